Source: an optimization exercise on an open RTL-to-GDS flow (aim: small area, a short achievable clock period and few clock cycles per item). Production flows keep margins and buffers that such runs may drop. RTL that was checked went through simulation tests only; none was proved equivalent to the original. Runs are listed by start time; runs that overlapped did not see each other's results, and the first one shown may already differ from the original design. Not every run is shown, and edits may drop behaviour that the tests do not exercise. No functional check of the RTL was part of runs 4, 5 and 7. Power is estimated from default activity; no workload was simulated.

--- flow/design.v ---
module rs_encoder (
    input  wire        clk,
    input  wire        rst,
    input  wire        in_valid,
    output wire        in_ready,
    input  wire [31:0] in_data,
    input  wire [5:0]  in_k,
    input  wire [4:0]  in_m,        
    output wire        out_valid,
    input  wire        out_ready,
    output wire [31:0] out_data,
    output wire [3:0]  out_row,
    output wire        out_last
);
    function automatic [7:0] gf_mul(input [7:0] a, input [7:0] b);
        reg [7:0] p;
        reg [7:0] x;
        integer n;
        begin
            p = 8'h00;
            x = a;
            for (n = 0; n < 8; n = n + 1) begin
                if (b[n]) p = p ^ x;
                x = {x[6:0], 1'b0} ^ (x[7] ? 8'h1D : 8'h00);
            end
            gf_mul = p;
        end
    endfunction
    function automatic [31:0] gf_mul_word(input [7:0] c, input [31:0] w);
        begin
            gf_mul_word = {gf_mul(c, w[31:24]), gf_mul(c, w[23:16]),
                           gf_mul(c, w[15:8]),  gf_mul(c, w[7:0])};
        end
    endfunction
    function automatic [7:0] inv64(input [5:0] v);
        begin
            case (v)
      6'd0: inv64 = 8'h36;
      6'd1: inv64 = 8'h5F;
      6'd2: inv64 = 8'hF8;
      6'd3: inv64 = 8'hD5;
      6'd4: inv64 = 8'h92;
      6'd5: inv64 = 8'h4E;
      6'd6: inv64 = 8'hA6;
      6'd7: inv64 = 8'h04;
      6'd8: inv64 = 8'h30;
      6'd9: inv64 = 8'h88;
      6'd10: inv64 = 8'h2B;
      6'd11: inv64 = 8'h1E;
      6'd12: inv64 = 8'h16;
      6'd13: inv64 = 8'h67;
      6'd14: inv64 = 8'h45;
      6'd15: inv64 = 8'h93;
      6'd16: inv64 = 8'h38;
      6'd17: inv64 = 8'h23;
      6'd18: inv64 = 8'h68;
      6'd19: inv64 = 8'h8C;
      6'd20: inv64 = 8'h81;
      6'd21: inv64 = 8'h1A;
      6'd22: inv64 = 8'h25;
      6'd23: inv64 = 8'h61;
      6'd24: inv64 = 8'h13;
      6'd25: inv64 = 8'hC1;
      6'd26: inv64 = 8'hCB;
      6'd27: inv64 = 8'h63;
      6'd28: inv64 = 8'h97;
      6'd29: inv64 = 8'h0E;
      6'd30: inv64 = 8'h37;
      6'd31: inv64 = 8'h41;
      6'd32: inv64 = 8'h24;
      6'd33: inv64 = 8'h57;
      6'd34: inv64 = 8'hCA;
      6'd35: inv64 = 8'h5B;
      6'd36: inv64 = 8'hB9;
      6'd37: inv64 = 8'hC4;
      6'd38: inv64 = 8'h17;
      6'd39: inv64 = 8'h4D;
      6'd40: inv64 = 8'h52;
      6'd41: inv64 = 8'h8D;
      6'd42: inv64 = 8'hEF;
      6'd43: inv64 = 8'hB3;
      6'd44: inv64 = 8'h20;
      6'd45: inv64 = 8'hEC;
      6'd46: inv64 = 8'h2F;
      6'd47: inv64 = 8'h32;
      6'd48: inv64 = 8'h28;
      6'd49: inv64 = 8'hD1;
      6'd50: inv64 = 8'h11;
      6'd51: inv64 = 8'hD9;
      6'd52: inv64 = 8'hE9;
      6'd53: inv64 = 8'hFB;
      6'd54: inv64 = 8'hDA;
      6'd55: inv64 = 8'h79;
      6'd56: inv64 = 8'hDB;
      6'd57: inv64 = 8'h77;
      6'd58: inv64 = 8'h06;
      6'd59: inv64 = 8'hBB;
      6'd60: inv64 = 8'h84;
      6'd61: inv64 = 8'hCD;
      6'd62: inv64 = 8'hFE;
      6'd63: inv64 = 8'hFC;
            endcase
        end
    endfunction
    function automatic [7:0] cauchy(input [3:0] j, input [5:0] i);
        begin
            cauchy = inv64({2'b00, j} ^ i);
        end
    endfunction
    localparam S_IN  = 1'b0;
    localparam S_OUT = 1'b1;
    reg        state;
    reg [5:0]  idx;         
    reg [3:0]  row;         
    reg [3:0]  last_row;    
    wire [31:0] acc [0:15];   
    wire in_fire  = in_valid && in_ready;
    wire out_fire = out_valid && out_ready;
    wire in_end   = (idx == in_k - 6'd1);
    assign in_ready  = (state == S_IN);
    assign out_valid = (state == S_OUT);
    assign out_data  = acc[row];
    assign out_row   = row;
    assign out_last  = (row == last_row);
    always @(posedge clk) begin
        if (rst) begin
            state <= S_IN;
            idx   <= 6'd0;
            row   <= 4'd0;
        end else if (state == S_IN) begin
            if (in_fire) begin
                if (in_end) begin
                    idx      <= 6'd0;
                    row      <= 4'd0;
                    last_row <= in_m[3:0] - 4'd1;
                    state    <= S_OUT;
                end else begin
                    idx <= idx + 6'd1;
                end
            end
        end else begin
            if (out_fire) begin
                if (out_last) begin
                    state <= S_IN;
                end else begin
                    row <= row + 4'd1;
                end
            end
        end
    end
    genvar j;
    generate
        for (j = 0; j < 16; j = j + 1) begin : g_row
            reg [31:0] acc_q;
            always @(posedge clk) begin
                if (in_fire) begin
                    if (idx == 6'd0)
                        acc_q <= gf_mul_word(cauchy(j, idx), in_data);
                    else
                        acc_q <= acc_q ^ gf_mul_word(cauchy(j, idx), in_data);
                end
            end
            assign acc[j] = acc_q;
        end
    endgenerate
endmodule
--- flow/config.mk ---
export PLATFORM = sky130hd
export DESIGN_NAME = rs_encoder
export DESIGN_NICKNAME = rs_encoder
export VERILOG_FILES = /design/flow/design.v
export SDC_FILE = /design/flow/constraint.sdc
export NUM_CORES = 4
export LEC_CHECK = 0
export CAP_MARGIN = 20
export CELL_PAD_IN_SITES_DETAIL_PLACEMENT = 1
export CELL_PAD_IN_SITES_GLOBAL_PLACEMENT = 2
export CORE_MARGIN = 2
export CORE_UTILIZATION = 25
export PLACE_DENSITY = 0.45
export SLEW_MARGIN = 20
--- flow/constraint.sdc ---
create_clock -name core_clock -period 10.0 [get_ports {clk}]
set_input_delay 2.0000 -clock core_clock [delete_from_list [all_inputs] [get_ports {clk}]]
set_output_delay 2.0000 -clock core_clock [all_outputs]
set_load 0.01 [all_outputs]
--- flow/run.sh ---
#!/bin/bash
# synth_recipe.tcl (not shown) runs the flow's synth.tcl, then flattens the netlist and writes it again
# the make line also repeats each setting of config.mk as NAME=value (left out here)
make -C /OpenROAD-flow-scripts/flow DESIGN_CONFIG=/design/flow/config.mk WORK_HOME=/design/flow/orfs CLKGATE_MAP_FILE= SYNTH_SCRIPT=/design/flow/synth_recipe.tcl finish
==> results.yml, run 1 <==
layout:
  area_growth_pct: 10.8
  drive_above_1_share: 0.0842
  nNetsFinal: 12572
cts:
  post_cts_buffers: 0
  cts.path.max_buffers: 4
  hold_buffers: 0
  cts_buffers: 105
  cts-resized-gates: 0
  clock-sinks: 535
  htreeDepth: 3
  cts_tree: "done"
  clk_latency_ns: 0.92
  clkTransAtPathRegs_ns: 0.05
  cts-root-buf: "clkbuf_16"
floorplan:
  start_util: 0.251
  die-width_um: 623
  row_count: 227
  die_y_um: 623
  pin_count: 86
  core_region_area_um2: 382000
  dieArea_um2: 388000
power:
  ir_worst_vdd_mv: 0.147
  p_switching_mw: 13.9
  p_per_area_nw_per_um2: 262
  swShare: 0.499
  pwr-share-comb: 0.600
  totalPowerFinal_mw: 27.8
  p_int_mw: 13.9
  p_seq_frac: 0.269
  power_leakage_nw: 37.6
  clock_power_share: 0.130
worst_setup_path:
  worstPathRequired_ns: 8.00
  worstSetupPathType: "reg2out"
  cp-end-kind: "output port"
  worstSetupStartpointType: "flip-flop"
  crit_path_max_fanout: 24
  critical_path.reg2reg.startpoint: "idx[1]$_SDFFE_PP0P_"
  ff2ff_path_depth: 14
  worstPathArrival_ns: 5.89
  timing.rr.end: "g_row[1].acc_q[11]$_DFFE_PP_"
  r2r_slack_ns: 2.88
detailed_routing:
  wl_mm: 756
  via_per_inst: 5.67
  route.detailed.drc: 0
  drtPass1Iterations: 8
  vias: 99992
  first_iter_violations: 11615
  wl_per_cell_um: 42.9
  ant_nets: 0
sta:
  timing.fmax_mhz: 127
  setup_viol: 0
  tightest_slew_ns: 1.33
  whs_ns: 0.542
  rsz0062_at_grt: "false"
  min_period_over_period: 0.789
  fin_ws_ns: 2.11
  hold_viol_final: 0
  skew_ns: 0.0923
  fin_crit_ns: 7.89
  slew_violations: 0
  relSlewSlack: 0.112
global_routing:
  antenna_found_initial: 97
  grt_max_degree: 108
  grt_pass1_wl_mm: 990
  overflow: 0
  track_usage: 0.377
  grt_pass1_vias: 97702
worst_hold_path:
  holdPathEnd: "state$_SDFF_PP0_"
  min-delay-path-class: "reg2reg"
  hp-start: "state$_SDFF_PP0_"
  hold_depth: 2
synthesis:
  synth_warnings: 1
  synth.most_common_cell: "nand2_1"
  syn_nets: 13070
  ys_async_sr_fraction: 0
  yosysTopAreaCell: "xnor2_1"
  synth.yosys.seq_area_share: 0.166
  ys_top_cells_by_area: "xnor2_1 (29%), edfxtp_1 (16%), nand2_1 (16%)"
  synth_edf_count: 516
  yosys-top-cells-count: "nand2_1 (4063), xnor2_1 (3123), clkbuf_1 (733)"
  postSynthCellCount: 12984
  avgSynthCellArea_um2: 7.37
  synth-main-ff-cell: "edfxtp_1"
  synth_seq_cells: 535
  syn_area_um2: 95700
  synth.distinct_cells: 115
  synth_top_area_frac: 0.286
placed_design:
  port_buffers: 84
  dp_hpwl_mm: 520
  place_ws_ns: 2.94
  gp_congestion: 0.935
run:
  cap_violations: 0
status:
  status: "complete, no violations"
[power groups by stage]
| stage | sequential (mW) | clock, mW | combinational (mW) |
|---|---|---|---|
| CTS | 7.34 | 3.70 | 16.7 |
| finish | 7.48 | 3.63 | 16.7 |
| floorplan | 4.95 | 0 | 12.3 |
| detailed placement | 7.36 | 0 | 16.5 |
| global route | 7.36 | 3.73 | 17.8 |
| global placement | 7.36 | 0 | 16.3 |
[how the worst max path moves through the flow]
stage | from | to | slack (ns)
2_1_floorplan | in_valid | flip-flop | -1.46
5_1_grt | row[1]$_SDFFE_PP0P_ | out_data[24] | 2.31
6_report | row[0]$_SDFFE_PP0P_ | out_data[24] | 2.11
3_3_place_gp | idx[1]$_SDFFE_PP0P_ | g_row[1].acc_q[11]$_DFFE_PP_ | 3.01
3_5_place_dp | idx[1]$_SDFFE_PP0P_ | g_row[1].acc_q[11]$_DFFE_PP_ | 2.94
4_1_cts | row[0]$_SDFFE_PP0P_ | out_data[24] | 2.27
[layout by cell type, fill, tap and decap left out, drive strengths merged, types with 63 or more instances in the layout]
cell	n
a211oi	63
a21oi	278
a221oi	120
a22o	63
a22oi	312
a31oi	96
buf	546
clkbuf	157
edfxtp	516
mux2i	95
nand2	4063
nand2b	82
nand3	94
nor2	459
nor2b	81
nor3	81
o211ai	63
o21ai	480
xnor2	3155
xnor3	171
xor2	687
[sequential cells by signal, indices dropped and copies added, names as in the netlist, named ones only]
register / count
idx: 6
row: 4
g_row.acc_q: 512
last_row: 4
state: 1
[kinds of logic (layout without fill, tap and decap cells)]
group	after synthesis	count (layout)	share of synthesized area
simple gates	5078	5078	0.213
xor+xnor	4022	4022	0.400
compound gates	1848	1848	0.134
buf+inv	1276	853	0.0562
flops	535	535	0.166
mux	185	185	0.0263
fa+ha+maj	40	40	0.00520
other cells	0	35	0
[per-stage QoR]
| step | setup TNS (ns) | cell area (um2) | utilization | cells |
|---|---|---|---|---|
| after floorplan | -182.20 | 95800 | - | 12984 |
| after global placement | 0 | 103000 | 0.269 | 17406 |
| after detailed placement | 0 | 103000 | 0.270 | 17414 |
| after CTS | 0 | 106000 | 0.277 | 17596 |
| after global routing | 0 | 106000 | 0.278 | 17603 |
| final | 0 | 106000 | 0.278 | 17634 |
[cell type report]
type,count,area [um2]
clock buffers,142,2820
flip-flops and latches,535,15900
well taps,5038,6300
diodes,35,87.6
fillers,45671,276000
inverters,58,230
clock inverters,40,186
multi-input cells,11173,75300
repair buffers,613,5250
[worst max-delay path, cell delays in order (launching register included)]
cell and delay, ns:
dfxtp_1 0.51, ha_1 0.47, and3_2 0.74, buf_4 0.71, a22o_1 0.47, a221oi_1 0.10, buf_4 0.23, and3_1 0.23
a41oi_1 0.81, clkdlybuf4s50_1 0.70
[layer usage]
metal	vias up	wire (um)	global-route usage	share of wire
met1	53096	327000	0.501	0.43
met5	-	276	0	0.00036
met3	994	56600	0.0705	0.075
met2	4281	329000	0.584	0.43
li1	41581	-	-	-
met4	40	44200	0.187	0.058
Testbench counts, summed over its fixed seeds: cycles 66,383, stripes 2,400.
==> inputs of run 2 (changes only) <==
==> flow/design.v (replaced) <==
module rs_encoder (
    input  wire        clk,
    input  wire        rst,
    input  wire        in_valid,
    output wire        in_ready,
    input  wire [31:0] in_data,
    input  wire [5:0]  in_k,
    input  wire [4:0]  in_m,        
    output wire        out_valid,
    input  wire        out_ready,
    output wire [31:0] out_data,
    output wire [3:0]  out_row,
    output wire        out_last
);
    function automatic [26:0] cexp(input [7:0] c);
        begin
            cexp[0] = c[7];
            cexp[1] = c[6];
            cexp[2] = c[6]^c[7];
            cexp[3] = c[5];
            cexp[4] = c[4];
            cexp[5] = c[4]^c[5];
            cexp[6] = c[5]^c[7];
            cexp[7] = c[4]^c[6];
            cexp[8] = c[4]^c[5]^c[6]^c[7];
            cexp[9] = c[3];
            cexp[10] = c[2];
            cexp[11] = c[2]^c[3];
            cexp[12] = c[1];
            cexp[13] = c[0];
            cexp[14] = c[0]^c[1];
            cexp[15] = c[1]^c[3];
            cexp[16] = c[0]^c[2];
            cexp[17] = c[0]^c[1]^c[2]^c[3];
            cexp[18] = c[3]^c[7];
            cexp[19] = c[2]^c[6];
            cexp[20] = c[2]^c[3]^c[6]^c[7];
            cexp[21] = c[1]^c[5];
            cexp[22] = c[0]^c[4];
            cexp[23] = c[0]^c[1]^c[4]^c[5];
            cexp[24] = c[1]^c[3]^c[5]^c[7];
            cexp[25] = c[0]^c[2]^c[4]^c[6];
            cexp[26] = c[0]^c[1]^c[2]^c[3]^c[4]^c[5]^c[6]^c[7];
        end
    endfunction
    function automatic [26:0] dexp(input [7:0] d);
        begin
            dexp[0] = d[5];
            dexp[1] = d[1]^d[2]^d[3]^d[4]^d[6];
            dexp[2] = d[1]^d[2]^d[3]^d[4]^d[5]^d[6];
            dexp[3] = d[2]^d[6];
            dexp[4] = d[4]^d[7];
            dexp[5] = d[2]^d[4]^d[6]^d[7];
            dexp[6] = d[2]^d[5]^d[6];
            dexp[7] = d[1]^d[2]^d[3]^d[6]^d[7];
            dexp[8] = d[1]^d[3]^d[5]^d[7];
            dexp[9] = d[3]^d[5]^d[6]^d[7];
            dexp[10] = d[2]^d[4]^d[5];
            dexp[11] = d[2]^d[3]^d[4]^d[6]^d[7];
            dexp[12] = d[2]^d[3]^d[4]^d[7];
            dexp[13] = d[0]^d[2]^d[4]^d[6];
            dexp[14] = d[0]^d[3]^d[6]^d[7];
            dexp[15] = d[2]^d[4]^d[5]^d[6];
            dexp[16] = d[0]^d[5]^d[6];
            dexp[17] = d[0]^d[2]^d[4];
            dexp[18] = d[3]^d[6]^d[7];
            dexp[19] = d[1]^d[3]^d[5]^d[6];
            dexp[20] = d[1]^d[5]^d[7];
            dexp[21] = d[3]^d[4]^d[6]^d[7];
            dexp[22] = d[0]^d[2]^d[6]^d[7];
            dexp[23] = d[0]^d[2]^d[3]^d[4];
            dexp[24] = d[4];
            dexp[25] = d[0]^d[1]^d[2]^d[3]^d[5]^d[7];
            dexp[26] = d[0]^d[1]^d[2]^d[3]^d[4]^d[5]^d[7];
        end
    endfunction
    function automatic [7:0] lcomb(input [26:0] p);
        begin
            lcomb[7] = p[13]^p[14]^p[16]^p[17]^p[22]^p[23]^p[25]^p[26];
            lcomb[6] = p[12]^p[13]^p[15]^p[16]^p[21]^p[22]^p[24]^p[25];
            lcomb[5] = p[9]^p[11]^p[13]^p[14]^p[18]^p[20]^p[22]^p[23];
            lcomb[4] = p[10]^p[11]^p[12]^p[13]^p[19]^p[20]^p[21]^p[22];
            lcomb[3] = p[0]^p[1]^p[6]^p[8]^p[13]^p[14]^p[16]^p[17];
            lcomb[2] = p[0]^p[2]^p[7]^p[8]^p[12]^p[13]^p[15]^p[16];
            lcomb[1] = p[3]^p[4]^p[6]^p[7]^p[9]^p[11]^p[13]^p[14];
            lcomb[0] = p[3]^p[5]^p[6]^p[8]^p[10]^p[11]^p[12]^p[13];
        end
    endfunction
    function automatic [7:0] untow(input [7:0] y);
        begin
            untow[0] = y[0]^y[1]^y[3]^y[7];
            untow[1] = y[1]^y[2]^y[4]^y[5]^y[6]^y[7];
            untow[2] = y[1]^y[2]^y[3]^y[5];
            untow[3] = y[2]^y[3]^y[4]^y[5];
            untow[4] = y[1]^y[3]^y[5]^y[7];
            untow[5] = y[7];
            untow[6] = y[1]^y[2]^y[3];
            untow[7] = y[1]^y[3]^y[4]^y[5]^y[7];
        end
    endfunction
    function automatic [7:0] cinv(input [5:0] v);
        begin
            case (v)
            6'd0: cinv = 8'hFC;
            6'd1: cinv = 8'h52;
            6'd2: cinv = 8'hE2;
            6'd3: cinv = 8'h42;
            6'd4: cinv = 8'h0D;
            6'd5: cinv = 8'h04;
            6'd6: cinv = 8'hB1;
            6'd7: cinv = 8'h67;
            6'd8: cinv = 8'hDB;
            6'd9: cinv = 8'h50;
            6'd10: cinv = 8'h87;
            6'd11: cinv = 8'h3A;
            6'd12: cinv = 8'h70;
            6'd13: cinv = 8'hC3;
            6'd14: cinv = 8'h0F;
            6'd15: cinv = 8'h0C;
            6'd16: cinv = 8'h91;
            6'd17: cinv = 8'hCD;
            6'd18: cinv = 8'hAF;
            6'd19: cinv = 8'h37;
            6'd20: cinv = 8'h1B;
            6'd21: cinv = 8'h5D;
            6'd22: cinv = 8'hEA;
            6'd23: cinv = 8'hE4;
            6'd24: cinv = 8'h16;
            6'd25: cinv = 8'h72;
            6'd26: cinv = 8'h78;
            6'd27: cinv = 8'hA4;
            6'd28: cinv = 8'h6B;
            6'd29: cinv = 8'h6D;
            6'd30: cinv = 8'hFD;
            6'd31: cinv = 8'h68;
            6'd32: cinv = 8'hEB;
            6'd33: cinv = 8'h18;
            6'd34: cinv = 8'h79;
            6'd35: cinv = 8'h35;
            6'd36: cinv = 8'h8A;
            6'd37: cinv = 8'h14;
            6'd38: cinv = 8'h71;
            6'd39: cinv = 8'h45;
            6'd40: cinv = 8'h7E;
            6'd41: cinv = 8'h36;
            6'd42: cinv = 8'h93;
            6'd43: cinv = 8'h80;
            6'd44: cinv = 8'h8C;
            6'd45: cinv = 8'hD2;
            6'd46: cinv = 8'hE0;
            6'd47: cinv = 8'h9B;
            6'd48: cinv = 8'hC6;
            6'd49: cinv = 8'h25;
            6'd50: cinv = 8'h56;
            6'd51: cinv = 8'h6F;
            6'd52: cinv = 8'hB4;
            6'd53: cinv = 8'hA3;
            6'd54: cinv = 8'h2E;
            6'd55: cinv = 8'hF9;
            6'd56: cinv = 8'h2F;
            6'd57: cinv = 8'h94;
            6'd58: cinv = 8'h27;
            6'd59: cinv = 8'hCA;
            6'd60: cinv = 8'h7D;
            6'd61: cinv = 8'h5F;
            6'd62: cinv = 8'hC5;
            6'd63: cinv = 8'h85;
            endcase
        end
    endfunction
    function automatic [31:0] mulw(input [7:0] c, input [31:0] w);
        reg [26:0] ce;
        begin
            ce   = cexp(c);
            mulw = {lcomb(ce & dexp(w[31:24])), lcomb(ce & dexp(w[23:16])),
                    lcomb(ce & dexp(w[15:8])),  lcomb(ce & dexp(w[7:0]))};
        end
    endfunction
    function automatic [31:0] untoww(input [31:0] y);
        begin
            untoww = {untow(y[31:24]), untow(y[23:16]), untow(y[15:8]), untow(y[7:0])};
        end
    endfunction
    reg        sv, mv;
    reg [31:0] sd, md;
    reg [5:0]  sk, mk;
    reg [4:0]  sm, mm;
    wire       pop;                  
    wire       mfree = ~mv | pop;
    assign in_ready = ~sv;
    always @(posedge clk) begin
        if (~sv) begin
            sd <= in_data; sk <= in_k; sm <= in_m;
        end
        if (mfree) begin
            md <= sv ? sd : in_data;
            mk <= sv ? sk : in_k;
            mm <= sv ? sm : in_m;
        end
    end
    always @(posedge clk) begin
        if (rst) begin
            sv <= 1'b0;
            mv <= 1'b0;
        end else if (mfree) begin
            mv <= sv | in_valid;
            sv <= 1'b0;
        end else if (in_valid) begin
            sv <= 1'b1;
        end
    end
    reg  [5:0] idx;                  
    reg        pass;                 
    reg        act;                  
    reg  [3:0] cb;                   
    reg  [3:0] tail;                 
    reg  [4:0] fr;                   
    reg [15:0] lastf;                
    wire [3:0] base  = act ? cb : tail;
    wire       two   = mm[4] | (mm[3] & |mm[2:0]);
    wire       room  = (fr >= mm);
    wire       go    = mv & (act | room);
    wire       alloc = go & ~act;
    wire       lastp = ~two | pass;
    wire       lastw = (idx == mk - 6'd1);
    assign pop = go & lastp;
    wire        load;                
    reg  [3:0]  head;
    reg  [15:0] en_v;
    reg  [63:0] cf_v;
    integer u;
    reg  [3:0] jr;
    reg  [3:0] sl;
    always @(*) begin
        en_v = 16'd0;
        cf_v = 64'd0;
        for (u = 0; u < 8; u = u + 1) begin
            jr[2:0] = u[2:0] - base[2:0];
            jr[3]   = pass;
            sl = base + jr;
            if ({1'b0, jr} < mm) en_v[{sl[3], u[2:0]}] = go;
            cf_v[u*8 +: 8] = cinv({idx[5:4], idx[3:0] ^ jr});
        end
    end
    always @(posedge clk) begin
        if (rst) begin
            idx   <= 6'd0;
            pass  <= 1'b0;
            act   <= 1'b0;
            tail  <= 4'd0;
            fr    <= 5'd16;
            lastf <= 16'd0;
        end else begin
            if (go) pass <= ~lastp;
            if (pop) idx <= lastw ? 6'd0 : idx + 6'd1;
            if (pop & lastw) act <= 1'b0;
            else if (alloc) act <= 1'b1;
            if (alloc) begin
                cb   <= tail;
                tail <= tail + mm[3:0];
            end
            fr <= fr - (alloc ? mm : 5'd0) + {4'd0, load};
            if (load) lastf[head] <= 1'b0;
            if (alloc) lastf[tail + mm[3:0] - 4'd1] <= 1'b1;
        end
    end
    reg        bclr, bdone;
    reg [15:0] ben;
    reg [31:0] bd;
    reg [63:0] bc;
    reg [4:0]  bm;
    always @(posedge clk) begin
        bd   <= md;
        bc   <= cf_v;
        bclr <= (idx == 6'd0);
        bm   <= mm;
    end
    always @(posedge clk) begin
        if (rst) begin
            ben   <= 16'd0;
            bdone <= 1'b0;
        end else begin
            ben   <= en_v;
            bdone <= pop & lastw;
        end
    end
    reg [31:0] acc [0:15];
    genvar s;
    generate
        for (s = 0; s < 16; s = s + 1) begin : g_slot
            always @(posedge clk) begin
                if (ben[s])
                    acc[s] <= (bclr ? 32'd0 : acc[s]) ^ mulw(bc[(s%8)*8 +: 8], bd);
            end
        end
    endgenerate
    reg        ov, olq;
    reg [31:0] od;
    reg [3:0]  orq, ocnt;
    reg [4:0]  ndone;                
    assign load      = (ndone != 5'd0) & (~ov | out_ready);
    assign out_valid = ov;
    assign out_data  = od;
    assign out_row   = orq;
    assign out_last  = olq;
    always @(posedge clk) begin
        if (load) begin
            od  <= untoww(acc[head]);
            olq <= lastf[head];
            orq <= ocnt;
        end
    end
    always @(posedge clk) begin
        if (rst) begin
            ov    <= 1'b0;
            head  <= 4'd0;
            ocnt  <= 4'd0;
            ndone <= 5'd0;
        end else begin
            if (load) begin
                ov   <= 1'b1;
                head <= head + 4'd1;
                ocnt <= lastf[head] ? 4'd0 : ocnt + 4'd1;
            end else if (out_ready) begin
                ov   <= 1'b0;
            end
            ndone <= ndone + (bdone ? bm : 5'd0) - {4'd0, load};
        end
    end
endmodule
==> run 2 against run 1 <==
  * Cell count fell by 39%
  * Flip-flop and latch count grew 272
  * Clock skew shrank 0.037 ns
  * First-iteration DRC count decreased by 54%
  * Synthesized area decreased by 32%
==> results.yml, run 2 <==
status:
  status: "complete, no violations"
sta:
  rsz0062_at_grt: "false"
  relSlewSlack: 0.0848
  timing.fmax_mhz: 199
  slew_violations: 0
  hold_viol_final: 0
  tightest_slew_ns: 1.36
  min_period_over_period: 0.503
  skew_ns: 0.0550
  tns_ns: 0
  fin_crit_ns: 5.03
  setup_viol: 0
synthesis:
  synth_warnings: 2
  syn_nets: 7282
  avgSynthCellArea_um2: 9.13
  synth.most_common_cell: "xnor2_1"
  ys_top_cells_by_area: "edfxtp_1 (27%), xnor2_1 (22%), dfxtp_1 (6.5%)"
  ys_async_sr_fraction: 0
  yosysTopAreaCell: "edfxtp_1"
  syn_area_um2: 65300
  synth_top_area_frac: 0.274
  synth-main-ff-cell: "edfxtp_1"
  postSynthCellCount: 7146
  synth.yosys.seq_area_share: 0.339
  synth_edf_count: 596
  synth.distinct_cells: 84
  synth_seq_cells: 807
  yosys-top-cells-count: "xnor2_1 (1603), nor2_1 (662), nand2_1 (604)"
worst_hold_path:
  min-delay-path-class: "reg2reg"
cts:
  cts-root-buf: "clkbuf_16"
  hold_buffers: 0
  cts_tree: "done"
  clock-sinks: 807
  clkTransAtPathRegs_ns: 0.06
  cts.path.max_buffers: 3
  post_cts_buffers: 0
  cts-resized-gates: 0
  clk_latency_ns: 0.81
  htreeDepth: 3
  cts_buffers: 107
layout:
  nNetsFinal: 7259
  fillers: 29642
  mostFrequentLayoutCell: "xnor2_1"
  layout_common_cells: "xnor2_1 (1546), nor2_1 (662), nand2_1 (602)"
  largestRegisters: "acc (512), bc (64)"
  regMostFlops: "acc"
  drive_above_1_share: 0.104
  largest_register_ff_count: 512
  area_growth_pct: 14.4
detailed_routing:
  first_iter_violations: 5324
  route.detailed.drc: 0
  drtPass1Iterations: 8
  wl_mm: 381
  ant_nets: 0
  wl_per_cell_um: 35.7
  via_per_inst: 5.13
  vias: 54728
worst_setup_path:
  cp_top_family: "buffers and inverters"
  crit_path_max_fanout: 55
  max_stage_delay_ns: 0.69
  worstSetupPathType: "reg2reg"
  slowest_stage: "ha_4"
  path_cells: "inv_1 > ha_4 > buf_4 > nor3_1 > nand2_2 > buf_4 > a41oi_1 > xnor2_1 > xor2_1 > xnor2_1 > xor2_1"
  cp_num_buf_inv: 3
  worstSetupStartpointType: "flip-flop"
  worstPathArrival_ns: 5.57
  worstPathRequired_ns: 10.54
  cp-end-kind: "flip-flop"
global_routing:
  overflow: 0
  grt_pass1_wl_mm: 509
  grt_pass1_vias: 54385
  track_usage: 0.282
  grt_max_degree: 153
  antenna_found_initial: 11
floorplan:
  pin_count: 86
  core_region_area_um2: 260000
  dieArea_um2: 265000
  start_util: 0.251
  die_y_um: 515
  row_count: 187
  die-width_um: 515
placed_design:
  port_buffers: 85
  dp_hpwl_mm: 289
  gp_congestion: 0.983
run:
  cap_violations: 0
run 2: cell count changes in the layout (fill, tap and decap cells not counted), moves of 74 or more:
cell | previous run | this run
nand2b_1 | 81 | 258
nor2b_1 | 74 | 348
o21ai_0 | 458 | 367
buf_4 | 501 | 287
o22ai_1 | 13 | 87
dfxtp_1 | 12 | 183
nand2_1 | 4061 | 602
xnor3_1 | 168 | 29
a22oi_1 | 312 | 162
nor2_1 | 448 | 662
edfxtp_1 | 516 | 596
xnor2_1 | 3101 | 1546
xor2_1 | 649 | 327
a21oi_1 | 270 | 361
run 2: kinds of logic after synthesis:
family          Yosys count  share of synthesized area
simple gates           2103                      0.151
xor+xnor               2037                      0.290
compound gates         1393                      0.134
flops                   807                      0.339
buf+inv                 573                     0.0360
mux                     144                     0.0320
fa+ha+maj                89                     0.0174
run 2: area by class of cell:
type                            instances  area (um2)  area share
Antenna cell                           54         135     0.00181
Clock buffer                          140        2880      0.0386
Clock inverter                         60         547     0.00732
Inverter                               67         251     0.00337
Multi-Input combinational cell       5766       41400       0.554
Sequential cell                       807       22200       0.297
Tap cell                             3402        4260      0.0570
Timing Repair Buffer                  374        3030      0.0405
run 2: path summary, 6_finish.rpt:
check	cells after the start	to	from	slack [ns]
min reg2reg	0	bd[0]$_DFF_P_	md[0]$_DFFE_PP_	0.33
max reg2reg	11	od[7]$_DFFE_PP_	head[0]$_SDFFE_PP0P_	4.97
max	11	od[7]$_DFFE_PP_	head[0]$_SDFFE_PP0P_	4.97
min	0	bd[0]$_DFF_P_	md[0]$_DFFE_PP_	0.33
run 2: metrics by stage:
step	cell area, um2	setup slack (ns)	std cells	util	hold WS [ns]
4_1_cts	74500	4.90	10615	0.287	0.324
2_1_floorplan	65300	4.81	7146	-	0.323
3_3_place_gp	71000	4.06	10414	0.273	0.329
3_5_place_dp	71100	4.24	10415	0.274	0.334
5_1_grt	74700	4.72	10666	0.288	0.330
6_report	74700	4.97	10670	0.288	0.329
run 2: per-layer routing:
| metal | vias up | part of all wire | GRT usage |
|---|---|---|---|
| met5 | - | 0 | 0 |
| met3 | 380 | 0.040 | 0.0246 |
| met4 | 0 | 0.040 | 0.109 |
| met1 | 28416 | 0.49 | 0.410 |
| met2 | 1501 | 0.43 | 0.427 |
| li1 | 24431 | - | - |
Testbench counts for the RTL of run 2, summed over its fixed seeds: cycles 68,809, stripes 2,400.
Power of run 2 is left out: the tool's default activity adds up to more than one toggle a clock period on the data nets, which glitch-free logic cannot reach.
==> inputs of run 3 (changes only) <==
--- a/flow/config.mk
+++ b/flow/config.mk
@@ -11,4 +11,5 @@
 export CORE_MARGIN = 2
 export CORE_UTILIZATION = 25
 export PLACE_DENSITY = 0.45
+export SETUP_SLACK_MARGIN = 5
 export SLEW_MARGIN = 20
==> run 3 against run 2 <==
  * Count of clock-buffer cells in the layout decreased by 5
  * Core utilization about the same
  * Non-clock buffer count decreased by 7
  * Setup slack improved by 0.25 ns
  * Register-to-register slack improved by 0.27 ns
  * Design area about the same
  * Synthesized area unchanged
  * Flip-flop and latch count unchanged
  * Critical path type is now in2reg
  * Critical endpoint is now fr[4]$_SDFF_PP1_
==> results.yml, run 3 <==
worst_setup_path:
  cp-end-kind: "flip-flop"
  crit_path_max_fanout: 49
  r2r_slack_ns: 5.24
  worstSetupPathType: "in2reg"
  ff2ff_path_depth: 9
  critical_path.reg2reg.startpoint: "bc[4]$_DFF_P_"
  worstSetupStartpointType: "primary input"
  worstPathArrival_ns: 5.48
  timing.rr.end: "acc[8][26]$_DFFE_PP_"
  worstPathRequired_ns: 10.70
detailed_routing:
  drtPass1Iterations: 6
  ant_nets: 0
  met3WireLength_mm: 17.3
  top_layer: "met4"
  wl_met2_mm: 165
  vias: 54700
  first_iter_violations: 5438
  wl_met1_mm: 181
  wl_per_cell_um: 35.6
  wl_mm: 379
  route.detailed.drc: 0
  via_per_inst: 5.13
sta:
  timing.fmax_mhz: 209
  tightest_slew_ns: 1.37
  skew_ns: 0.0656
  rsz0062_at_grt: "false"
  hold_viol_final: 0
  fin_crit_ns: 4.78
  min_period_over_period: 0.478
  relSlewSlack: 0.0768
  tns_ns: 0
  setup_viol: 0
  slew_violations: 0
  whs_ns: 0.295
cts:
  cts-root-buf: "clkbuf_16"
  cts.path.max_buffers: 3
  cts_buffers: 105
  cts_tree: "done"
  clkTransAtPathRegs_ns: 0.07
  post_cts_buffers: 0
  clock-sinks: 807
  clk_latency_ns: 0.82
  hold_buffers: 0
  htreeDepth: 3
layout:
  regMostFlops: "acc"
  final_area_um2: 74600
  largest_register_ff_count: 512
  layout_common_cells: "xnor2_1 (1558), nor2_1 (660), nand2_1 (602)"
  stdcell_count: 10654
  largestRegisters: "acc (512), bc (64)"
  area_growth_pct: 14.4
  drive_above_1_share: 0.101
  nNetsFinal: 7250
  mostFrequentLayoutCell: "xnor2_1"
floorplan:
  die-width_um: 515
  row_count: 187
  start_util: 0.251
  die_y_um: 515
  pin_count: 86
  core_region_area_um2: 260000
  dieArea_um2: 265000
worst_hold_path:
  holdPathEnd: "bd[14]$_DFF_P_"
  min-delay-path-class: "reg2reg"
  hp-start: "md[14]$_DFFE_PP_"
  hold_depth: 0
global_routing:
  grt_pass1_vias: 54467
  antenna_found_initial: 11
  overflow: 0
  track_usage: 0.280
  grt_max_degree: 194
  grt_pass1_wl_mm: 508
synthesis:
  synth.yosys.seq_area_share: 0.339
  postSynthCellCount: 7146
  synth_seq_cells: 807
  synth.most_common_cell: "xnor2_1"
  yosysTopAreaCell: "edfxtp_1"
  avgSynthCellArea_um2: 9.13
  synth_top_area_frac: 0.274
  synth.distinct_cells: 84
  ys_top_cells_by_area: "edfxtp_1 (27%), xnor2_1 (22%), dfxtp_1 (6.5%)"
  ys_async_sr_fraction: 0
  synth_warnings: 2
  synth-main-ff-cell: "edfxtp_1"
  syn_area_um2: 65300
  syn_nets: 7282
  yosys-top-cells-count: "xnor2_1 (1603), nor2_1 (662), nand2_1 (604)"
  synth_edf_count: 596
placed_design:
  port_buffers: 85
  dp_cells: 10409
  dp_hpwl_mm: 289
  dpl-instance-area_um2: 71000
  gp_congestion: 0.978
run:
  cap_violations: 0
status:
  status: "complete, no violations"
-- run 3: cell counts after synthesis --
No cell type changed its count.
-- run 3: what timing repair did --
action                                  in CTS  in global routing
endpoints found under the setup margin      10                 11
resized for setup                            1                  3
pin swaps                                    0                  0
-- run 3: logic make-up (layout without fill, tap and decap cells) --
| group | after synthesis | in the layout | share of synthesized area |
|---|---|---|---|
| buf+inv | 573 | 629 | 0.0360 |
| xor+xnor | 2037 | 2037 | 0.290 |
| mux | 144 | 144 | 0.0320 |
| fa+ha+maj | 89 | 89 | 0.0174 |
| other cells | 0 | 50 | 0 |
| compound gates | 1393 | 1393 | 0.134 |
| simple gates | 2103 | 2103 | 0.151 |
| flops | 807 | 807 | 0.339 |
-- run 3: final cells by class --
type	count	area [um2]
inverter	67	251
multi-input combinational	5766	41300
tap	3402	4260
antenna	50	125
sequential	807	22200
timing repair buffer	367	3050
clock inverter	60	639
clock buffer	135	2830
fill	29576	185000
-- run 3: worst max-delay path, stage by stage --
cell	delay (ns)
clkdlybuf4s50_1	0.44
nand2b_1	0.13
nor2b_4	0.14
buf_4	0.57
inv_1	0.18
ha_1	0.33
inv_1	0.05
ha_1	0.21
fa_1	0.43
a21o_1	0.19
a21oi_1	0.19
xnor2_1	0.11
and3_1	0.18
or3_1	0.32
-- run 3: how the worst max path moves through the flow --
stage | start | endpoint | slack, ns
after detailed placement | out_ready | fr[4]$_SDFF_PP1_ | 4.32
after floorplan | out_ready | ndone[4]$_SDFF_PP0_ | 5.43
after global routing | out_ready | fr[4]$_SDFF_PP1_ | 5.02
final | out_ready | fr[4]$_SDFF_PP1_ | 5.22
after CTS | head[0]$_SDFFE_PP0P_ | od[15]$_DFFE_PP_ | 5.03
after global placement | out_ready | fr[4]$_SDFF_PP1_ | 4.21
-- run 3: metal layers --
layer,track usage,vias up
li1,-,24388
met1,0.402,28370
met2,0.427,1574
met3,0.0313,368
met4,0.106,0
met5,0,-
-- run 3: stage by stage --
stage           util  setup WS [ns]
2_1_floorplan      -           5.43
3_3_place_gp   0.273           4.21
3_5_place_dp   0.273           4.32
4_1_cts        0.287           5.03
5_1_grt        0.287           5.02
6_report       0.287           5.22
Power of run 3 is left out for the same reason.
==> inputs of run 4 (changes only) <==
--- a/flow/design.v
+++ b/flow/design.v
@@ -225,7 +225,7 @@
     wire       lastw = (idx == mk - 6'd1);
     assign pop = go & lastp;
     wire        load;                
-    reg  [3:0]  head;
+    reg  [15:0] hoh;                 
     reg  [15:0] en_v;
     reg  [63:0] cf_v;
     integer u;
@@ -260,7 +260,7 @@
                 tail <= tail + mm[3:0];
             end
             fr <= fr - (alloc ? mm : 5'd0) + {4'd0, load};
-            if (load) lastf[head] <= 1'b0;
+            if (load) lastf <= lastf & ~hoh;
             if (alloc) lastf[tail + mm[3:0] - 4'd1] <= 1'b1;
         end
     end
@@ -303,24 +303,32 @@
     assign out_data  = od;
     assign out_row   = orq;
     assign out_last  = olq;
+    reg [31:0] hsel;
+    integer h;
+    always @(*) begin
+        hsel = 32'd0;
+        for (h = 0; h < 16; h = h + 1)
+            hsel = hsel | (acc[h] & {32{hoh[h]}});
+    end
+    wire hlast = |(lastf & hoh);
     always @(posedge clk) begin
         if (load) begin
-            od  <= untoww(acc[head]);
-            olq <= lastf[head];
+            od  <= untoww(hsel);
+            olq <= hlast;
             orq <= ocnt;
         end
     end
     always @(posedge clk) begin
         if (rst) begin
             ov    <= 1'b0;
-            head  <= 4'd0;
+            hoh   <= 16'd1;
             ocnt  <= 4'd0;
             ndone <= 5'd0;
         end else begin
             if (load) begin
                 ov   <= 1'b1;
-                head <= head + 4'd1;
-                ocnt <= lastf[head] ? 4'd0 : ocnt + 4'd1;
+                hoh  <= {hoh[14:0], hoh[15]};
+                ocnt <= hlast ? 4'd0 : ocnt + 4'd1;
             end else if (out_ready) begin
                 ov   <= 1'b0;
             end
==> run 4 against run 3 <==
  * Setup slack got worse by 0.24 ns
  * Global-route usage increased by 1.9 points
  * Non-clock buffer count increased by 18
  * Clock skew increased by 0.0072 ns
  * Critical path type is now reg2reg
  * Worst hold slack improved by 0.041 ns
  * Routed wire length increased by 9.1%
  * Critical path depth decreased by 7
  * Via count increased by 1.8%
  * Register-to-register slack got worse by 0.26 ns
  * Maximum frequency decreased by 4.7%
==> results.yml, run 4 <==
status:
  status: "complete, no violations"
floorplan:
  dieArea_um2: 270000
  core_region_area_um2: 265000
  start_util: 0.251
  row_count: 189
  pin_count: 86
  die_y_um: 519
  die-width_um: 519
sta:
  setup_viol: 0
  fin_crit_ns: 5.02
  tightest_slew_ns: 1.35
  hold_viol_final: 0
  rsz0062_at_grt: "false"
  timing.fmax_mhz: 199
  skew_ns: 0.0728
  tns_ns: 0
  relSlewSlack: 0.0966
  min_period_over_period: 0.502
  slew_violations: 0
worst_setup_path:
  ff2ff_path_depth: 7
  worstSetupPathType: "reg2reg"
  crit_top_cell: "xnor2_1"
  path_cells: "xnor3_1 > buf_4 > xnor2_1 > a22oi_1 > xnor2_1 > xnor3_1 > xnor2_1"
  crit_path_max_fanout: 21
  max_stage_delay_ns: 1.08
  worstPathArrival_ns: 5.60
  worstSetupStartpointType: "flip-flop"
  slowest_stage: "dfxtp_1"
  cp-end-kind: "flip-flop"
  worstPathRequired_ns: 10.58
cts:
  cts.path.max_buffers: 3
  clock-sinks: 819
  hold_buffers: 0
  cts-resized-gates: 0
  clk_latency_ns: 0.85
  cts_buffers: 109
  post_cts_buffers: 0
  htreeDepth: 3
  clkTransAtPathRegs_ns: 0.07
  cts_tree: "done"
  cts-root-buf: "clkbuf_16"
placed_design:
  gp_congestion: 1.02
  dp_hpwl_mm: 309
  port_buffers: 85
global_routing:
  grt_pass1_wl_mm: 544
  antenna_found_initial: 22
  grt_pass1_vias: 55657
  grt_max_degree: 179
  track_usage: 0.299
  overflow: 0
synthesis:
  syn_nets: 7046
  synth_top_area_frac: 0.269
  ys_top_cells_by_area: "edfxtp_1 (27%), xnor2_1 (18%), dfxtp_1 (6.7%)"
  avgSynthCellArea_um2: 9.60
  postSynthCellCount: 6916
  synth_seq_cells: 819
  synth.yosys.seq_area_share: 0.337
  synth_warnings: 2
  yosysTopAreaCell: "edfxtp_1"
  synth.distinct_cells: 87
  yosys-top-cells-count: "xnor2_1 (1371), nor2_1 (664), edfxtp_1 (596)"
  ys_async_sr_fraction: 0
  synth.most_common_cell: "xnor2_1"
  synth-main-ff-cell: "edfxtp_1"
  synth_edf_count: 596
  syn_area_um2: 66400
worst_hold_path:
  min-delay-path-class: "reg2reg"
  hold_depth: 0
detailed_routing:
  top_layer: "met5"
  wl_mm: 414
  ant_nets: 0
  route.detailed.drc: 0
  met3WireLength_mm: 21.3
  via_per_inst: 5.28
  vias: 55689
  wl_per_cell_um: 39.2
  first_iter_violations: 5868
  drtPass1Iterations: 5
  wl_met2_mm: 184
  wl_met1_mm: 187
layout:
  mostFrequentLayoutCell: "xnor2_1"
  largestRegisters: "acc (512), bc (64)"
  nNetsFinal: 7048
  regMostFlops: "acc"
  layout_common_cells: "xnor2_1 (1285), nor2_1 (664), edfxtp_1 (596)"
  area_growth_pct: 15.2
  largest_register_ff_count: 512
  drive_above_1_share: 0.117
run:
  cap_violations: 0
## run 4: changes by cell type after synthesis, moves of 33 or more
cell / change
a21oi_1: -101
a221oi_1: +51
a222oi_1: -33
a22o_1: +73
buf_2: -50
clkbuf_1: +42
mux2i_1: +47
nand2_1: -48
nor3_1: +61
o21ai_0: -146
xnor2_1: -232
xnor3_1: +131
xor2_1: -36
## run 4: metal layers
| layer | up-vias | GRT usage |
|---|---|---|
| li1 | 24019 | - |
| met1 | 29295 | 0.411 |
| met2 | 1890 | 0.467 |
| met3 | 479 | 0.0386 |
| met4 | 6 | 0.132 |
| met5 | - | 0 |
## run 4: path summary, 6_finish.rpt
check        slack, ns       startpoint             endpoint
max               4.98   bd[14]$_DFF_P_  acc[9][9]$_DFFE_PP_
min               0.34  md[9]$_DFFE_PP_        bd[9]$_DFF_P_
max reg2reg       4.98   bd[14]$_DFF_P_  acc[9][9]$_DFFE_PP_
min reg2reg       0.34  md[9]$_DFFE_PP_        bd[9]$_DFF_P_
## run 4: cell type report
type                            instances  area [um2]
Sequential cell                       819       22400
Inverter                               52         195
Antenna cell                           10        25.0
Fill cell                           29737      188000
Tap cell                             3533        4420
Multi-Input combinational cell       5551       42700
Clock inverter                         52         576
Clock buffer                          152        2990
Timing Repair Buffer                  385        3160
## run 4: critical path, delay by kind of cell, from the launching register on
kind	cells	cell delay, ns
AOI/OAI and AO/OA	1	0.33
xor gates and xnor gates	5	3.06
buffers and inverters	1	0.25
DFF	1	1.08
## run 4: through the flow
stage	setup slack, ns	util	std cells	hold slack, ns	instance area [um2]
floorplan	5.38	-	6916	0.323	66400
finish	4.98	0.289	10554	0.336	76500
global placement	4.96	0.275	10339	0.326	72800
CTS	5.16	0.289	10543	0.339	76400
global route	5.05	0.289	10547	0.355	76500
detailed placement	5.01	0.275	10339	0.328	72900
## run 4: logic make-up after synthesis
logic type,synth area share
AND/OR/NAND/NOR,0.155
XOR/XNOR,0.300
AO/OA/AOI/OAI,0.126
flip-flops,0.337
buffers and inverters,0.0344
multiplexers,0.0319
adder cells (fa/ha/maj),0.0160
Power of run 4 is left out for the same reason.
==> inputs of run 5 (changes only) <==
--- a/flow/design.v
+++ b/flow/design.v
@@ -217,6 +217,7 @@
     reg  [4:0] fr;                   
     reg [15:0] lastf;                
     wire [3:0] base  = act ? cb : tail;
+    wire [4:0] fr_a  = fr - (alloc ? mm : 5'd0);
     wire       two   = mm[4] | (mm[3] & |mm[2:0]);
     wire       room  = (fr >= mm);
     wire       go    = mv & (act | room);
@@ -259,7 +260,7 @@
                 cb   <= tail;
                 tail <= tail + mm[3:0];
             end
-            fr <= fr - (alloc ? mm : 5'd0) + {4'd0, load};
+            fr <= load ? fr_a + 5'd1 : fr_a;
             if (load) lastf <= lastf & ~hoh;
             if (alloc) lastf[tail + mm[3:0] - 4'd1] <= 1'b1;
         end
@@ -298,6 +299,7 @@
     reg [31:0] od;
     reg [3:0]  orq, ocnt;
     reg [4:0]  ndone;                
+    wire [4:0] nd_a  = ndone + (bdone ? bm : 5'd0);
     assign load      = (ndone != 5'd0) & (~ov | out_ready);
     assign out_valid = ov;
     assign out_data  = od;
@@ -332,7 +334,7 @@
             end else if (out_ready) begin
                 ov   <= 1'b0;
             end
-            ndone <= ndone + (bdone ? bm : 5'd0) - {4'd0, load};
+            ndone <= load ? nd_a - 5'd1 : nd_a;
         end
     end
 endmodule
==> flow/flow/run.sh (new file) <==
#!/bin/bash
bash standard.sh SETUP_SLACK_MARGIN=6.3 finish > standard.log 2>&1
==> flow/standard.sh (new file) <==
#!/bin/bash
# synth_recipe.tcl (not shown) runs the flow's synth.tcl, then flattens the netlist and writes it again
# the make line also repeats each setting of config.mk as NAME=value (left out here)
make -C /OpenROAD-flow-scripts/flow DESIGN_CONFIG=/design/flow/config.mk WORK_HOME=/design/flow/orfs CLKGATE_MAP_FILE= SYNTH_SCRIPT=/design/flow/synth_recipe.tcl "${@:-finish}"
--- a/flow/config.mk
+++ b/flow/config.mk
@@ -9,7 +9,7 @@
 export CELL_PAD_IN_SITES_DETAIL_PLACEMENT = 1
 export CELL_PAD_IN_SITES_GLOBAL_PLACEMENT = 2
 export CORE_MARGIN = 2
-export CORE_UTILIZATION = 25
-export PLACE_DENSITY = 0.45
+export CORE_UTILIZATION = 55
+export PLACE_DENSITY = 0.65
 export SETUP_SLACK_MARGIN = 5
 export SLEW_MARGIN = 20
removed: flow/run.sh
==> run 5 against run 4 <==
  * Now fails the layout checks on capacitance limit, slew limit
  * First-iteration DRC count increased by 90%
  * Die area decreased by 54%
  * Clock skew down 0.0073 ns
  * Core utilization up 34 points
  * Non-clock buffer count decreased by 28
  * Synthesized area decreased by 0.51%
  * Synthesized cell count about the same
  * Sequential share of layout area grew 0.77 points
  * Global-route usage increased by 27 points
  * Critical path depth up 1
  * Highest routed layer unchanged
==> results.yml, run 5 <==
placed_design:
  gp_congestion: 1.26
  port_buffers: 85
  dp_hpwl_mm: 238
layout:
  largestRegisters: "acc (512), bc (64)"
  mostFrequentLayoutCell: "xnor2_1"
  drive_above_1_share: 0.125
  largest_register_ff_count: 512
  layout_common_cells: "xnor2_1 (1191), nor2_1 (685), edfxtp_1 (596)"
  nNetsFinal: 6995
  area_growth_pct: 13.2
  regMostFlops: "acc"
global_routing:
  grt_pass1_wl_mm: 484
  overflow: 0
  grt_max_degree: 233
  antenna_found_initial: 44
  grt_pass1_vias: 61935
  track_usage: 0.566
synthesis:
  synth_seq_cells: 819
  syn_nets: 7042
  synth.most_common_cell: "xnor2_1"
  synth_edf_count: 596
  synth.yosys.seq_area_share: 0.338
  yosys-top-cells-count: "xnor2_1 (1329), nor2_1 (689), edfxtp_1 (596)"
  synth.distinct_cells: 80
  synth-main-ff-cell: "edfxtp_1"
  ys_top_cells_by_area: "edfxtp_1 (27%), xnor2_1 (18%), dfxtp_1 (6.8%)"
  postSynthCellCount: 6917
  syn_area_um2: 66100
  yosysTopAreaCell: "edfxtp_1"
  ys_async_sr_fraction: 0
  synth_warnings: 2
  avgSynthCellArea_um2: 9.55
  synth_top_area_frac: 0.271
sta:
  slew_violations: 1
  tightest_slew_ns: 1.50
  min_period_over_period: 0.405
  tns_ns: 0
  relSlewSlack: -0.00325
  skew_ns: 0.0654
  hold_viol_final: 0
  rsz0062_at_grt: "true"
  whs_ns: 0.338
  setup_viol: 0
  timing.fmax_mhz: 247
  fin_crit_ns: 4.05
cts:
  cts_buffers: 93
  clock-sinks: 819
  clk_latency_ns: 0.80
  clkTransAtPathRegs_ns: 0.07
  cts-root-buf: "clkbuf_16"
  htreeDepth: 3
  cts.path.max_buffers: 3
  cts_tree: "done"
worst_hold_path:
  holdPathEnd: "bd[10]$_DFF_P_"
  hold_depth: 0
  hp-start: "md[10]$_DFFE_PP_"
  min-delay-path-class: "reg2reg"
worst_setup_path:
  r2r_slack_ns: 5.95
  worstSetupPathType: "reg2reg"
  worstPathRequired_ns: 10.48
  cp-end-kind: "flip-flop"
  worstPathArrival_ns: 4.53
  worstSetupStartpointType: "flip-flop"
  crit_path_max_fanout: 19
  critical_path.reg2reg.startpoint: "bc[45]$_DFF_P_"
  timing.rr.end: "acc[13][2]$_DFFE_PP_"
  ff2ff_path_depth: 8
detailed_routing:
  drtPass1Iterations: 10
  wl_per_cell_um: 41.7
  vias: 63075
  via_per_inst: 7.33
  wl_mm: 358
  first_iter_violations: 11156
  route.detailed.drc: 0
  ant_nets: 0
status:
  failed_checks: "capacitance limit, slew limit"
  status: "complete, but fails checks"
floorplan:
  die_y_um: 351
  die-width_um: 351
  start_util: 0.553
  pin_count: 86
  row_count: 127
  dieArea_um2: 123000
  core_region_area_um2: 119000
run:
  cap_violations: 2
run 5: worst max-delay path by stage:
stage                               start               endpoint  slack [ns]  cells after the start
after detailed placement        out_ready    ndone[4]$_SDFF_PP0_        5.40                     10
final                      bc[45]$_DFF_P_   acc[13][2]$_DFFE_PP_        5.95                      8
after CTS                  bd[26]$_DFF_P_   acc[1][27]$_DFFE_PP_        6.30                      7
after floorplan           mm[0]$_DFFE_PP_       fr[4]$_SDFF_PP1_        6.31                     16
after global routing       bd[20]$_DFF_P_  acc[13][23]$_DFFE_PP_        6.12                      8
after global placement          out_ready    ndone[4]$_SDFF_PP0_        5.47                     10
run 5: worst max-delay path: stages (launching register included):
cell and delay (ns):
dfxtp_1 0.31, buf_4 0.51, xnor3_2 0.80, nor2_1 0.22
xnor2_1 0.07, o21ai_0 0.83, xnor2_1 0.32, xnor2_1 0.50
xnor2_1 0.19
run 5: logic make-up (layout without fill, tap and decap cells):
family / after synthesis / count (layout) / synth area share
flip-flops: 819 / 819 / 0.338
adder cells (fa/ha/maj): 78 / 78 / 0.0151
buffers and inverters: 549 / 577 / 0.0328
other: 0 / 43 / 0
multiplexers: 158 / 158 / 0.0307
AND/OR/NAND/NOR: 2226 / 2226 / 0.160
XOR/XNOR: 1919 / 1921 / 0.302
AO/OA/AOI/OAI: 1168 / 1168 / 0.121
run 5: metrics by stage:
| stage | area (um2) | worst slack [ns] | std cells | utilization |
|---|---|---|---|---|
| final | 74800 | 5.95 | 8602 | 0.626 |
| after global routing | 74700 | 6.12 | 8567 | 0.625 |
| after CTS | 73600 | 6.30 | 8527 | 0.616 |
| after detailed placement | 69500 | 5.40 | 8336 | 0.582 |
| after global placement | 69400 | 5.47 | 8336 | 0.581 |
| after floorplan | 66100 | 6.31 | 6917 | - |
run 5: cell type report:
type                       count  area [um2]
fill                       12853       44700
multi-input combinational   5551       43800
sequential                   819       22500
timing repair buffer         357        3130
clock buffer                 119        2510
tap                         1612        2020
clock inverter                53         581
inverter                      47         191
antenna                       43         108
timing repair inverter         1        5.00
run 5: repair_timing:
| item | CTS | global route |
|---|---|---|
| setup buffers | 14 | 27 |
| pin swaps | 3 | 14 |
| endpoints found under the setup margin | 534 | 282 |
| hold endpoints to repair | 0 | 0 |
| gates resized for setup | 133 | 120 |
| hold buffers | 0 | 0 |
| cloned | 5 | 0 |
run 5: layer usage:
metal / share of wire / track usage
met1: 0.33 / 0.630
met2: 0.40 / 0.781
met3: 0.16 / 0.291
met4: 0.11 / 0.499
met5: 0.0039 / 0.0628
Power of run 5 is left out for the same reason.
==> inputs of run 6 (changes only) <==
--- a/flow/design.v
+++ b/flow/design.v
@@ -181,32 +181,16 @@
             untoww = {untow(y[31:24]), untow(y[23:16]), untow(y[15:8]), untow(y[7:0])};
         end
     endfunction
-    reg        sv, mv;
-    reg [31:0] sd, md;
-    reg [5:0]  sk, mk;
-    reg [4:0]  sm, mm;
+    reg        rdy, mv;
+    reg [31:0] md;
+    reg [5:0]  mk;
+    reg [4:0]  mm;
     wire       pop;                  
-    wire       mfree = ~mv | pop;
-    assign in_ready = ~sv;
+    wire       push = in_valid & rdy;
+    assign in_ready = rdy;
     always @(posedge clk) begin
-        if (~sv) begin
-            sd <= in_data; sk <= in_k; sm <= in_m;
-        end
-        if (mfree) begin
-            md <= sv ? sd : in_data;
-            mk <= sv ? sk : in_k;
-            mm <= sv ? sm : in_m;
-        end
-    end
-    always @(posedge clk) begin
-        if (rst) begin
-            sv <= 1'b0;
-            mv <= 1'b0;
-        end else if (mfree) begin
-            mv <= sv | in_valid;
-            sv <= 1'b0;
-        end else if (in_valid) begin
-            sv <= 1'b1;
+        if (rdy) begin
+            md <= in_data; mk <= in_k; mm <= in_m;
         end
     end
     reg  [5:0] idx;                  
@@ -225,6 +209,13 @@
     wire       lastp = ~two | pass;
     wire       lastw = (idx == mk - 6'd1);
     assign pop = go & lastp;
+    wire       pass_n = go ? ~lastp : pass;
+    wire       act_n  = (pop & lastw) ? 1'b0 : (alloc | act);
+    wire [4:0] m_n    = push ? in_m : mm;
+    wire       two_n  = m_n[4] | (m_n[3] & |m_n[2:0]);
+    wire       mv_n   = push | (mv & ~pop);
+    wire       go_n   = act_n | (fr_a >= m_n);
+    wire       rdy_n  = ~mv_n | (go_n & (~two_n | (~push & pass_n)));
     wire        load;                
     reg  [15:0] hoh;                 
     reg  [15:0] en_v;
@@ -250,6 +241,8 @@
             act   <= 1'b0;
             tail  <= 4'd0;
             fr    <= 5'd16;
+            mv    <= 1'b0;
+            rdy   <= 1'b1;
             lastf <= 16'd0;
         end else begin
             if (go) pass <= ~lastp;
@@ -261,6 +254,8 @@
                 tail <= tail + mm[3:0];
             end
             fr <= load ? fr_a + 5'd1 : fr_a;
+            mv  <= push | (mv & ~pop);
+            rdy <= rdy_n;
             if (load) lastf <= lastf & ~hoh;
             if (alloc) lastf[tail + mm[3:0] - 4'd1] <= 1'b1;
         end
==> flow/flow/run.sh (replaced) <==
#!/bin/bash
bash standard.sh SETUP_SLACK_MARGIN=6.5 finish > standard.log 2>&1
--- a/flow/config.mk
+++ b/flow/config.mk
@@ -9,7 +9,7 @@
 export CELL_PAD_IN_SITES_DETAIL_PLACEMENT = 1
 export CELL_PAD_IN_SITES_GLOBAL_PLACEMENT = 2
 export CORE_MARGIN = 2
-export CORE_UTILIZATION = 55
-export PLACE_DENSITY = 0.65
+export CORE_UTILIZATION = 25
+export PLACE_DENSITY = 0.45
 export SETUP_SLACK_MARGIN = 5
 export SLEW_MARGIN = 20
==> run 6 against run 5 <==
  * Clock skew increased by 0.022 ns
  * The run now finishes clean
  * Sequential share of layout area is 3.2 points lower
  * Setup slack better by 0.34 ns
  * Design area rose by 7.7%
  * Worst hold slack better by 0.0043 ns
  * Critical path type unchanged
  * Maximum frequency increased by 9.2%
  * Die area rose by 120%
==> results.yml, run 6 <==
worst_setup_path:
  worstSetupStartpointType: "flip-flop"
  cp-startpoint: "mm[0]$_DFFE_PP_"
  slowest_stage: "or4_4"
  worstPathRequired_ns: 10.73
  critical_path.reg2reg.startpoint: "mm[0]$_DFFE_PP_"
  worstPathArrival_ns: 4.43
  path_cells: "ha_1 > nand2b_4 > a21o_1 > a21oi_2 > a2bb2oi_2 > nor2_4 > and2_4 > ha_4 > inv_2 > fa_2 > a21o_1 > a21oi_2 > xnor2_1 > or4_4 > and2_4 > ha_4 > a221oi_2 > o31ai_1"
  crit_path_max_fanout: 3
  worstSetupPathType: "reg2reg"
  cp_num_buf_inv: 1
  cp-end-kind: "flip-flop"
  max_stage_delay_ns: 0.43
  cp_top_family: "compound AO/OA/AOI/OAI gates"
synthesis:
  synth.distinct_cells: 88
  synthMuxAreaShare: 0.0221
  synth_comb_area_leader: "XOR/XNOR gates"
  synth_seq_cells: 776
  synth.most_common_cell: "xnor2_1"
  yosys.area_share.adder: 0.0158
  postSynthCellCount: 6968
  ys_async_sr_fraction: 0
  synth-main-ff-cell: "edfxtp_1"
  synth_warnings: 2
  yosys-top-cells-count: "xnor2_1 (1277), nand2_1 (604), nor2_1 (597)"
  synth_top_area_frac: 0.267
  synth.yosys.seq_area_share: 0.321
  synth_edf_count: 596
  synth-simple-area-share: 0.153
  synth_compound_area_frac: 0.137
  synth_xor_area_frac: 0.317
  ys_top_cells_by_area: "edfxtp_1 (27%), xnor2_1 (17%), xnor3_1 (8.7%)"
  avgSynthCellArea_um2: 9.61
  syn_nets: 7098
  yosysTopAreaCell: "edfxtp_1"
  syn_area_um2: 67000
floorplan:
  dieArea_um2: 272000
  pin_count: 86
  start_util: 0.252
  core_region_area_um2: 266000
  die-width_um: 522
  die_y_um: 522
  row_count: 189
sta:
  setup_viol: 0
  skew_ns: 0.0876
  timing.fmax_mhz: 270
  slew_violations: 0
  tightest_slew_ns: 1.23
  fin_crit_ns: 3.71
  tns_ns: 0
  min_period_over_period: 0.371
  rsz0062_at_grt: "true"
  relSlewSlack: 0.179
  hold_viol_final: 0
global_routing:
  grt_max_degree: 174
  grt_pass1_vias: 58461
  overflow: 0
  antenna_found_initial: 32
  grt_pass1_wl_mm: 563
  track_usage: 0.307
detailed_routing:
  first_iter_violations: 5305
  wl_mm: 427
  via_per_inst: 5.37
  ant_nets: 0
  drtPass1Iterations: 6
  route.detailed.drc: 0
  wl_per_cell_um: 39.8
  vias: 57616
worst_hold_path:
  min-delay-path-class: "reg2reg"
  hp-start: "md[21]$_DFFE_PP_"
layout:
  mostFrequentLayoutCell: "xnor2_1"
  layout_common_cells: "xnor2_1 (1075), nand2_1 (601), edfxtp_1 (596)"
  multi_input_comb_area_um2: 46500
  nNetsFinal: 7229
  seq_area_um2: 21600
  drive_above_1_share: 0.169
  area_growth_pct: 20.4
  fillers: 29780
  largestRegisters: "acc (512), bc (64)"
  regMostFlops: "acc"
  largest_register_ff_count: 512
cts:
  clkTransAtPathRegs_ns: 0.06
  clock-sinks: 776
  cts.path.max_buffers: 4
  cts_tree: "done"
  cts_buffers: 109
  htreeDepth: 3
  cts-root-buf: "clkbuf_16"
  clk_latency_ns: 0.87
placed_design:
  dp_hpwl_mm: 316
  port_buffers: 85
  gp_congestion: 1.04
status:
  status: "complete, no violations"
run:
  cap_violations: 0
## run 6: cell count changes after synthesis, sizes merged, moves of 28 or more
| cell | delta |
|---|---|
| mux2i | +28 |
| a22oi | +65 |
| nor2 | -91 |
| dfxtp | -43 |
| o21ai | +105 |
| xnor2 | -29 |
| mux2 | -47 |
| nand2 | +60 |
| nor3 | -84 |
| xnor3 | +70 |
## run 6: per-stage QoR
stage                      util  cell area (um2)  setup slack (ns)  instances  hold slack [ns]
after floorplan               -            67000              6.00       6968            0.323
after global placement    0.276            73500              4.30      10417            0.326
after detailed placement  0.277            73700              4.82      10420            0.330
after CTS                 0.300            79800              6.22      10697            0.343
after global routing      0.303            80600              6.07      10724            0.348
final                     0.303            80600              6.29      10730            0.342
## run 6: repair_timing
action,in CTS,in global routing
pin swaps,39,14
cloned,3,0
hold buffers,0,0
resized for setup,516,89
setup endpoints to repair,620,254
setup buffers,76,22
## run 6: worst paths after layout
kind               endpoint  depth (start not counted)  slack [ns]
max          rdy$_SDFF_PP1_                         18        6.29
min          bd[21]$_DFF_P_                          0        0.34
max reg2reg  rdy$_SDFF_PP1_                         18        6.29
min reg2reg  bd[21]$_DFF_P_                          0        0.34
## run 6: cell families after synthesis
logic type | after synthesis
and+or+nand+nor | 2139
xor gates and xnor gates | 1930
AOI/OAI and AO/OA | 1350
DFF | 776
buffers and inverters | 564
muxes | 126
adders and majority gates | 83
## run 6: per-layer routing
metal | track usage | wire [um] | vias to the layer above
met1 | 0.402 | 184000 | 30318
met4 | 0.149 | 25100 | 6
li1 | - | - | 24662
met2 | 0.498 | 195000 | 2030
met5 | 0 | 71 | -
met3 | 0.0409 | 22400 | 600
## run 6: layout make-up
type,instances,share of cell area
repair buffers,519,0.0555
inverters,62,0.00312
diodes,11,0.000342
clock buffers,159,0.0373
flip-flops and latches,776,0.268
multi-input cells,5631,0.577
well taps,3533,0.0548
clock inverters,39,0.00331
## run 6: worst register-to-register path, delay by kind of cell, from the launching register on
kind,cells,cell delay (ns)
adders and majority gates,4,1.01
xor gates and xnor gates,1,0.10
and+or+nand+nor,5,1.00
buffers and inverters,1,0.04
DFF,1,0.42
AOI/OAI and AO/OA,7,1.02
Testbench counts for the RTL of run 6, summed over its fixed seeds: cycles 68,864, stripes 2,400.
Power of run 6 is left out for the same reason.
==> inputs of run 7 (changes only) <==
--- a/flow/design.v
+++ b/flow/design.v
@@ -196,11 +196,11 @@
     reg  [5:0] idx;                  
     reg        pass;                 
     reg        act;                  
-    reg  [3:0] cb;                   
+    reg  [3:0] base;                 
     reg  [3:0] tail;                 
     reg  [4:0] fr;                   
     reg [15:0] lastf;                
-    wire [3:0] base  = act ? cb : tail;
+    wire [3:0] tail_n = alloc ? tail + mm[3:0] : tail;
     wire [4:0] fr_a  = fr - (alloc ? mm : 5'd0);
     wire       two   = mm[4] | (mm[3] & |mm[2:0]);
     wire       room  = (fr >= mm);
@@ -214,7 +214,7 @@
     wire [4:0] m_n    = push ? in_m : mm;
     wire       two_n  = m_n[4] | (m_n[3] & |m_n[2:0]);
     wire       mv_n   = push | (mv & ~pop);
-    wire       go_n   = act_n | (fr_a >= m_n);
+    wire       go_n   = act_n | (~alloc & (fr >= m_n));
     wire       rdy_n  = ~mv_n | (go_n & (~two_n | (~push & pass_n)));
     wire        load;                
     reg  [15:0] hoh;                 
@@ -240,6 +240,7 @@
             pass  <= 1'b0;
             act   <= 1'b0;
             tail  <= 4'd0;
+            base  <= 4'd0;
             fr    <= 5'd16;
             mv    <= 1'b0;
             rdy   <= 1'b1;
@@ -250,10 +251,10 @@
             if (pop & lastw) act <= 1'b0;
             else if (alloc) act <= 1'b1;
             if (alloc) begin
-                cb   <= tail;
-                tail <= tail + mm[3:0];
+                tail <= tail_n;
             end
             fr <= load ? fr_a + 5'd1 : fr_a;
+            if (~act_n) base <= tail_n;
             mv  <= push | (mv & ~pop);
             rdy <= rdy_n;
             if (load) lastf <= lastf & ~hoh;
==> flow/flow/run.sh (replaced) <==
#!/bin/bash
bash standard.sh SETUP_SLACK_MARGIN=6.8 finish > standard.log 2>&1
--- a/flow/config.mk
+++ b/flow/config.mk
@@ -9,7 +9,7 @@
 export CELL_PAD_IN_SITES_DETAIL_PLACEMENT = 1
 export CELL_PAD_IN_SITES_GLOBAL_PLACEMENT = 2
 export CORE_MARGIN = 2
-export CORE_UTILIZATION = 25
-export PLACE_DENSITY = 0.45
+export CORE_UTILIZATION = 30
+export PLACE_DENSITY = 0.5
 export SETUP_SLACK_MARGIN = 5
 export SLEW_MARGIN = 20
==> run 7 against run 6 <==
  * Still clean
  * First-iteration DRC count increased by 17%
  * Core utilization grew 7.6 points
  * Maximum frequency grew 5.5%
  * Via count decreased by 0.85%
  * Global-route usage grew 3.4 points
  * Count of clock-buffer cells in the layout decreased by 27
  * Register-to-register slack gained 0.22 ns
==> results.yml, run 7 <==
floorplan:
  pin_count: 86
  core_region_area_um2: 212000
  row_count: 169
  dieArea_um2: 216000
  die_y_um: 465
  die-width_um: 465
  start_util: 0.301
synthesis:
  synth_warnings: 2
  avgSynthCellArea_um2: 9.03
  synth_edf_count: 592
  yosysTopAreaCell: "edfxtp_1"
  synth.most_common_cell: "xnor2_1"
  ys_top_cells_by_area: "edfxtp_1 (28%), xnor2_1 (22%), dfxtp_1 (5.8%)"
  synth_top_area_frac: 0.279
  synth-main-ff-cell: "edfxtp_1"
  postSynthCellCount: 7064
  synth.distinct_cells: 84
  syn_nets: 7193
  syn_area_um2: 63800
  synth.yosys.seq_area_share: 0.336
  ys_async_sr_fraction: 0
  yosys-top-cells-count: "xnor2_1 (1604), nor2_1 (651), nand2_1 (612)"
  synth_seq_cells: 776
sta:
  fin_crit_ns: 3.51
  tightest_slew_ns: 1.30
  relSlewSlack: 0.128
  tns_ns: 0
  rsz0062_at_grt: "true"
  slew_violations: 0
  skew_ns: 0.0846
  min_period_over_period: 0.351
  timing.fmax_mhz: 285
  setup_viol: 0
  hold_viol_final: 0
layout:
  area_growth_pct: 25.9
  drive_above_1_share: 0.215
  largestRegisters: "acc (512), bc (64)"
  regMostFlops: "acc"
  layout_common_cells: "xnor2_1 (1141), nor2_1 (634), nand2_1 (598)"
  largest_register_ff_count: 512
  fillers: 23685
  mostFrequentLayoutCell: "xnor2_1"
  nNetsFinal: 7378
status:
  status: "complete, no violations"
worst_setup_path:
  worstSetupPathDepth: 2
  r2r_slack_ns: 6.51
  worstPathArrival_ns: 1.51
  crit_path_max_fanout: 2
  cp_top_family: "flip-flops"
  slowest_stage: "dfxtp_4"
  max_stage_delay_ns: 0.35
  cp_num_buf_inv: 2
  worstSetupStartpointType: "flip-flop"
  ff2ff_path_depth: 15
  path_cells: "buf_12 > buf_6"
  worstPathRequired_ns: 8.00
  worstSetupPathType: "reg2out"
  cp-end-kind: "output port"
detailed_routing:
  vias: 57125
  drtPass1Iterations: 7
  via_per_inst: 5.62
  route.detailed.drc: 0
  wl_mm: 378
  ant_nets: 0
  first_iter_violations: 6207
  wl_per_cell_um: 37.2
placed_design:
  gp_congestion: 1.01
  port_buffers: 85
  dp_hpwl_mm: 277
cts:
  cts_tree: "done"
  htreeDepth: 3
  clock-sinks: 776
  clk_latency_ns: 0.82
  cts-root-buf: "clkbuf_16"
  cts.path.max_buffers: 3
  cts_buffers: 103
  clkTransAtPathRegs_ns: 0.06
global_routing:
  track_usage: 0.341
  grt_pass1_vias: 55536
  antenna_found_initial: 14
  grt_max_degree: 218
  overflow: 0
  grt_pass1_wl_mm: 506
worst_hold_path:
  hold_depth: 0
  min-delay-path-class: "reg2reg"
run:
  cap_violations: 0
==> run 7: cell count changes in the layout (fill, tap and decap cells not counted), sizes merged, moves of 23 or more <==
cell | before | now
a21oi | 256 | 349
a22o | 121 | 91
buf | 462 | 520
clkbuf | 161 | 138
mux2i | 89 | 36
nor2 | 598 | 652
o21ai | 291 | 333
o22ai | 43 | 93
xnor2 | 1324 | 1650
xnor3 | 265 | 43
==> run 7: layout make-up <==
class	instances	area, um2	area share
clock buffers	132	2770	0.0345
diodes	10	25.0	0.000311
repair buffers	571	5220	0.0649
repair inverters	1	5.00	0.0000623
flip-flops and latches	776	21600	0.269
well taps	2821	3530	0.0439
inverters	47	206	0.00257
multi-input cells	5749	46400	0.578
clock inverters	63	569	0.00708
==> run 7: worst register-to-register path, cell delays in order, from the launching register on <==
cell       delay, ns
edfxtp_1        0.42
ha_1            0.28
nand2b_1        0.13
a21o_1          0.16
a21o_1          0.18
a2111oi_4       0.36
nor3_4          0.13
and2_4          0.21
ha_4            0.15
inv_2           0.06
fa_2            0.23
xor2_2          0.24
nand4_1         0.21
xnor2_2         0.19
and3_1          0.15
or3_1           0.29
==> run 7: logic make-up (layout without fill, tap and decap cells) <==
group / count (synthesis) / count (layout) / share of synthesized area
xor+xnor: 2041 / 2041 / 0.299
flops: 776 / 776 / 0.336
buf+inv: 539 / 814 / 0.0345
compound gates: 1423 / 1423 / 0.145
fa+ha+maj: 82 / 82 / 0.0164
other cells: 0 / 10 / 0
simple gates: 2143 / 2143 / 0.158
mux: 60 / 60 / 0.0118
==> run 7: stage by stage <==
step / setup slack [ns] / hold WS, ns / util / cell area (um2) / cells
after floorplan: 6.35 / 0.323 / - / 63900 / 7064
after global placement: 5.04 / 0.325 / 0.326 / 69100 / 9763
after detailed placement: 5.04 / 0.329 / 0.327 / 69200 / 9767
after CTS: 6.43 / 0.342 / 0.369 / 78100 / 10110
after global routing: 6.29 / 0.346 / 0.379 / 80300 / 10164
final: 6.49 / 0.341 / 0.379 / 80400 / 10170
==> run 7: layer usage <==
layer / share of wire / vias to the layer above / global-route usage
met5: 0 / - / 0
li1: - / 24655 / -
met4: 0.047 / 0 / 0.131
met2: 0.42 / 2368 / 0.506
met1: 0.46 / 29634 / 0.494
met3: 0.071 / 468 / 0.0518
==> run 7: path summary, 6_finish.rpt <==
kind,start,end
min,md[16]$_DFFE_PP_,bd[16]$_DFF_P_
min reg2reg,md[16]$_DFFE_PP_,bd[16]$_DFF_P_
max reg2reg,mm[0]$_DFFE_PP_,fr[4]$_SDFF_PP1_
max,rdy$_SDFF_PP1_,in_ready
==> run 7: timing repair <==
item,in CTS,in global routing
hold buffers,0,0
resized for setup,815,266
pin swaps,86,49
cloned,1,1
setup buffers,147,49
endpoints found under the setup margin,691,569
Power of run 7 is left out for the same reason.
==> inputs of run 8 (changes only) <==
--- a/flow/design.v
+++ b/flow/design.v
@@ -201,7 +201,9 @@
     reg  [4:0] fr;                   
     reg [15:0] lastf;                
     wire [3:0] tail_n = alloc ? tail + mm[3:0] : tail;
-    wire [4:0] fr_a  = fr - (alloc ? mm : 5'd0);
+    wire [4:0] fr_s  = fr - mm;
+    wire [4:0] fr_a  = alloc ? fr_s : fr;
+    wire [4:0] fr_a1 = alloc ? fr_s + 5'd1 : fr + 5'd1;
     wire       two   = mm[4] | (mm[3] & |mm[2:0]);
     wire       room  = (fr >= mm);
     wire       go    = mv & (act | room);
@@ -253,7 +255,7 @@
             if (alloc) begin
                 tail <= tail_n;
             end
-            fr <= load ? fr_a + 5'd1 : fr_a;
+            fr <= load ? fr_a1 : fr_a;
             if (~act_n) base <= tail_n;
             mv  <= push | (mv & ~pop);
             rdy <= rdy_n;
==> flow/flow/run.sh (replaced) <==
#!/bin/bash
bash standard.sh SETUP_SLACK_MARGIN=6.6 finish > standard.log 2>&1
==> run 8 against run 7 <==
  * Die area down 0.34%
  * Clock skew down 0.029 ns
  * Maximum frequency shrank 0.99%
  * First-iteration DRC count rose by 12%
  * Still clean on timing, DRC and antenna
  * Synthesized area decreased by 0.35%
  * Global-route usage is 1.2 points higher
  * Largest cell class unchanged
==> results.yml, run 8 <==
worst_setup_path:
  path_cells: "buf_4 > a22o_1 > a221oi_1 > nand3_1 > nor2_4 > xor2_1 > xnor2_1 > xnor2_1"
  worstPathArrival_ns: 4.05
  worstSetupStartpointType: "flip-flop"
  slowest_stage: "a221oi_1"
  worstSetupPathType: "reg2reg"
  cp-end-kind: "flip-flop"
  ff2ff_path_depth: 8
  crit_path_max_fanout: 14
  max_stage_delay_ns: 0.52
  cp_num_buf_inv: 1
  worstPathRequired_ns: 10.50
  cp_top_family: "XOR/XNOR gates"
  worstSetupPathDepth: 8
  crit_top_cell: "xnor2_1"
placed_design:
  dp_hpwl_mm: 285
  port_buffers: 85
  gp_congestion: 1.05
detailed_routing:
  drtPass1Iterations: 5
  via_per_inst: 5.73
  route.detailed.drc: 0
  wl_mm: 392
  first_iter_violations: 6938
  vias: 58381
  ant_nets: 0
  wl_per_cell_um: 38.5
cts:
  htreeDepth: 3
  clkTransAtPathRegs_ns: 0.06
  clock-sinks: 776
  cts_tree: "done"
  cts.path.max_buffers: 3
  clk_latency_ns: 0.80
  cts_buffers: 103
  cts-root-buf: "clkbuf_16"
  hold_buffers: 0
synthesis:
  synth_seq_cells: 776
  yosys-top-cells-count: "xnor2_1 (1692), nand2_1 (778), nor2_1 (669)"
  ys_top_cells_by_area: "edfxtp_1 (28%), xnor2_1 (23%), dfxtp_1 (5.8%)"
  syn_area_um2: 63600
  avgSynthCellArea_um2: 8.89
  postSynthCellCount: 7158
  syn_nets: 7284
  synth-main-ff-cell: "edfxtp_1"
  synth.most_common_cell: "xnor2_1"
  ys_async_sr_fraction: 0
  yosysTopAreaCell: "edfxtp_1"
  synth.yosys.seq_area_share: 0.337
  synth_edf_count: 592
  synth_warnings: 2
  synth.distinct_cells: 90
  synth_top_area_frac: 0.280
floorplan:
  die_y_um: 464
  row_count: 169
  start_util: 0.301
  core_region_area_um2: 211000
  die-width_um: 464
  pin_count: 86
  dieArea_um2: 216000
sta:
  hold_viol_final: 0
  rsz0062_at_grt: "true"
  slew_violations: 0
  relSlewSlack: 0.131
  tightest_slew_ns: 1.29
  setup_viol: 0
  fin_crit_ns: 3.55
  skew_ns: 0.0552
  tns_ns: 0
  timing.fmax_mhz: 282
  min_period_over_period: 0.355
layout:
  fillers: 23943
  area_growth_pct: 20.7
  mostFrequentLayoutCell: "xnor2_1"
  regMostFlops: "acc"
  drive_above_1_share: 0.168
  largest_register_ff_count: 512
  layout_common_cells: "xnor2_1 (1406), nand2_1 (772), nor2_1 (650)"
  largestRegisters: "acc (512), bc (64)"
  nNetsFinal: 7389
worst_hold_path:
  min-delay-path-class: "reg2reg"
  hold_depth: 0
global_routing:
  track_usage: 0.353
  grt_pass1_wl_mm: 522
  antenna_found_initial: 21
  grt_pass1_vias: 56639
  grt_max_degree: 151
  overflow: 0
status:
  status: "complete, no violations"
run:
  cap_violations: 0
run 8: worst register-to-register path, delay by kind of cell (launching register included):
| family | cells | cell delay (ns) |
|---|---|---|
| DFF | 1 | 0.49 |
| buffers and inverters | 1 | 0.34 |
| and+or+nand+nor | 2 | 0.57 |
| AOI/OAI and AO/OA | 2 | 0.89 |
| xor gates and xnor gates | 3 | 0.95 |
run 8: cell families (layout without fill, tap and decap cells):
group | after synthesis | after routing | share of synthesized area
AOI/OAI and AO/OA | 1485 | 1485 | 0.153
buffers and inverters | 579 | 772 | 0.0368
other | 0 | 12 | 0
DFF | 776 | 776 | 0.337
xor gates and xnor gates | 2081 | 2083 | 0.300
muxes | 59 | 59 | 0.0105
adders and majority gates | 79 | 79 | 0.0159
and+or+nand+nor | 2099 | 2099 | 0.147
run 8: final cells by class:
class	instances	area, um2	area share
Tap cell	2821	3530	0.0460
Antenna cell	12	30.0	0.000391
Multi-Input combinational cell	5805	43400	0.566
Clock inverter	73	823	0.0107
Timing Repair Buffer	524	4430	0.0577
Inverter	53	224	0.00292
Sequential cell	776	21600	0.281
Clock buffer	122	2740	0.0357
run 8: repair_timing:
item                       4_1_cts  5_1_grt
gates cloned                     3        0
pin swaps                       34       26
setup endpoints to repair      653      366
setup buffers                   76       39
gates resized for setup        520      160
run 8: routing by layer:
metal	up-vias	wire length (um)	global-route usage
met4	10	17400	0.140
met2	2634	169000	0.530
li1	24931	-	-
met1	30221	175000	0.497
met3	585	30700	0.0652
met5	-	68	0
run 8: path summary, 6_finish.rpt:
path                                         end  slack [ns]            startpoint
worst min register to register    bd[24]$_DFF_P_        0.34      md[24]$_DFFE_PP_
worst max register to register  od[17]$_DFFE_PP_        6.45  hoh[10]$_SDFFE_PP0P_
worst min-delay path              bd[24]$_DFF_P_        0.34      md[24]$_DFFE_PP_
worst max-delay path            od[17]$_DFFE_PP_        6.45  hoh[10]$_SDFFE_PP0P_
run 8: through the flow:
step / std cells / utilization / hold slack [ns] / cell area (um2) / setup slack [ns]
finish: 10186 / 0.363 / 0.342 / 76800 / 6.45
global route: 10176 / 0.363 / 0.355 / 76800 / 6.43
CTS: 10135 / 0.357 / 0.348 / 75400 / 6.27
detailed placement: 9861 / 0.326 / 0.334 / 68900 / 5.57
global placement: 9858 / 0.325 / 0.329 / 68800 / 5.02
floorplan: 7158 / - / 0.323 / 63600 / 6.31
Testbench counts for the RTL of run 8, summed over its fixed seeds: cycles 68,865, stripes 2,400.
Power of run 8 is left out for the same reason.
==> inputs of run 9 (changes only) <==
--- a/flow/config.mk
+++ b/flow/config.mk
@@ -5,11 +5,11 @@
 export SDC_FILE = /design/flow/constraint.sdc
 export NUM_CORES = 4
 export LEC_CHECK = 0
-export CAP_MARGIN = 20
+export CAP_MARGIN = 10
 export CELL_PAD_IN_SITES_DETAIL_PLACEMENT = 1
 export CELL_PAD_IN_SITES_GLOBAL_PLACEMENT = 2
 export CORE_MARGIN = 2
 export CORE_UTILIZATION = 30
 export PLACE_DENSITY = 0.5
 export SETUP_SLACK_MARGIN = 5
-export SLEW_MARGIN = 20
+export SLEW_MARGIN = 10
==> run 9 against run 8 <==
  * Design area fell by 0.24%
  * Critical path type is now reg2out
  * Critical endpoint is now in_ready
  * Largest cell class unchanged
  * Synthesized cell count did not move
  * Non-clock buffer count fell by 11
  * Synthesized area did not move
==> results.yml, run 9 <==
worst_setup_path:
  worstPathRequired_ns: 8.00
  worstSetupPathType: "reg2out"
  worstPathArrival_ns: 1.56
  crit_path_max_fanout: 2
  timing.rr.end: "od[17]$_DFFE_PP_"
  ff2ff_path_depth: 8
  path_cells: "buf_16 > buf_6"
  worstSetupStartpointType: "flip-flop"
  cp-end-kind: "output port"
  critical_path.reg2reg.startpoint: "hoh[10]$_SDFFE_PP0P_"
  worstSetupPathDepth: 2
  cp_num_buf_inv: 2
  max_stage_delay_ns: 0.42
  slowest_stage: "dfxtp_4"
  endpoint: "in_ready"
  cp-startpoint: "rdy$_SDFF_PP1_"
  cp_top_family: "flip-flops"
  r2r_slack_ns: 6.52
floorplan:
  start_util: 0.301
  dieArea_um2: 216000
  die-width_um: 464
  die_y_um: 464
  core_region_area_um2: 211000
  pin_count: 86
  row_count: 169
synthesis:
  synth.yosys.seq_area_share: 0.337
  synth.most_common_cell: "xnor2_1"
  synth_warnings: 2
  synth-main-ff-cell: "edfxtp_1"
  synth_edf_count: 592
  ys_top_cells_by_area: "edfxtp_1 (28%), xnor2_1 (23%), dfxtp_1 (5.8%)"
  synth.distinct_cells: 90
  synth_seq_cells: 776
  syn_nets: 7284
  syn_area_um2: 63600
  yosysTopAreaCell: "edfxtp_1"
  ys_async_sr_fraction: 0
  yosys-top-cells-count: "xnor2_1 (1692), nand2_1 (778), nor2_1 (669)"
  synth_top_area_frac: 0.280
  avgSynthCellArea_um2: 8.89
  postSynthCellCount: 7158
sta:
  slew_violations: 0
  fin_crit_ns: 3.56
  hold_viol_final: 0
  min_period_over_period: 0.356
  timing.fmax_mhz: 281
  tns_ns: 0
  rsz0062_at_grt: "true"
  tightest_slew_ns: 1.29
  whs_ns: 0.344
  relSlewSlack: 0.135
  skew_ns: 0.0480
  setup_viol: 0
detailed_routing:
  route.detailed.drc: 0
  wl_per_cell_um: 38.6
  first_iter_violations: 7315
  wl_mm: 392
  via_per_inst: 5.75
  ant_nets: 0
  vias: 58457
  drtPass1Iterations: 5
global_routing:
  overflow: 0
  grt_max_degree: 151
  grt_pass1_vias: 56689
  grt_pass1_wl_mm: 521
  track_usage: 0.353
  antenna_found_initial: 34
layout:
  layout_common_cells: "xnor2_1 (1409), nand2_1 (772), nor2_1 (652)"
  nNetsFinal: 7377
  area_growth_pct: 20.4
  fillers: 23921
  regMostFlops: "acc"
  final_area_um2: 76600
  largest_register_ff_count: 512
  largestRegisters: "acc (512), bc (64)"
  mostFrequentLayoutCell: "xnor2_1"
  multi_input_comb_area_um2: 43500
  seq_area_um2: 21600
  drive_above_1_share: 0.166
placed_design:
  port_buffers: 85
  gp_congestion: 1.05
  dp_hpwl_mm: 285
  dpl-instance-area_um2: 68900
cts:
  clkTransAtPathRegs_ns: 0.06
  cts.path.max_buffers: 3
  cts-root-buf: "clkbuf_16"
  htreeDepth: 3
  cts_tree: "done"
  clk_latency_ns: 0.81
  clock-sinks: 776
  cts_buffers: 102
worst_hold_path:
  hold_depth: 0
  min-delay-path-class: "reg2reg"
run:
  cap_violations: 0
status:
  status: "complete, no violations"
-- run 9: cell counts after synthesis --
No cell type changed its count.
-- run 9: worst min path at each step --
stage / start / end
2_1_floorplan: md[0]$_DFFE_PP_ / bd[0]$_DFF_P_
3_3_place_gp: md[17]$_DFFE_PP_ / bd[17]$_DFF_P_
3_5_place_dp: md[5]$_DFFE_PP_ / bd[5]$_DFF_P_
4_1_cts: md[5]$_DFFE_PP_ / bd[5]$_DFF_P_
5_1_grt: md[5]$_DFFE_PP_ / bd[5]$_DFF_P_
6_report: md[5]$_DFFE_PP_ / bd[5]$_DFF_P_
-- run 9: metrics by stage --
step,setup slack (ns),util,std cells
after CTS,6.35,0.356,10121
after floorplan,6.31,-,7158
after global routing,6.41,0.362,10155
after global placement,5.02,0.325,9858
after detailed placement,5.55,0.326,9860
final,6.44,0.362,10161
-- run 9: area by class of cell --
cell class,instances,area share
clock buffer,131,0.0362
inverter,53,0.00297
timing repair buffer,513,0.0569
tap,2821,0.0461
clock inverter,55,0.00745
antenna,7,0.000229
multi-input combinational,5805,0.568
sequential,776,0.282
-- run 9: logic make-up (layout without fill, tap and decap cells) --
logic type | count (synthesis) | after routing | share of synthesized area
and+or+nand+nor | 2099 | 2099 | 0.147
xor gates and xnor gates | 2081 | 2083 | 0.300
AOI/OAI and AO/OA | 1485 | 1485 | 0.153
DFF | 776 | 776 | 0.337
buffers and inverters | 579 | 752 | 0.0368
adders and majority gates | 79 | 79 | 0.0159
muxes | 59 | 59 | 0.0105
other | 0 | 7 | 0
-- run 9: routing by layer --
| layer | share of wire | GRT usage |
|---|---|---|
| met1 | 0.44 | 0.500 |
| met2 | 0.43 | 0.532 |
| met3 | 0.081 | 0.0571 |
| met4 | 0.046 | 0.143 |
| met5 | 0.00046 | 0 |
-- run 9: worst register-to-register path, cell delays in order, from the launching register on --
cell and delay [ns]:
dfxtp_2 0.48, buf_4 0.34, a22o_1 0.39, a221oi_1 0.54, nand3_1 0.24, nor2_4 0.36
xor2_2 0.24, xnor2_1 0.16, xnor2_1 0.44
-- run 9: timing repair --
item                                    in CTS  in global routing
hold buffers                                 0                  0
cloned                                       3                  1
endpoints found under the setup margin     643                306
gates resized for setup                    552                159
pin swaps                                   31                 20
setup buffers                               72                 32
Power of run 9 is left out for the same reason.
==> inputs of run 10 (changes only) <==
--- a/flow/config.mk
+++ b/flow/config.mk
@@ -10,6 +10,8 @@
 export CELL_PAD_IN_SITES_GLOBAL_PLACEMENT = 2
 export CORE_MARGIN = 2
 export CORE_UTILIZATION = 30
+export CTS_CLUSTER_DIAMETER = 120
+export CTS_CLUSTER_SIZE = 24
 export PLACE_DENSITY = 0.5
 export SETUP_SLACK_MARGIN = 5
 export SLEW_MARGIN = 10
==> run 10 against run 9 <==
  * Synthesized cell count unchanged
  * Largest cell class unchanged
  * Sequential share of layout area increased by 0.75 points
  * Count of clock-buffer cells in the layout is 59 lower
  * Global-route usage is 0.21 points lower
  * Synthesized area unchanged
  * Setup slack better by 0.034 ns
  * Cell count is 0.94% lower
  * Maximum frequency rose by 0.97%
  * Die area stayed put
==> results.yml, run 10 <==
synthesis:
  ys_top_cells_by_area: "edfxtp_1 (28%), xnor2_1 (23%), dfxtp_1 (5.8%)"
  synth.distinct_cells: 90
  yosysTopAreaCell: "edfxtp_1"
  synth_edf_count: 592
  ys_async_sr_fraction: 0
  synth_warnings: 2
  synth.yosys.seq_area_share: 0.337
  yosys-top-cells-count: "xnor2_1 (1692), nand2_1 (778), nor2_1 (669)"
  synth-main-ff-cell: "edfxtp_1"
  synth_seq_cells: 776
  syn_nets: 7284
  synth_top_area_frac: 0.280
  syn_area_um2: 63600
  avgSynthCellArea_um2: 8.89
  synth.most_common_cell: "xnor2_1"
  postSynthCellCount: 7158
sta:
  relSlewSlack: 0.100
  setup_viol: 0
  min_period_over_period: 0.353
  slew_violations: 0
  rsz0062_at_grt: "true"
  fin_crit_ns: 3.53
  tns_ns: 0
  timing.fmax_mhz: 284
  tightest_slew_ns: 1.34
  skew_ns: 0.0680
  hold_viol_final: 0
layout:
  area_growth_pct: 17.4
  fillers: 24048
  largest_register_ff_count: 512
  nNetsFinal: 7319
  largestRegisters: "acc (512), bc (64)"
  regMostFlops: "acc"
  mostFrequentLayoutCell: "xnor2_1"
  layout_common_cells: "xnor2_1 (1421), nand2_1 (775), nor2_1 (651)"
  drive_above_1_share: 0.153
detailed_routing:
  via_per_inst: 5.77
  route.detailed.drc: 0
  vias: 58078
  wl_per_cell_um: 38.9
  drtPass1Iterations: 6
  first_iter_violations: 7196
  ant_nets: 0
  wl_mm: 391
worst_setup_path:
  worstSetupPathType: "reg2out"
  worstPathRequired_ns: 8.00
  r2r_slack_ns: 6.48
  crit_path_max_fanout: 2
  worstSetupStartpointType: "flip-flop"
  worstPathArrival_ns: 1.53
  cp-end-kind: "output port"
global_routing:
  antenna_found_initial: 34
  overflow: 0
  track_usage: 0.351
  grt_pass1_wl_mm: 519
  grt_pass1_vias: 56208
  grt_max_degree: 151
floorplan:
  die_y_um: 464
  start_util: 0.301
  row_count: 169
  die-width_um: 464
  dieArea_um2: 216000
  pin_count: 86
  core_region_area_um2: 211000
cts:
  cts.path.max_buffers: 3
  clock-sinks: 776
  htreeDepth: 2
  cts_buffers: 48
  clk_latency_ns: 0.77
  cts_tree: "done"
  clkTransAtPathRegs_ns: 0.11
  hold_buffers: 0
  cts-root-buf: "clkbuf_16"
placed_design:
  dp_hpwl_mm: 285
  gp_congestion: 1.05
  port_buffers: 85
worst_hold_path:
  min-delay-path-class: "reg2reg"
status:
  status: "complete, no violations"
run:
  cap_violations: 0
run 10: layer usage:
layer / share of wire / vias to the layer above / track usage / routed length [um]
li1: - / 24721 / - / -
met1: 0.45 / 30027 / 0.500 / 175000
met2: 0.43 / 2738 / 0.528 / 168000
met3: 0.075 / 578 / 0.0531 / 29400
met4: 0.047 / 14 / 0.142 / 18500
met5: 0.00020 / - / 0 / 80
run 10: kinds of logic after synthesis:
family,share of synthesized area
compound gates,0.153
mux,0.0105
fa+ha+maj,0.0159
flops,0.337
simple gates,0.147
xor+xnor,0.300
buf+inv,0.0368
run 10: critical path, stage by stage, from the launching register on:
cell and delay, ns:
dfxtp_4 0.44, buf_16 0.16, buf_6 0.12
run 10: final cells by class:
| class | count | area (um2) | share of cell area |
|---|---|---|---|
| sequential | 776 | 21600 | 0.289 |
| antenna | 11 | 27.5 | 0.000369 |
| clock inverter | 18 | 324 | 0.00434 |
| tap | 2821 | 3530 | 0.0473 |
| clock buffer | 72 | 1310 | 0.0176 |
| inverter | 53 | 224 | 0.00300 |
| timing repair buffer | 509 | 4350 | 0.0583 |
| multi-input combinational | 5805 | 43300 | 0.580 |
run 10: final timing paths:
check                   startpoint                     to  cells after the start
setup / recovery    rdy$_SDFF_PP1_               in_ready                      2
setup reg to reg    bc[22]$_DFF_P_  acc[10][12]$_DFFE_PP_                      8
hold reg to reg   md[24]$_DFFE_PP_         bd[24]$_DFF_P_                      0
hold / removal    md[24]$_DFFE_PP_         bd[24]$_DFF_P_                      0
run 10: timing repair:
item	4_1_cts	5_1_grt
setup buffers	68	32
setup endpoints to repair	647	333
pin swaps	31	24
resized for setup	527	147
gates cloned	3	1
run 10: through the flow:
step	instance area (um2)	hold slack [ns]	std cells	setup slack [ns]	utilization
global placement	68800	0.329	9858	5.02	0.325
finish	74600	0.353	10065	6.47	0.353
detailed placement	68900	0.334	9860	5.55	0.326
global route	74600	0.375	10057	6.44	0.353
CTS	73400	0.360	10021	6.37	0.347
floorplan	63600	0.323	7158	6.31	-
Power of run 10 is left out for the same reason.
==> inputs of run 11 (changes only) <==
==> flow/flow/run.sh (replaced) <==
#!/bin/bash
bash standard.sh SETUP_SLACK_MARGIN=7.0 finish > standard.log 2>&1
--- a/flow/config.mk
+++ b/flow/config.mk
@@ -10,8 +10,8 @@
 export CELL_PAD_IN_SITES_GLOBAL_PLACEMENT = 2
 export CORE_MARGIN = 2
 export CORE_UTILIZATION = 30
-export CTS_CLUSTER_DIAMETER = 120
-export CTS_CLUSTER_SIZE = 24
+export CTS_CLUSTER_DIAMETER = 100
+export CTS_CLUSTER_SIZE = 20
 export PLACE_DENSITY = 0.5
 export SETUP_SLACK_MARGIN = 5
 export SLEW_MARGIN = 10
==> run 11 against run 10 <==
  * Global-route usage up 0.70 points
  * Via count rose by 3.8%
  * Count of clock-buffer cells in the layout up 3
  * Flip-flop and latch count did not move
  * Still clean
  * Core utilization rose by 4.9 points
  * Worst hold slack worse by 0.0043 ns
  * Sequential share of layout area decreased by 3.4 points
  * Register-to-register slack gained 0.43 ns
  * Maximum frequency increased by 1.4%
  * Setup slack gained 0.050 ns
==> results.yml, run 11 <==
status:
  status: "complete, no violations"
global_routing:
  antenna_found_initial: 20
  grt_pass1_vias: 58080
  grt_max_degree: 118
  grt_pass1_wl_mm: 530
  track_usage: 0.358
  overflow: 0
detailed_routing:
  vias: 60274
  route.detailed.drc: 0
  via_per_inst: 5.77
  ant_nets: 0
  wl_mm: 403
  drtPass1Iterations: 6
  first_iter_violations: 7047
  wl_per_cell_um: 38.5
worst_setup_path:
  cp_num_buf_inv: 1
  worstPathArrival_ns: 1.48
  worstSetupPathType: "reg2out"
  worstPathRequired_ns: 8.00
  worstSetupStartpointType: "flip-flop"
  cp-end-kind: "output port"
  max_stage_delay_ns: 0.51
  critical_path.reg2reg.startpoint: "bc[11]$_DFF_P_"
  ff2ff_path_depth: 9
  path_cells: "buf_2"
  cp_top_family: "flip-flops"
  timing.rr.end: "acc[1][14]$_DFFE_PP_"
  slowest_stage: "edfxtp_1"
  crit_path_max_fanout: 1
  r2r_slack_ns: 6.91
cts:
  clk_latency_ns: 0.77
  cts_buffers: 57
  cts_tree: "done"
  clkTransAtPathRegs_ns: 0.09
  cts-root-buf: "clkbuf_16"
  clock-sinks: 776
  htreeDepth: 2
  cts.path.max_buffers: 3
synthesis:
  yosys-top-cells-count: "xnor2_1 (1692), nand2_1 (778), nor2_1 (669)"
  yosys.area_share.adder: 0.0159
  synth_comb_area_leader: "XOR/XNOR gates"
  synthMuxAreaShare: 0.0105
  synth-simple-area-share: 0.147
  synth.distinct_cells: 90
  yosysTopAreaCell: "edfxtp_1"
  syn_nets: 7284
  synth.most_common_cell: "xnor2_1"
  synth_compound_area_frac: 0.153
  synth-main-ff-cell: "edfxtp_1"
  synth_edf_count: 592
  synth_warnings: 2
  syn_area_um2: 63600
  ys_top_cells_by_area: "edfxtp_1 (28%), xnor2_1 (23%), dfxtp_1 (5.8%)"
  synth.yosys.seq_area_share: 0.337
  synth_xor_area_frac: 0.300
  ys_async_sr_fraction: 0
  avgSynthCellArea_um2: 8.89
  postSynthCellCount: 7158
  synth_seq_cells: 776
  synth_top_area_frac: 0.280
layout:
  nNetsFinal: 7703
  seq_area_um2: 21700
  layout_common_cells: "xnor2_1 (1074), nand2_1 (749), nor2_1 (613)"
  fillers: 23438
  stdcell_count: 10455
  mostFrequentLayoutCell: "xnor2_1"
  multi_input_comb_area_um2: 48900
  largestRegisters: "acc (512), bc (64)"
  drive_above_1_share: 0.278
  largest_register_ff_count: 512
  area_growth_pct: 33.7
  regMostFlops: "acc"
sta:
  timing.fmax_mhz: 288
  tightest_slew_ns: 1.18
  hold_viol_final: 0
  tns_ns: 0
  relSlewSlack: 0.209
  rsz0062_at_grt: "true"
  setup_viol: 0
  fin_crit_ns: 3.48
  slew_violations: 0
  skew_ns: 0.0626
  min_period_over_period: 0.348
floorplan:
  pin_count: 86
  row_count: 169
  die-width_um: 464
  start_util: 0.301
  core_region_area_um2: 211000
  die_y_um: 464
  dieArea_um2: 216000
placed_design:
  port_buffers: 85
  dp_hpwl_mm: 283
  dp_cells: 9843
  gp_congestion: 1.02
worst_hold_path:
  holdPathEnd: "bd[24]$_DFF_P_"
  hp-start: "md[24]$_DFFE_PP_"
  min-delay-path-class: "reg2reg"
  hold_depth: 0
run:
  cap_violations: 0
run 11: cell counts after synthesis:
Identical to the previous run, type by type.
run 11: cell families (layout without fill, tap and decap cells):
group | after synthesis | in the layout
buffers and inverters | 579 | 1038
adder cells (fa/ha/maj) | 79 | 79
other | 0 | 12
AO/OA/AOI/OAI | 1485 | 1486
flip-flops | 776 | 776
XOR/XNOR | 2081 | 2085
multiplexers | 59 | 59
AND/OR/NAND/NOR | 2099 | 2099
run 11: layout make-up:
class	count	area share
multi-input cells	5808	0.575
flip-flops and latches	776	0.255
repair buffers	881	0.103
well taps	2821	0.0415
clock buffers	75	0.0180
clock inverters	29	0.00446
inverters	53	0.00277
diodes	12	0.000353
run 11: routing by layer:
metal  wire length [um]  part of all wire  GRT usage  up-vias
met5                101           0.00025          0        -
met4              21400             0.053      0.149       16
met3              33400             0.083     0.0636      692
met2             171000              0.43      0.534     2794
met1             176000              0.44      0.506    31261
li1                   -                 -          -    25511
run 11: repair_timing:
| item | 4_1_cts | 5_1_grt |
|---|---|---|
| setup buffers | 278 | 198 |
| resized for setup | 1217 | 554 |
| cloned | 12 | 8 |
| setup endpoints to repair | 739 | 566 |
| hold buffers | 0 | 0 |
| pin swaps | 178 | 245 |
run 11: worst max path at each step:
stage                     start                   end  slack (ns)  depth (start not counted)
2_1_floorplan          in_valid        rdy$_SDFF_PP1_        6.35                         11
3_3_place_gp     bd[28]$_DFF_P_  acc[9][31]$_DFFE_PP_        5.23                          8
3_5_place_dp     bd[28]$_DFF_P_  acc[1][31]$_DFFE_PP_        5.24                          8
4_1_cts        od[16]$_DFFE_PP_          out_data[16]        6.46                          1
5_1_grt        od[16]$_DFFE_PP_          out_data[16]        6.50                          1
6_report       od[16]$_DFFE_PP_          out_data[16]        6.52                          1
run 11: through the flow:
stage	setup slack, ns	hold WS [ns]	cell area (um2)	utilization
after detailed placement	5.24	0.332	68700	0.325
after CTS	6.46	0.348	79800	0.377
final	6.52	0.349	85100	0.402
after global placement	5.23	0.325	68700	0.325
after floorplan	6.35	0.323	63700	-
after global routing	6.50	0.352	85000	0.402
Power of run 11 is left out for the same reason.
==> inputs of run 12 (changes only) <==
==> flow/flow/run.sh (replaced) <==
#!/bin/bash
bash standard.sh SETUP_SLACK_MARGIN=6.6 finish > standard.log 2>&1
==> run 12 against run 11 <==
  * Setup slack worse by 0.066 ns
  * Die area stayed put
  * Register-to-register slack worse by 0.38 ns
  * Count of clock-buffer cells in the layout is 4 higher
  * Routed wire length is 2.8% lower
  * Maximum frequency is 1.9% lower
  * Highest routed layer unchanged
==> results.yml, run 12 <==
detailed_routing:
  vias: 58161
  route.detailed.drc: 0
  wl_mm: 391
  drtPass1Iterations: 6
  first_iter_violations: 7367
  via_per_inst: 5.77
  ant_nets: 0
  wl_per_cell_um: 38.8
synthesis:
  syn_area_um2: 63600
  synth.most_common_cell: "xnor2_1"
  yosysTopAreaCell: "edfxtp_1"
  synth.distinct_cells: 90
  ys_top_cells_by_area: "edfxtp_1 (28%), xnor2_1 (23%), dfxtp_1 (5.8%)"
  synth_warnings: 2
  postSynthCellCount: 7158
  ys_async_sr_fraction: 0
  synth-main-ff-cell: "edfxtp_1"
  avgSynthCellArea_um2: 8.89
  synth_edf_count: 592
  yosys-top-cells-count: "xnor2_1 (1692), nand2_1 (778), nor2_1 (669)"
  synth.yosys.seq_area_share: 0.337
  syn_nets: 7284
  synth_top_area_frac: 0.280
  synth_seq_cells: 776
worst_setup_path:
  crit_path_max_fanout: 2
  cp-end-kind: "output port"
  worstPathArrival_ns: 1.54
  worstPathRequired_ns: 8.00
  worstSetupPathType: "reg2out"
  worstSetupStartpointType: "flip-flop"
sta:
  hold_viol_final: 0
  setup_viol: 0
  timing.fmax_mhz: 282
  slew_violations: 0
  skew_ns: 0.0697
  tns_ns: 0
  relSlewSlack: 0.109
  min_period_over_period: 0.354
  fin_crit_ns: 3.54
  rsz0062_at_grt: "true"
  tightest_slew_ns: 1.33
global_routing:
  grt_pass1_vias: 56363
  overflow: 0
  grt_max_degree: 151
  grt_pass1_wl_mm: 520
  antenna_found_initial: 34
  track_usage: 0.351
floorplan:
  pin_count: 86
  core_region_area_um2: 211000
  start_util: 0.301
  row_count: 169
  die_y_um: 464
  dieArea_um2: 216000
  die-width_um: 464
layout:
  largestRegisters: "acc (512), bc (64)"
  layout_common_cells: "xnor2_1 (1425), nand2_1 (772), nor2_1 (650)"
  mostFrequentLayoutCell: "xnor2_1"
  largest_register_ff_count: 512
  drive_above_1_share: 0.155
  nNetsFinal: 7319
  regMostFlops: "acc"
  area_growth_pct: 17.8
placed_design:
  port_buffers: 85
  gp_congestion: 1.05
  dp_hpwl_mm: 285
cts:
  htreeDepth: 2
  clk_latency_ns: 0.80
  cts-root-buf: "clkbuf_16"
  cts_buffers: 58
  clock-sinks: 776
  clkTransAtPathRegs_ns: 0.10
  cts_tree: "done"
  cts.path.max_buffers: 3
  hold_buffers: 0
run:
  cap_violations: 0
status:
  status: "complete, no violations"
worst_hold_path:
  min-delay-path-class: "reg2reg"
run 12: timing repair:
action                     4_1_cts  5_1_grt
cloned                           3        1
pin swaps                       30       21
gates resized for setup        526      156
setup buffers                   66       24
setup endpoints to repair      644      312
run 12: path summary, 6_finish.rpt:
kind	start	end	slack (ns)	cells after the start
worst max-delay path	rdy$_SDFF_PP1_	in_ready	6.46	2
worst min-delay path	md[24]$_DFFE_PP_	bd[24]$_DFF_P_	0.35	0
worst max register to register	bc[22]$_DFF_P_	acc[10][12]$_DFFE_PP_	6.53	8
worst min register to register	md[24]$_DFFE_PP_	bd[24]$_DFF_P_	0.35	0
run 12: layout make-up:
class | instances | area, um2
fill | 24027 | 137000
tap | 2821 | 3530
inverter | 53 | 228
timing repair buffer | 499 | 4200
antenna | 10 | 25.0
sequential | 776 | 21600
clock buffer | 79 | 1550
multi-input combinational | 5805 | 43300
clock inverter | 31 | 470
run 12: metrics by stage:
| step | utilization | cells | setup slack [ns] | cell area (um2) | hold WS, ns |
|---|---|---|---|---|---|
| floorplan | - | 7158 | 6.31 | 63600 | 0.323 |
| global placement | 0.325 | 9858 | 5.02 | 68800 | 0.329 |
| detailed placement | 0.326 | 9860 | 5.55 | 68900 | 0.334 |
| CTS | 0.348 | 10039 | 6.35 | 73700 | 0.354 |
| global route | 0.354 | 10067 | 6.40 | 74900 | 0.361 |
| finish | 0.354 | 10074 | 6.46 | 74900 | 0.350 |
run 12: cell families after synthesis:
family | count (synthesis) | synth area share
simple gates | 2099 | 0.147
xor+xnor | 2081 | 0.300
mux | 59 | 0.0105
flops | 776 | 0.337
buf+inv | 579 | 0.0368
fa+ha+maj | 79 | 0.0159
compound gates | 1485 | 0.153
run 12: worst max-delay path, cell delays in order (launching register included):
cell and delay [ns]:
dfxtp_4 0.42, buf_16 0.16, buf_6 0.12
run 12: layer usage:
metal  GRT usage  vias up  wire length, um
met5           0        -              110
met4       0.141       16            18600
met3      0.0573      581            30600
met2       0.529     2711           167000
met1       0.498    30111           174000
li1            -    24742                -
Power of run 12 is left out for the same reason.
==> inputs of run 13 (changes only) <==
==> flow/flow/run.sh (replaced) <==
#!/bin/bash
bash standard.sh SETUP_SLACK_MARGIN=6.8 finish > standard.log 2>&1
==> run 13 against run 12 <==
  * First-iteration DRC count decreased by 5.5%
  * Design area up 4.6%
  * Still clean
  * Setup slack gained 0.067 ns
  * Non-clock buffer count grew 116
  * Critical endpoint unchanged
  * Register-to-register slack improved by 0.12 ns
  * Global-route usage increased by 0.070 points
  * Sequential share of layout area fell by 1.2 points
==> results.yml, run 13 <==
status:
  status: "complete, no violations"
synthesis:
  yosys.area_share.adder: 0.0159
  syn_nets: 7284
  ys_top_cells_by_area: "edfxtp_1 (28%), xnor2_1 (23%), dfxtp_1 (5.8%)"
  avgSynthCellArea_um2: 8.89
  postSynthCellCount: 7158
  synth_warnings: 2
  synth-simple-area-share: 0.147
  synth-main-ff-cell: "edfxtp_1"
  synth_xor_area_frac: 0.300
  synth.distinct_cells: 90
  yosysTopAreaCell: "edfxtp_1"
  synth_comb_area_leader: "XOR/XNOR gates"
  ys_async_sr_fraction: 0
  synth_top_area_frac: 0.280
  yosys-top-cells-count: "xnor2_1 (1692), nand2_1 (778), nor2_1 (669)"
  synth.yosys.seq_area_share: 0.337
  synth_seq_cells: 776
  syn_area_um2: 63600
  synth.most_common_cell: "xnor2_1"
  synthMuxAreaShare: 0.0105
  synth_compound_area_frac: 0.153
  synth_edf_count: 592
placed_design:
  dp_hpwl_mm: 284
  gp_congestion: 1.05
  port_buffers: 85
detailed_routing:
  wl_mm: 393
  via_per_inst: 5.77
  drtPass1Iterations: 8
  first_iter_violations: 6962
  route.detailed.drc: 0
  wl_per_cell_um: 38.6
  ant_nets: 0
  vias: 58802
layout:
  nNetsFinal: 7436
  regMostFlops: "acc"
  largest_register_ff_count: 512
  area_growth_pct: 23.2
  largestRegisters: "acc (512), bc (64)"
  layout_common_cells: "xnor2_1 (1287), nand2_1 (768), nor2_1 (644)"
  mostFrequentLayoutCell: "xnor2_1"
  drive_above_1_share: 0.197
worst_setup_path:
  crit_path_max_fanout: 2
  worstSetupPathType: "reg2out"
  endpoint: "in_ready"
  worstPathRequired_ns: 8.00
  critical_path.reg2reg.startpoint: "bc[42]$_DFF_P_"
  worstSetupStartpointType: "flip-flop"
  r2r_slack_ns: 6.65
  timing.rr.end: "acc[13][14]$_DFFE_PP_"
  cp-startpoint: "rdy$_SDFF_PP1_"
  cp-end-kind: "output port"
  ff2ff_path_depth: 9
  worstPathArrival_ns: 1.47
cts:
  clock-sinks: 776
  cts-root-buf: "clkbuf_16"
  clk_latency_ns: 0.80
  cts_tree: "done"
  htreeDepth: 2
  cts_buffers: 57
  hold_buffers: 0
  cts.path.max_buffers: 3
  clkTransAtPathRegs_ns: 0.09
global_routing:
  grt_pass1_wl_mm: 521
  grt.busiest_layer: "met2"
  overflow: 0
  grt_use_met3: 0.0544
  track_usage: 0.352
  use_met2: 0.535
  grt_pass1_vias: 56844
  grt_max_degree: 133
  use_met1: 0.498
  antenna_found_initial: 25
sta:
  rsz0062_at_grt: "true"
  min_period_over_period: 0.347
  relSlewSlack: 0.177
  fin_crit_ns: 3.47
  tightest_slew_ns: 1.23
  skew_ns: 0.0688
  hold_viol_final: 0
  slew_violations: 0
  tns_ns: 0
  timing.fmax_mhz: 288
  setup_viol: 0
floorplan:
  die_y_um: 464
  row_count: 169
  start_util: 0.301
  core_region_area_um2: 211000
  die-width_um: 464
  pin_count: 86
  dieArea_um2: 216000
run:
  cap_violations: 0
worst_hold_path:
  min-delay-path-class: "reg2reg"
==> run 13: cell counts after synthesis <==
Identical to the previous run, type by type.
==> run 13: cells by family after synthesis <==
| family | after synthesis |
|---|---|
| simple gates | 2099 |
| flops | 776 |
| mux | 59 |
| compound gates | 1485 |
| buf+inv | 579 |
| fa+ha+maj | 79 |
| xor+xnor | 2081 |
==> run 13: how the worst min path moves through the flow <==
stage                                 from        endpoint  slack [ns]  cells past startpoint
after global routing      md[21]$_DFFE_PP_  bd[21]$_DFF_P_        0.36                      0
after detailed placement   md[7]$_DFFE_PP_   bd[7]$_DFF_P_        0.33                      0
after CTS                  md[7]$_DFFE_PP_   bd[7]$_DFF_P_        0.35                      0
after floorplan            md[0]$_DFFE_PP_   bd[0]$_DFF_P_        0.32                      0
final                      md[3]$_DFFE_PP_   bd[3]$_DFF_P_        0.35                      0
after global placement     md[7]$_DFFE_PP_   bd[7]$_DFF_P_        0.33                      0
==> run 13: repair_timing <==
action / in CTS / in global routing
gates resized for setup: 794 / 253
setup buffers: 133 / 76
setup endpoints to repair: 714 / 519
cloned: 5 / 7
pin swaps: 84 / 70
endpoints found under the hold margin: 0 / 0
==> run 13: routing by layer <==
layer  share of wire  vias up
met4           0.049        4
met3           0.077      570
li1                -    24965
met1            0.44    30540
met5        0.000061        -
met2            0.43     2723
==> run 13: through the flow <==
stage / instances / area [um2] / utilization / setup WS (ns) / hold WS [ns]
4_1_cts: 10097 / 76000 / 0.360 / 6.45 / 0.351
6_report: 10190 / 78400 / 0.371 / 6.53 / 0.347
3_3_place_gp: 9849 / 68700 / 0.325 / 5.16 / 0.325
3_5_place_dp: 9851 / 68700 / 0.325 / 5.40 / 0.328
5_1_grt: 10183 / 78400 / 0.371 / 6.48 / 0.358
2_1_floorplan: 7158 / 63700 / - / 6.35 / 0.323
==> run 13: worst max-delay path, stage by stage (launching register included) <==
cell and delay (ns):
dfxtp_4 0.36, buf_12 0.17, buf_6 0.13
==> run 13: layout make-up <==
type                       count  area [um2]
fill                       23823      133000
inverter                      53         228
clock inverter                26         402
clock buffer                  82        1550
sequential                   776       21600
antenna                       10        25.0
multi-input combinational   5807       45300
tap                         2821        3530
timing repair buffer         615        5670
Power of run 13 is left out for the same reason.
==> inputs of run 14 (changes only) <==
--- a/flow/design.v
+++ b/flow/design.v
@@ -189,7 +189,7 @@
     wire       push = in_valid & rdy;
     assign in_ready = rdy;
     always @(posedge clk) begin
-        if (rdy) begin
+        if (push) begin
             md <= in_data; mk <= in_k; mm <= in_m;
         end
     end
==> flow/flow/run.sh (replaced) <==
#!/bin/bash
bash standard.sh SETUP_SLACK_MARGIN=6.6 finish > standard.log 2>&1
==> run 14 against run 13 <==
  * Still clean on timing, DRC and antenna
  * Cell count decreased by 1.2%
  * Register-to-register slack worse by 0.10 ns
  * Die area increased by 0.15%
  * Synthesized area grew 0.15%
  * Maximum frequency grew 0.59%
  * Sequential share of layout area up 0.79 points
  * Flip-flop and latch count unchanged
  * Core utilization down 1.2 points
  * Count of clock-buffer cells in the layout is 11 lower
  * Clock skew decreased by 0.012 ns
==> results.yml, run 14 <==
synthesis:
  synth_seq_cells: 776
  syn_nets: 7304
  avgSynthCellArea_um2: 8.87
  synth.yosys.seq_area_share: 0.336
  yosys-top-cells-count: "xnor2_1 (1589), nor2_1 (676), edfxtp_1 (587)"
  synth-main-ff-cell: "edfxtp_1"
  ys_top_cells_by_area: "edfxtp_1 (28%), xnor2_1 (22%), dfxtp_1 (5.9%)"
  yosysTopAreaCell: "edfxtp_1"
  synth_edf_count: 587
  synth.most_common_cell: "xnor2_1"
  synth.distinct_cells: 76
  synth_warnings: 2
  ys_async_sr_fraction: 0
  synth_top_area_frac: 0.277
  postSynthCellCount: 7178
  syn_area_um2: 63700
worst_setup_path:
  worstPathArrival_ns: 3.95
  ff2ff_path_depth: 10
  worstSetupPathDepth: 10
  max_stage_delay_ns: 0.58
  path_cells: "buf_4 > xnor2_4 > xnor2_4 > xnor2_1 > buf_4 > nor2_1 > xnor2_1 > xnor2_1 > xnor2_2 > xnor2_1"
  worstPathRequired_ns: 10.50
  worstSetupPathType: "reg2reg"
  cp-end-kind: "flip-flop"
  cp_num_buf_inv: 2
  cp_top_family: "XOR/XNOR gates"
  crit_top_cell: "xnor2_1"
  slowest_stage: "xnor2_4"
  worstSetupStartpointType: "flip-flop"
  crit_path_max_fanout: 22
detailed_routing:
  wl_per_cell_um: 36.3
  ant_nets: 0
  wl_mm: 366
  vias: 56815
  first_iter_violations: 5844
  via_per_inst: 5.64
  drtPass1Iterations: 5
  route.detailed.drc: 0
global_routing:
  grt_pass1_wl_mm: 494
  use_met1: 0.483
  grt.busiest_layer: "met2"
  grt_use_met3: 0.0513
  grt_max_degree: 176
  use_met2: 0.493
  track_usage: 0.329
  grt_pass1_vias: 55992
  overflow: 0
  antenna_found_initial: 15
sta:
  setup_viol: 0
  skew_ns: 0.0563
  fin_crit_ns: 3.45
  timing.fmax_mhz: 289
  tns_ns: 0
  hold_viol_final: 0
  min_period_over_period: 0.345
  slew_violations: 0
  rsz0062_at_grt: "true"
  relSlewSlack: 0.0631
  tightest_slew_ns: 1.40
floorplan:
  core_region_area_um2: 212000
  die_y_um: 465
  start_util: 0.301
  row_count: 169
  die-width_um: 465
  dieArea_um2: 216000
  pin_count: 86
layout:
  largest_register_ff_count: 512
  nNetsFinal: 7331
  fillers: 23842
  drive_above_1_share: 0.162
  layout_common_cells: "xnor2_1 (1242), nor2_1 (667), edfxtp_1 (587)"
  multi_input_comb_area_um2: 44700
  area_growth_pct: 19.1
  largestRegisters: "acc (512), bc (64)"
  regMostFlops: "acc"
  seq_area_um2: 21600
  mostFrequentLayoutCell: "xnor2_1"
status:
  status: "complete, no violations"
cts:
  htreeDepth: 2
  clk_latency_ns: 0.76
  cts.path.max_buffers: 3
  cts_buffers: 54
  clock-sinks: 776
  cts_tree: "done"
  clkTransAtPathRegs_ns: 0.09
  cts-root-buf: "clkbuf_16"
  hold_buffers: 0
placed_design:
  port_buffers: 85
  gp_congestion: 0.996
  dp_hpwl_mm: 269
worst_hold_path:
  hold_depth: 0
  min-delay-path-class: "reg2reg"
run:
  cap_violations: 0
[run 14: path summary, 6_finish.rpt]
path,start,to,slack (ns)
setup reg to reg,bc[58]$_DFF_P_,acc[15][15]$_DFFE_PP_,6.55
hold reg to reg,md[3]$_DFFE_PP_,bd[3]$_DFF_P_,0.34
hold / removal,md[3]$_DFFE_PP_,bd[3]$_DFF_P_,0.34
setup / recovery,bc[58]$_DFF_P_,acc[15][15]$_DFFE_PP_,6.55
[run 14: repair_timing]
item                       CTS  global route
gates resized for setup    595           198
pin swaps                   37            32
cloned                       6             0
setup endpoints to repair  642           478
setup buffers               55            47
[run 14: cell type report]
type,count,area share
diodes,9,0.000297
clock buffers,71,0.0193
clock inverters,22,0.00435
inverters,49,0.00264
multi-input cells,5848,0.589
flip-flops and latches,776,0.284
well taps,2821,0.0465
repair buffers,476,0.0533
[run 14: per-stage QoR]
stage               hold slack, ns  cell area (um2)  setup slack, ns  instances   util
floorplan                    0.323            63800             6.10       7178      -
global route                 0.349            75900             6.55      10065  0.358
detailed placement           0.328            68900             5.01       9862  0.325
finish                       0.342            75900             6.55      10072  0.358
CTS                          0.342            74100             6.50      10016  0.350
global placement             0.324            68800             4.88       9860  0.325
[run 14: per-layer routing]
metal | up-vias | routed length [um]
met1 | 29543 | 170000
met3 | 423 | 26300
met2 | 2123 | 156000
met5 | - | 86
li1 | 24714 | -
met4 | 12 | 12700
[run 14: logic make-up (layout without fill, tap and decap cells)]
family                   count (synthesis)  count (layout)  synth area share
buffers and inverters                  560             618            0.0346
adder cells (fa/ha/maj)                 79              79            0.0159
other                                    0               9                 0
multiplexers                            56              56            0.0112
flip-flops                             776             776             0.336
AO/OA/AOI/OAI                         1544            1544             0.155
AND/OR/NAND/NOR                       2146            2148             0.158
XOR/XNOR                              2017            2021             0.289
Testbench counts for the RTL of run 14, summed over its fixed seeds: cycles 68,865, stripes 2,400.
Power of run 14 is left out for the same reason.
==> inputs of run 15 (changes only) <==
==> flow/flow/run.sh (replaced) <==
#!/bin/bash
bash standard.sh SETUP_SLACK_MARGIN=6.8 finish > standard.log 2>&1
==> run 15 against run 14 <==
  * Flip-flop and latch count unchanged
  * Setup slack improved by 0.13 ns
  * Global-route usage rose by 0.35 points
  * Critical path depth down 9
  * Highest routed layer unchanged
  * Maximum frequency increased by 3.8%
  * Cell count increased by 1.1%
  * First-iteration DRC count is 6.6% higher
  * Synthesized area stayed put
  * Sequential share of layout area is 1.1 points lower
  * Critical endpoint is now out_data[16]
  * Worst hold slack better by 0.0055 ns
  * Design area up 4.1%
==> results.yml, run 15 <==
cts:
  cts-root-buf: "clkbuf_16"
  clk_latency_ns: 0.78
  htreeDepth: 2
  clkTransAtPathRegs_ns: 0.09
  cts_buffers: 56
  cts_tree: "done"
  cts.path.max_buffers: 3
  clock-sinks: 776
layout:
  post-route-util: 0.373
  largest_register_ff_count: 512
  layout_common_cells: "xnor2_1 (1133), nor2_1 (659), edfxtp_1 (587)"
  largestRegisters: "acc (512), bc (64)"
  final_area_um2: 79000
  nNetsFinal: 7445
  regMostFlops: "acc"
  area_growth_pct: 24.1
  mostFrequentLayoutCell: "xnor2_1"
  drive_above_1_share: 0.204
sta:
  fin_crit_ns: 3.33
  skew_ns: 0.0516
  relSlewSlack: 0.160
  slew_violations: 0
  hold_viol_final: 0
  timing.fmax_mhz: 300
  tightest_slew_ns: 1.25
  setup_viol: 0
  tns_ns: 0
  fin_ws_ns: 6.67
  min_period_over_period: 0.333
  rsz0062_at_grt: "true"
synthesis:
  synth_edf_count: 587
  postSynthCellCount: 7178
  yosysTopAreaCell: "edfxtp_1"
  synth.yosys.seq_area_share: 0.336
  avgSynthCellArea_um2: 8.87
  yosys-top-cells-count: "xnor2_1 (1589), nor2_1 (676), edfxtp_1 (587)"
  ys_async_sr_fraction: 0
  synth-main-ff-cell: "edfxtp_1"
  syn_area_um2: 63700
  synth_top_area_frac: 0.277
  synth.most_common_cell: "xnor2_1"
  ys_top_cells_by_area: "edfxtp_1 (28%), xnor2_1 (22%), dfxtp_1 (5.9%)"
  synth_warnings: 2
  syn_nets: 7304
  synth_seq_cells: 776
  synth.distinct_cells: 76
worst_setup_path:
  path_cells: "buf_2"
  slowest_stage: "edfxtp_1"
  worstPathArrival_ns: 1.33
  max_stage_delay_ns: 0.41
  cp-end-kind: "output port"
  crit_path_max_fanout: 1
  cp_top_family: "flip-flops"
  worstPathRequired_ns: 8.00
  cp_num_buf_inv: 1
  worstSetupPathType: "reg2out"
  worstSetupStartpointType: "flip-flop"
placed_design:
  dpl-instance-area_um2: 68900
  port_buffers: 85
  place_ws_ns: 5.08
  dp_hpwl_mm: 268
  gp_congestion: 0.999
detailed_routing:
  ant_nets: 0
  vias: 57503
  drtPass1Iterations: 5
  wl_per_cell_um: 36.3
  route.detailed.drc: 0
  first_iter_violations: 6232
  wl_mm: 369
  via_per_inst: 5.65
run:
  cap_violations: 0
floorplan:
  die-width_um: 465
  core_region_area_um2: 212000
  die_y_um: 465
  start_util: 0.301
  pin_count: 86
  dieArea_um2: 216000
  row_count: 169
global_routing:
  grt_pass1_wl_mm: 499
  grt_max_degree: 162
  track_usage: 0.333
  grt_pass1_vias: 56317
  antenna_found_initial: 13
  overflow: 0
worst_hold_path:
  min-delay-path-class: "reg2reg"
status:
  status: "complete, no violations"
## run 15: cell count changes in the layout (fill, tap and decap cells not counted), sizes merged, moves of 2 or more
| cell | previous run | this run |
|---|---|---|
| clkinvlp | 4 | 6 |
| clkbuf | 71 | 75 |
| inv | 51 | 60 |
| buf | 427 | 541 |
| clkinv | 14 | 10 |
| diode | 9 | 5 |
| clkdlybuf4s15 | 5 | 0 |
## run 15: per-stage QoR
step,cells,hold slack [ns]
after floorplan,7178,0.323
after global placement,9858,0.327
after detailed placement,9858,0.330
after CTS,10100,0.349
after global routing,10183,0.354
final,10186,0.348
## run 15: metal layers
metal	up-vias	GRT usage	routed length, um
met5	-	0	25
met4	4	0.0943	12000
met3	381	0.0445	25000
met2	2138	0.512	163000
met1	30007	0.484	170000
li1	24973	-	-
## run 15: cell families after synthesis
kind of cell | share of synthesized area
AO/OA/AOI/OAI | 0.155
XOR/XNOR | 0.289
adder cells (fa/ha/maj) | 0.0159
buffers and inverters | 0.0346
flip-flops | 0.336
multiplexers | 0.0112
AND/OR/NAND/NOR | 0.158
## run 15: final timing paths
path | startpoint | endpoint | slack [ns] | cells past startpoint
worst min register to register | md[4]$_DFFE_PP_ | bd[4]$_DFF_P_ | 0.35 | 0
worst max-delay path | od[16]$_DFFE_PP_ | out_data[16] | 6.67 | 1
worst min-delay path | md[4]$_DFFE_PP_ | bd[4]$_DFF_P_ | 0.35 | 0
worst max register to register | bd[5]$_DFF_P_ | acc[4][2]$_DFFE_PP_ | 6.73 | 9
## run 15: repair_timing
action / 4_1_cts / 5_1_grt
pin swaps: 90 / 67
hold buffers: 0 / 0
gates resized for setup: 877 / 256
setup buffers: 136 / 79
endpoints found under the setup margin: 717 / 572
cloned: 7 / 2
## run 15: cell type report
cell class | instances | area (um2)
antenna | 5 | 12.5
clock buffer | 73 | 1490
clock inverter | 26 | 352
fill | 23656 | 133000
inverter | 49 | 213
multi-input combinational | 5846 | 46600
sequential | 776 | 21600
tap | 2821 | 3530
timing repair buffer | 588 | 5240
timing repair inverter | 2 | 17.5
Power of run 15 is left out for the same reason.

==> afterwards: timing with drivers on the ports <==
The flow's constraints put no driver on any port. The routed layouts listed below were extracted and timed again, unchanged, in two steps. Step 1 assumes that a clkbuf_16 drives the clock port and a buf_2 every other input. Step 2, shift: input delay + t, output delay - t, t = (earliest + latest rising clock arrival at the registers) / 2. This alone moves slack from input paths to output paths. a / b / c = ideal ports / drivers / drivers and shift; a / b = the first two.
| run | t, ns | slack for setup (ns) | hold WS [ns] | latest minus earliest clock arrival (ns) | worst register clock-pin slew, ns |
|---|---|---|---|---|---|
| run 1 | 1.003 | 2.114 / 1.986 / 2.877 | 0.542 / 0.542 / 0.542 | 0.095 / 0.095 | 0.08 / 0.08 |
| run 2 | 0.889 | 4.966 / 4.966 / 4.339 | 0.329 / 0.329 / 0.329 | 0.072 / 0.071 | 0.07 / 0.07 |
| run 3 | 0.881 | 5.219 / 5.241 / 4.408 | 0.295 / 0.295 / 0.295 | 0.069 / 0.069 | 0.08 / 0.08 |
| run 4 | 0.906 | 4.982 / 4.982 / 4.982 | 0.336 / 0.336 / 0.336 | 0.079 / 0.078 | 0.09 / 0.09 |
| run 5 | 0.853 | 5.954 / 5.954 / 5.759 | 0.338 / 0.338 / 0.338 | 0.066 / 0.067 | 0.08 / 0.08 |
| run 6 | 0.921 | 6.295 / 6.295 / 5.535 | 0.342 / 0.342 / 0.342 | 0.089 / 0.089 | 0.08 / 0.08 |
| run 7 | 0.865 | 6.489 / 6.396 / 5.950 | 0.341 / 0.341 / 0.341 | 0.087 / 0.086 | 0.07 / 0.07 |
| run 8 | 0.871 | 6.454 / 6.377 / 6.004 | 0.342 / 0.342 / 0.342 | 0.057 / 0.058 | 0.07 / 0.07 |
| run 9 | 0.875 | 6.440 / 6.353 / 5.988 | 0.344 / 0.344 / 0.344 | 0.049 / 0.049 | 0.07 / 0.07 |
| run 10 | 0.831 | 6.475 / 6.380 / 6.006 | 0.353 / 0.353 / 0.353 | 0.068 / 0.068 | 0.12 / 0.12 |
| run 11 | 0.838 | 6.525 / 6.430 / 6.183 | 0.349 / 0.349 / 0.349 | 0.064 / 0.064 | 0.10 / 0.10 |
| run 12 | 0.862 | 6.459 / 6.363 / 6.004 | 0.350 / 0.350 / 0.350 | 0.070 / 0.070 | 0.11 / 0.11 |
| run 13 | 0.857 | 6.525 / 6.432 / 6.111 | 0.347 / 0.347 / 0.347 | 0.069 / 0.069 | 0.10 / 0.10 |
| run 14 | 0.830 | 6.546 / 6.546 / 5.873 | 0.342 / 0.342 / 0.342 | 0.056 / 0.057 | 0.10 / 0.10 |
| run 15 | 0.851 | 6.671 / 6.570 / 6.012 | 0.348 / 0.348 / 0.348 | 0.052 / 0.052 | 0.11 / 0.11 |
For run 3, which loses most, drivers alone change the setup slack by +0.022 ns; drivers and shift together by -0.811 ns.
